Background: an optimization exercise with open tools, aiming at small area and a short achievable clock period. Do not read the settings as production practice.
Only simulation tests tie the RTL to the original design; equivalence was not proved.
Order is by start time. A run may have started before the one above it ended, and the first run may already hold edits.
Some runs may be left out. An edit can pass the tests and still lose a function that they never use.

File: design/flow/run.sh
#!/bin/bash
# synth_recipe.tcl (not shown) runs the flow's synth.tcl, then flattens the netlist and writes it again
# the make line also repeats each setting of config.mk as NAME=value (left out here)
make -C /OpenROAD-flow-scripts/flow DESIGN_CONFIG=/design/flow/config.mk WORK_HOME=/design/flow/orfs CLKGATE_MAP_FILE= SYNTH_SCRIPT=/design/flow/synth_recipe.tcl finish
File: design/flow/config.mk
export PLATFORM = sky130hd
export DESIGN_NAME = sx16_mc_ecc
export DESIGN_NICKNAME = sx16_mc_ecc
export VERILOG_FILES = /design/flow/design.v
export SDC_FILE = /design/flow/constraint.sdc
export NUM_CORES = 4
export LEC_CHECK = 0
export CAP_MARGIN = 20
export CORE_MARGIN = 2
export CORE_UTILIZATION = 40
export PLACE_DENSITY = 0.6
export SLEW_MARGIN = 20
File: design/flow/constraint.sdc
create_clock -name core_clock -period 26.0 [get_ports {clk}]
set_input_delay 5.2000 -clock core_clock [delete_from_list [all_inputs] [get_ports {clk}]]
set_output_delay 5.2000 -clock core_clock [all_outputs]
set_load 0.01 [all_outputs]
File: design/flow/design.v
module sx16_mc_ecc (
    input  wire        clk,
    input  wire        rst,           
    input  wire        ctl_rst,       
    input  wire        acc_valid,
    input  wire [1:0]  acc_op,        
    input  wire [1:0]  acc_sc,        
    input  wire [39:0] acc_addr,      
    input  wire [79:0] acc_word,      
    input  wire [63:0] acc_wdata,     
    input  wire [7:0]  acc_wmask,     
    input  wire        reg_we,
    input  wire        reg_re,
    input  wire [3:0]  reg_addr,
    input  wire [31:0] reg_wdata,
    output reg         res_valid,
    output reg  [79:0] res_word,
    output reg  [1:0]  res_status,    
    output reg  [3:0]  res_pos,       
    output reg  [2:0]  res_dev,       
    output reg         res_poison_wr,
    output reg         ev_erase,
    output reg  [1:0]  ev_erase_cause,
    output reg  [1:0]  ev_erase_sc,
    output reg  [2:0]  ev_erase_dev,
    output reg  [31:0] reg_rdata
);
    localparam OP_READ  = 2'd0;
    localparam OP_WRITE = 2'd1;
    localparam OP_MERGE = 2'd2;
    localparam ST_CLEAN  = 2'd0;
    localparam ST_CORR   = 2'd1;
    localparam ST_UNCORR = 2'd2;
    localparam ST_POISON = 2'd3;
    localparam RA_CFG     = 4'd0;
    localparam RA_ERASE   = 4'd1;
    localparam RA_CNT     = 4'd2;
    localparam RA_DEV0    = 4'd3;
    localparam RA_LAST_LO = 4'd7;
    localparam RA_LAST_HI = 4'd8;
    function [7:0] gf_mul;
        input [7:0] a;
        input [7:0] b;
        reg   [7:0] p;
        reg   [7:0] aa;
        integer k;
        begin
            p  = 8'h00;
            aa = a;
            for (k = 0; k < 8; k = k + 1) begin
                if (b[k])
                    p = p ^ aa;
                aa = {aa[6:0], 1'b0} ^ (aa[7] ? 8'h1D : 8'h00);
            end
            gf_mul = p;
        end
    endfunction
    function [7:0] gf_inv;
        input [7:0] a;
        reg   [7:0] sq;
        reg   [7:0] r;
        integer k;
        begin
            sq = a;
            r  = 8'h01;
            for (k = 1; k < 8; k = k + 1) begin
                sq = gf_mul(sq, sq);
                r  = gf_mul(r, sq);
            end
            gf_inv = r;
        end
    endfunction
    function [7:0] alpha_pow;
        input [3:0] e;
        begin
            case (e)
                4'd0: alpha_pow = 8'h01;
                4'd1: alpha_pow = 8'h02;
                4'd2: alpha_pow = 8'h04;
                4'd3: alpha_pow = 8'h08;
                4'd4: alpha_pow = 8'h10;
                4'd5: alpha_pow = 8'h20;
                4'd6: alpha_pow = 8'h40;
                4'd7: alpha_pow = 8'h80;
                4'd8: alpha_pow = 8'h1D;
                4'd9: alpha_pow = 8'h3A;
                default: alpha_pow = 8'h00;
            endcase
        end
    endfunction
    reg  [11:0] erase_q;           
    reg  [7:0]  auto_n;
    reg         auto_en;
    reg  [15:0] corr_cnt;
    reg  [15:0] uncorr_cnt;
    reg  [29:0] dev_cnt [0:3];     
    reg  [39:0] last_addr;
    reg         last_poison;
    reg  [31:0] last_hi_latch;
    wire any_rst = rst | ctl_rst;
    wire acc     = acc_valid & ~any_rst;
    wire rd      = reg_re & ~any_rst;
    wire wr      = reg_we & ~any_rst;
    reg  [7:0]  c     [0:9];
    reg  [7:0]  fixed [0:9];
    reg  [7:0]  s0, s1;
    reg  [7:0]  q;
    reg  [2:0]  er_dev;
    reg         erased;
    reg  [3:0]  pa, pb;
    reg  [7:0]  s0p, s1p, xa, yb, den;
    reg  [1:0]  dec_status;
    reg  [3:0]  dec_pos;
    reg  [2:0]  dec_dev;
    integer i;
    always @* begin
        for (i = 0; i < 10; i = i + 1)
            c[i] = acc_word[8*i +: 8];
        s0 = 8'h00;
        s1 = 8'h00;
        for (i = 0; i < 10; i = i + 1) begin
            s0 = s0 ^ c[i];
            s1 = s1 ^ gf_mul(alpha_pow(9 - i), c[i]);
        end
        for (i = 0; i < 10; i = i + 1)
            fixed[i] = c[i];
        er_dev = erase_q[3*acc_sc +: 3];
        erased = (er_dev <= 3'd4);
        pa     = (er_dev == 3'd4) ? 4'd8 : {1'b0, er_dev};
        pb     = (er_dev == 3'd4) ? 4'd9 : {1'b0, er_dev} + 4'd4;
        q    = 8'h00;
        s0p  = 8'h00;
        s1p  = 8'h00;
        den  = 8'h00;
        xa   = 8'h00;
        yb   = 8'h00;
        dec_status = ST_UNCORR;
        dec_pos    = 4'd15;
        dec_dev    = 3'd7;
        if (s0 == 8'h00 && s1 == 8'hEE) begin
            dec_status = ST_POISON;
        end else if (s0 == 8'h00 && s1 == 8'h00) begin
            dec_status = ST_CLEAN;
        end else if (erased) begin
            s0p = s0 ^ c[pa] ^ c[pb];
            s1p = s1 ^ gf_mul(alpha_pow(9 - pa), c[pa]) ^ gf_mul(alpha_pow(9 - pb), c[pb]);
            den = alpha_pow(9 - pa) ^ alpha_pow(9 - pb);
            xa  = gf_mul(s1p ^ gf_mul(alpha_pow(9 - pb), s0p), gf_inv(den));
            yb  = s0p ^ xa;
            fixed[pa] = xa;
            fixed[pb] = yb;
            if (xa != c[pa] || yb != c[pb]) begin
                dec_status = ST_CORR;
                dec_pos    = (xa != c[pa]) ? pa : pb;
                dec_dev    = er_dev;
            end else begin
                dec_status = ST_CLEAN;
            end
        end else if (s0 != 8'h00) begin
            q = gf_mul(s1, gf_inv(s0));
            for (i = 0; i < 10; i = i + 1) begin
                if (q == alpha_pow(9 - i)) begin
                    fixed[i]   = c[i] ^ s0;
                    dec_status = ST_CORR;
                    dec_pos    = i;
                    dec_dev    = (i < 8) ? (i % 4) : 3'd4;
                end
            end
        end
    end
    reg  [7:0]  d [0:7];
    reg  [7:0]  d0, d1, c8, c9;
    reg         poison_wr;
    reg  [79:0] out_word;
    always @* begin
        for (i = 0; i < 8; i = i + 1) begin
            if (acc_op == OP_WRITE)
                d[i] = acc_wdata[8*i +: 8];
            else if (acc_op == OP_MERGE && acc_wmask[i])
                d[i] = acc_wdata[8*i +: 8];
            else
                d[i] = fixed[i];
        end
        d0 = 8'h00;
        d1 = 8'h00;
        for (i = 0; i < 8; i = i + 1) begin
            d0 = d0 ^ d[i];
            d1 = d1 ^ gf_mul(alpha_pow(9 - i), d[i]);
        end
        c8 = gf_mul(d0 ^ d1, gf_inv(8'h03));
        c9 = d0 ^ c8;
        poison_wr = (acc_op == OP_MERGE) &&
                    (dec_status == ST_UNCORR || dec_status == ST_POISON);
        if (poison_wr) begin
            c8 = c8 ^ 8'h5A;
            c9 = c9 ^ 8'h5A;
        end
        if (acc_op == OP_WRITE || acc_op == OP_MERGE) begin
            for (i = 0; i < 8; i = i + 1)
                out_word[8*i +: 8] = d[i];
            out_word[71:64] = c8;
            out_word[79:72] = c9;
        end else begin
            for (i = 0; i < 10; i = i + 1)
                out_word[8*i +: 8] = fixed[i];
        end
    end
    wire        is_decode  = acc && (acc_op != OP_WRITE);
    wire        count_corr = is_decode && (dec_status == ST_CORR);
    wire        count_unc  = acc && (acc_op != OP_WRITE) && (acc_op != OP_MERGE) &&
                             (dec_status == ST_UNCORR || dec_status == ST_POISON);
    wire [5:0]  old_dcnt   = dev_cnt[acc_sc][6*dec_dev +: 6];
    wire        dcnt_inc   = count_corr && (old_dcnt != 6'd63);
    wire        reach      = dcnt_inc && ({2'b00, old_dcnt} + 8'd1 == auto_n);
    wire        auto_hit   = reach && auto_en;
    wire        sc_erased  = (erase_q[3*acc_sc +: 3] <= 3'd4);
    wire        clr        = wr && (reg_addr == RA_CFG) && reg_wdata[1];
    reg  [11:0] erase_nx;
    always @* begin
        erase_nx = erase_q;
        if (wr && reg_addr == RA_ERASE)
            erase_nx = reg_wdata[11:0];
        if (auto_hit && !sc_erased)
            erase_nx[3*acc_sc +: 3] = dec_dev;
    end
    reg [31:0] rd_val;
    always @* begin
        case (reg_addr)
            RA_CFG:     rd_val = {16'h0000, auto_n, 7'b0000000, auto_en};
            RA_ERASE:   rd_val = {20'h00000, erase_q};
            RA_CNT:     rd_val = {uncorr_cnt, corr_cnt};
            4'd3:       rd_val = {2'b00, dev_cnt[0]};
            4'd4:       rd_val = {2'b00, dev_cnt[1]};
            4'd5:       rd_val = {2'b00, dev_cnt[2]};
            4'd6:       rd_val = {2'b00, dev_cnt[3]};
            RA_LAST_LO: rd_val = last_addr[31:0];
            RA_LAST_HI: rd_val = last_hi_latch;
            default:    rd_val = 32'h0000_0000;
        endcase
    end
    integer k;
    always @(posedge clk) begin
        if (rst)
            erase_q <= 12'hFFF;
        else if (!ctl_rst)
            erase_q <= erase_nx;
        if (any_rst) begin
            auto_n        <= 8'h10;
            auto_en       <= 1'b1;
            corr_cnt      <= 16'h0000;
            uncorr_cnt    <= 16'h0000;
            for (k = 0; k < 4; k = k + 1)
                dev_cnt[k] <= 30'h0;
            last_addr     <= 40'h0;
            last_poison   <= 1'b0;
            last_hi_latch <= 32'h0;
            res_valid      <= 1'b0;
            res_word       <= 80'h0;
            res_status     <= 2'd0;
            res_pos        <= 4'd0;
            res_dev        <= 3'd0;
            res_poison_wr  <= 1'b0;
            ev_erase       <= 1'b0;
            ev_erase_cause <= 2'd0;
            ev_erase_sc    <= 2'd0;
            ev_erase_dev   <= 3'd0;
            reg_rdata      <= 32'h0;
        end else begin
            if (wr && reg_addr == RA_CFG) begin
                auto_n  <= (reg_wdata[15:8] == 8'h00) ? 8'h01 : reg_wdata[15:8];
                auto_en <= reg_wdata[0];
            end
            if (clr) begin
                corr_cnt   <= 16'h0000;
                uncorr_cnt <= 16'h0000;
                for (k = 0; k < 4; k = k + 1)
                    dev_cnt[k] <= 30'h0;
            end else begin
                if (count_corr && corr_cnt != 16'hFFFF)
                    corr_cnt <= corr_cnt + 16'h0001;
                if (count_unc && uncorr_cnt != 16'hFFFF)
                    uncorr_cnt <= uncorr_cnt + 16'h0001;
                if (dcnt_inc)
                    dev_cnt[acc_sc][6*dec_dev +: 6] <= old_dcnt + 6'd1;
            end
            if (count_unc) begin
                last_addr   <= acc_addr;
                last_poison <= (dec_status == ST_POISON);
            end
            reg_rdata <= rd ? rd_val : 32'h0;
            if (rd && reg_addr == RA_LAST_LO)
                last_hi_latch <= {last_poison, 23'h000000, last_addr[39:32]};
            res_valid     <= acc;
            res_word      <= acc ? out_word : 80'h0;
            res_status    <= (acc && acc_op != OP_WRITE) ? dec_status : ST_CLEAN;
            res_pos       <= (acc && acc_op != OP_WRITE) ? dec_pos : 4'd15;
            res_dev       <= (acc && acc_op != OP_WRITE) ? dec_dev : 3'd7;
            res_poison_wr <= acc && poison_wr;
            ev_erase       <= auto_hit;
            ev_erase_cause <= auto_hit ? (sc_erased ? 2'd2 : 2'd0) : 2'd0;
            ev_erase_sc    <= auto_hit ? acc_sc : 2'd0;
            ev_erase_dev   <= auto_hit ? dec_dev : 3'd0;
        end
    end
endmodule
==> metrics.md, run 1 <==
| Metric | Value |
|---|---|
| Outcome | `timing/DRC/antenna clean` |
| Max Cap Viol | `0` |
| Delay-heaviest family, CP | `XOR/XNOR gates` |
| Reg-to-Reg Start | `erase_q[11]` |
| CTS Buf Count | `36` |
| Share of cells above drive strength 1 | `12.64%` |
| Clk pin slew, worst setup/hold paths | `60 ps` |
| Vias per cell | `6.107` |
| Max incr delay on CP | `around 710 ps` |
| Die area | `between 100,000 and 150,000 um2` |
| Worst-margin pin slew | `~1200 ps` |
| Crit path launch type | `primary input` |
| Normalized max-slew margin | `between 15 and 20%` |
| Cell at the slowest stage of the critical path | `clkdlybuf4s50_1` |
| Reg2reg path depth | `67` |
| Die Y | `375.5 um` |
| Unrepaired setup endpoints after global routing | `no` |
| Detailed-route via count | `about 57,000` |
| Dpl hpwl | `about 180,000 um` |
| Mapped Cells | `roughly 7,000` |
| Crit path required time | `approximately 26,000 ps` |
| Final WS setup | `829.3 ps` |
| Largest fanout on the critical path | `19` |
| Reg-to-reg critical path endpoint | `res_word[65]` |
| Sequential-to-total area share from yosys stat | `around 15%` |
| Vias in the first global route | `~53,000` |
| Ys Warns | `4` |
| Final period util | `between 90% and 100%` |
| Largest area contributor in the netlist | `xnor2_1` |
| Worst Setup End Kind | `flip-flop` |
| Most numerous cell on the critical path | `xnor2_1` |
| Setup crit start | `acc_word[3]` |
| Antenna-violating nets left | `0` |
| CTS root buffer | `clkbuf_16` |
| Buf/Inv on CP | `9` |
| Hold-fix buffers at CTS | `0` |
| Overall routing resource usage | `around 33%` |
| Detailed router's first-iteration violation count | `between 7,000 and 8,000` |
| Area of the core | `137,300 um2` |
| Synth Area per Inst | `approximately 7.7 um2` |
| Slew Viols, Final | `0` |
| Hold WS | `441.7 ps` |
| Top-Level Pins | `about 370` |
| Reg-to-reg slack, setup | `5610 ps` |
| Area Growth Syn to Fin | `17.50%` |
| Nets@finish | `7,825` |
| Synthesis-stage register bit count | `between 300 and 400` |
| 1st-pass router iterations | `9` |
| # rows | `~140` |
| Asr flop ratio synth | `0%` |
| Clk sinks | `353` |
| Most frequent cells after synthesis | `nor2_1 (1,038), xnor2_1 (1,038), nand2_1 (820)` |
| Die Wd | `between 300 and 400 um` |
| Main synth FF type | `dfxtp_1` |
| Netlist cell types | `~130` |
| CTS tree | `done` |
| Starting density of the core | `about two fifths` |
| Clock Latency Late Sink | `about 580 ps` |
| Worst-case clock buffer depth | `3` |
| Setup CP Type | `in2reg` |
| Largest cells by area after synthesis | `xnor2_1 (16%), dfxtp_1 (8.4%), xnor3_1 (8.2%)` |
| HP Class | `reg2reg` |
| Routed len/inst | `between 20 and 30 um` |
| Gr ovfl total | `0` |
| Number of flops mapped to enable cells by yosys | `120` |
| Syn_nets | `about 7,400` |
| Synth top area share | `16.47%` |
| Remaining routing DRC violations | `0` |
| Final setup violation count | `0` |
| Final hold violation count | `0` |
| Largest net degree at the start of global routing | `80` |
| I/O Buffers | `351` |
| Period minus WS final | `approximately 25,000 ps` |
| CTS H-tree depth | `2` |
| Skew final | `between 20 and 30 ps` |
| GP Congestion | `~1` |
| Antenna violations before repair | `16` |
| Stages on the worst setup path | `roughly 70` |
| Synthesized area | `around 55,000 um2` |
| Post-Route WL | `242,400 um` |
| Crit path DAT | `between 20,000 and 30,000 ps` |
| First-pass GRT wire length | `around 350,000 um` |
| Fmax achieved | `0.03973 GHz` |
| Placement Setup Slack | `-769.7 ps` |
| Final setup TNS | `0 ps` |
| Worst Setup EP | `res_word[76]` |
-- metrics by stage --
stage          area, um2  instances  utilization (%)
2_1_floorplan      55230       7166                -
3_3_place_gp       62780       9270            45.72
3_5_place_dp       62790       9270            45.72
4_1_cts            64090       9335            46.67
5_1_grt            64870       9368            47.24
6_report           64870       9370            47.24
-- sequential cells by signal, summed over array words and instances, names as in the netlist, 2 cells and up --
register,flops
last_addr,40
dev_cnt,120
res_pos,4
reg_rdata,32
res_word,80
last_hi_latch,9
res_status,2
corr_cnt,16
ev_erase_dev,3
res_dev,3
auto_n,8
uncorr_cnt,16
erase_q,12
ev_erase_sc,2
-- worst min path at each step --
stage               cells after the start           from               end  slack (ps)
floorplan                               2  last_addr[32]  last_hi_latch[0]         420
global placement                        2  last_addr[35]  last_hi_latch[3]         440
detailed placement                      2  last_addr[38]  last_hi_latch[6]         440
CTS                                     2  last_addr[38]  last_hi_latch[6]         450
global route                            2  last_addr[37]  last_hi_latch[5]         460
finish                                  2  last_addr[38]  last_hi_latch[6]         440
-- logic make-up (layout without fill, tap and decap cells) --
logic type	Yosys count	in the layout	synth area share, %
multiplexers	244	244	5.342
other	1	3	0.006792
AND/OR/NAND/NOR	2690	2690	21.67
adder cells (fa/ha/maj)	42	42	0.9564
XOR/XNOR	1647	1647	33.87
AO/OA/AOI/OAI	1558	1558	18.57
flip-flops	353	353	14.98
buffers and inverters	631	1039	4.610
-- worst min-delay path, delay by kind of cell (launching register included) --
kind	cells	cell delay (ps)
simple gates	2	90
flops	1	310
-- cell usage in the layout, fill, tap and decap left out, types with 36 or more instances in the layout --
cell	n
nor2_1	1023
xnor2_1	999
nand2_1	817
buf_4	515
a21oi_1	398
clkdlybuf4s50_1	344
o21ai_0	307
xor2_1	273
dfxtp_1	233
xnor3_1	191
nand3_1	182
nor3_1	177
mux2i_1	174
edfxtp_1	120
a22oi_1	106
a31oi_1	90
inv_1	78
o22ai_1	74
nand2b_1	66
xnor2_2	65
and2_1	57
and3_1	50
nor2b_1	50
a211oi_1	49
o31ai_1	45
o21a_1	42
o21ai_1	41
o211ai_1	41
clkbuf_16	39
or3_1	37
ha_1	37
xnor3_2	36
a221oi_1	36
-- area by class of cell --
cell class                 instances  area, um2
fill                           13480      72450
multi-input combinational       6182      45200
clock inverter                    19      241.5
inverter                         101      386.6
timing repair buffer             872       7493
timing repair inverter             1      5.005
clock buffer                      46       1022
antenna                            2      5.005
tap                             1794       2245
sequential                       353       8268
-- per-layer routing --
metal  up-vias  part of all wire (%)  GRT usage, %
met4        22                   5.3         14.38
met3       616                   9.7         5.677
met1     27530                    42         45.07
li1      25850                     -             -
met2      3202                    43         50.63
met5         -                 0.061             0
-- timing repair --
item | in CTS | in global routing
cloned | 0 | 1
setup buffers | 0 | 32
pin swaps | 0 | 19
setup endpoints to repair | 12 | 333
resized for setup | 5 | 89
Power of run 1 is left out: the tool's default activity adds up to more than one toggle a clock period on the data nets, which glitch-free logic cannot reach.
==> inputs of run 2 (changes only) <==
==> design/flow/design.v (replaced) <==
module sx16_mc_ecc (
    input  wire        clk,
    input  wire        rst,           
    input  wire        ctl_rst,       
    input  wire        acc_valid,
    input  wire [1:0]  acc_op,        
    input  wire [1:0]  acc_sc,        
    input  wire [39:0] acc_addr,      
    input  wire [79:0] acc_word,      
    input  wire [63:0] acc_wdata,     
    input  wire [7:0]  acc_wmask,     
    input  wire        reg_we,
    input  wire        reg_re,
    input  wire [3:0]  reg_addr,
    input  wire [31:0] reg_wdata,
    output reg         res_valid,
    output reg  [79:0] res_word,
    output reg  [1:0]  res_status,    
    output reg  [3:0]  res_pos,       
    output reg  [2:0]  res_dev,       
    output reg         res_poison_wr,
    output reg         ev_erase,
    output reg  [1:0]  ev_erase_cause,
    output reg  [1:0]  ev_erase_sc,
    output reg  [2:0]  ev_erase_dev,
    output reg  [31:0] reg_rdata
);
    localparam OP_WRITE = 2'd1;
    localparam OP_MERGE = 2'd2;
    localparam ST_CLEAN  = 2'd0;
    localparam ST_CORR   = 2'd1;
    localparam ST_UNCORR = 2'd2;
    localparam ST_POISON = 2'd3;
    localparam RA_CFG     = 4'd0;
    localparam RA_ERASE   = 4'd1;
    localparam RA_CNT     = 4'd2;
    localparam RA_LAST_LO = 4'd7;
    localparam RA_LAST_HI = 4'd8;
    function [7:0] gf_mul;
        input [7:0] a;
        input [7:0] b;
        reg   [7:0] p;
        reg   [7:0] aa;
        integer k, j;
        begin
            p  = 8'h00;
            aa = a;
            for (k = 0; k < 8; k = k + 1) begin
                if (b[k])
                    p = p ^ aa;
                aa = {aa[6:0], 1'b0} ^ (aa[7] ? 8'h1D : 8'h00);
            end
            gf_mul = p;
        end
    endfunction
    function [7:0] gf_inv;
        input [7:0] a;
        reg   [7:0] sq;
        reg   [7:0] r;
        integer k, j;
        begin
            sq = a;
            r  = 8'h01;
            for (k = 1; k < 8; k = k + 1) begin
                sq = gf_mul(sq, sq);
                r  = gf_mul(r, sq);
            end
            gf_inv = r;
        end
    endfunction
    function [7:0] alpha_pow;
        input integer e;
        integer k, j;
        reg [7:0] r;
        begin
            r = 8'h01;
            for (k = 0; k < e; k = k + 1)
                r = gf_mul(r, 8'h02);
            alpha_pow = r;
        end
    endfunction
    reg  [11:0] erase_q;           
    reg  [7:0]  auto_n;
    reg         auto_en;
    reg  [15:0] corr_cnt;
    reg  [15:0] uncorr_cnt;
    reg  [29:0] dev_cnt [0:3];     
    reg  [39:0] last_addr;
    reg         last_poison;
    reg  [8:0]  last_hi_latch;     
    wire any_rst = rst | ctl_rst;
    wire acc     = acc_valid & ~any_rst;
    wire rd      = reg_re & ~any_rst;
    wire wr      = reg_we & ~any_rst;
    reg  [7:0]  c [0:9];
    reg  [7:0]  w [0:7];
    reg  [7:0]  s0, s1;
    reg  [7:0]  t [0:9];            
    reg  [9:0]  match;
    reg  [7:0]  dak [0:4];          
    reg  [7:0]  gk  [0:3];          
    integer i;
    wire [2:0]  er_dev = erase_q[3*acc_sc +: 3];
    wire        erased = (er_dev <= 3'd4);
    always @* begin
        for (i = 0; i < 10; i = i + 1)
            c[i] = acc_word[8*i +: 8];
        for (i = 0; i < 8; i = i + 1)
            w[i] = acc_wdata[8*i +: 8];
        s0 = 8'h00;
        s1 = 8'h00;
        for (i = 0; i < 10; i = i + 1) begin
            s0 = s0 ^ c[i];
            s1 = s1 ^ gf_mul(alpha_pow(9 - i), c[i]);
        end
        for (i = 0; i < 10; i = i + 1) begin
            t[i]     = s1 ^ gf_mul(alpha_pow(9 - i), s0);
            match[i] = (t[i] == 8'h00);
        end
        for (i = 0; i < 4; i = i + 1) begin
            dak[i] = gf_mul(t[i + 4], gf_inv(alpha_pow(9 - i) ^ alpha_pow(5 - i)));
            gk[i]  = gf_mul(t[i + 4], gf_mul(gf_inv(alpha_pow(9 - i) ^ alpha_pow(5 - i)),
                                             gf_mul(alpha_pow(9 - i) ^ 8'h01, gf_inv(8'h03))));
        end
        dak[4] = gf_mul(t[9], gf_inv(8'h03));
    end
    wire       s0z     = (s0 == 8'h00);
    wire       poison  = s0z && (s1 == 8'hEE);
    wire       clean   = s0z && (s1 == 8'h00);
    wire       anym    = |match;
    wire       er_fix  = erased && !poison && !clean;
    wire       one_fix = !erased && anym && !s0z;
    wire       bad     = poison || (!erased && !clean && !one_fix);    
    wire [7:0] da      = dak[er_dev];
    wire [7:0] db      = s0 ^ da;
    wire [7:0] gd      = gk[er_dev[1:0]];
    wire       er_lo   = er_fix && !er_dev[2];                        
    wire       er_hi   = er_fix &&  er_dev[2];                        
    reg  [7:0] e [0:9];
    always @* begin
        for (i = 0; i < 10; i = i + 1)
            e[i] = (one_fix && match[i]) ? s0 : 8'h00;
        for (i = 0; i < 4; i = i + 1) begin
            if (er_lo && er_dev[1:0] == i) begin
                e[i]     = da;
                e[i + 4] = db;
            end
        end
        if (er_hi) begin
            e[8] = da;
            e[9] = db;
        end
    end
    reg  [1:0]  dec_status;
    reg  [3:0]  dec_pos;
    reg  [2:0]  dec_dev;
    reg  [4:0]  devh;               
    always @* begin
        dec_pos = 4'd15;
        dec_dev = 3'd7;
        devh    = 5'd0;
        if (poison)
            dec_status = ST_POISON;
        else if (clean)
            dec_status = ST_CLEAN;
        else if (erased) begin
            dec_status = ST_CORR;
            dec_dev    = er_dev;
            devh[er_dev] = 1'b1;
            if (er_dev[2])
                dec_pos = match[9] ? 4'd9 : 4'd8;
            else
                dec_pos = match[er_dev[1:0] + 4] ? {2'b01, er_dev[1:0]} : {2'b00, er_dev[1:0]};
        end else if (anym) begin
            dec_status = ST_CORR;
            for (i = 0; i < 10; i = i + 1)
                if (match[i]) begin
                    dec_pos = i;
                    dec_dev = (i < 8) ? (i % 4) : 3'd4;
                    devh[(i < 8) ? (i % 4) : 4] = 1'b1;
                end
        end else
            dec_status = ST_UNCORR;
    end
    wire        is_wr     = (acc_op == OP_WRITE);
    wire        is_mg     = (acc_op == OP_MERGE);
    wire        is_rd     = !is_wr && !is_mg;
    wire        poison_wr = is_mg && bad;
    wire [7:0]  sel       = (is_wr ? 8'h00 : is_mg ? ~acc_wmask : 8'hFF);
    reg  [7:0]  b [0:7];
    reg  [7:0]  b0, b1, p8, p9, h8, h9, x8, x9;
    reg  [79:0] out_word;
    reg         kx, ky;
    always @* begin
        for (i = 0; i < 8; i = i + 1)
            b[i] = sel[i] ? c[i] : w[i];
        b0 = 8'h00;
        b1 = 8'h00;
        for (i = 0; i < 8; i = i + 1) begin
            b0 = b0 ^ b[i];
            b1 = b1 ^ gf_mul(alpha_pow(9 - i), b[i]);
        end
        p8 = gf_mul(b0 ^ b1, gf_inv(8'h03));
        p9 = b0 ^ p8;
        h8 = gf_mul(s0 ^ s1, gf_inv(8'h03));
        h9 = s0 ^ h8;
        kx = (one_fix && |(match[7:0] & sel)) ||
             (er_lo && sel[{1'b1, er_dev[1:0]}]);
        ky = er_lo && (sel[{1'b0, er_dev[1:0]}] ^ sel[{1'b1, er_dev[1:0]}]);
        x8 = (kx ? h8 : 8'h00) ^ (ky ? gd : 8'h00) ^ (poison_wr ? 8'h5A : 8'h00);
        x9 = (kx ? h9 : 8'h00) ^ (ky ? (da ^ gd) : 8'h00) ^ (poison_wr ? 8'h5A : 8'h00);
        for (i = 0; i < 8; i = i + 1)
            out_word[8*i +: 8] = b[i] ^ (sel[i] ? e[i] : 8'h00);
        if (is_rd) begin
            out_word[71:64] = c[8] ^ e[8];
            out_word[79:72] = c[9] ^ e[9];
        end else begin
            out_word[71:64] = p8 ^ x8;
            out_word[79:72] = p9 ^ x9;
        end
    end
    wire        fixd       = er_fix || one_fix;
    wire        count_corr = acc && !is_wr && fixd;
    wire        count_unc  = acc && is_rd && bad;
    wire [29:0] sc_cnt     = dev_cnt[acc_sc];
    wire [5:0]  an_m1      = auto_n[5:0] - 6'd1;
    reg  [4:0]  sat_d, hit_d;
    reg  [5:0]  inc_d [0:4];        
    always @* begin
        for (i = 0; i < 5; i = i + 1) begin
            sat_d[i] = (sc_cnt[6*i +: 6] == 6'd63);
            hit_d[i] = (sc_cnt[6*i +: 6] == an_m1);
            inc_d[i] = sc_cnt[6*i +: 6] + 6'd1;
        end
    end
    wire [4:0]  dinc       = (count_corr ? devh : 5'd0) & ~sat_d;      
    wire        auto_hit   = auto_en && (auto_n[7:6] == 2'b00) && (|(hit_d & dinc));
    wire        clr        = wr && (reg_addr == RA_CFG) && reg_wdata[1];
    reg  [11:0] erase_nx;
    always @* begin
        erase_nx = erase_q;
        if (wr && reg_addr == RA_ERASE)
            erase_nx = reg_wdata[11:0];
        if (auto_hit && !erased)
            erase_nx[3*acc_sc +: 3] = dec_dev;
    end
    reg [31:0] rd_val;
    always @* begin
        case (reg_addr)
            RA_CFG:     rd_val = {16'h0000, auto_n, 7'b0000000, auto_en};
            RA_ERASE:   rd_val = {20'h00000, erase_q};
            RA_CNT:     rd_val = {uncorr_cnt, corr_cnt};
            4'd3:       rd_val = {2'b00, dev_cnt[0]};
            4'd4:       rd_val = {2'b00, dev_cnt[1]};
            4'd5:       rd_val = {2'b00, dev_cnt[2]};
            4'd6:       rd_val = {2'b00, dev_cnt[3]};
            RA_LAST_LO: rd_val = last_addr[31:0];
            RA_LAST_HI: rd_val = {last_hi_latch[8], 23'h000000, last_hi_latch[7:0]};
            default:    rd_val = 32'h0000_0000;
        endcase
    end
    integer k, j;
    always @(posedge clk) begin
        if (rst)
            erase_q <= 12'hFFF;
        else if (!ctl_rst)
            erase_q <= erase_nx;
        if (any_rst) begin
            auto_n        <= 8'h10;
            auto_en       <= 1'b1;
            corr_cnt      <= 16'h0000;
            uncorr_cnt    <= 16'h0000;
            for (k = 0; k < 4; k = k + 1)
                dev_cnt[k] <= 30'h0;
            last_addr     <= 40'h0;
            last_poison   <= 1'b0;
            last_hi_latch <= 9'h0;
            res_valid      <= 1'b0;
            res_word       <= 80'h0;
            res_status     <= 2'd0;
            res_pos        <= 4'd0;
            res_dev        <= 3'd0;
            res_poison_wr  <= 1'b0;
            ev_erase       <= 1'b0;
            ev_erase_cause <= 2'd0;
            ev_erase_sc    <= 2'd0;
            ev_erase_dev   <= 3'd0;
            reg_rdata      <= 32'h0;
        end else begin
            if (wr && reg_addr == RA_CFG) begin
                auto_n  <= (reg_wdata[15:8] == 8'h00) ? 8'h01 : reg_wdata[15:8];
                auto_en <= reg_wdata[0];
            end
            if (clr) begin
                corr_cnt   <= 16'h0000;
                uncorr_cnt <= 16'h0000;
                for (k = 0; k < 4; k = k + 1)
                    dev_cnt[k] <= 30'h0;
            end else begin
                if (count_corr && corr_cnt != 16'hFFFF)
                    corr_cnt <= corr_cnt + 16'h0001;
                if (count_unc && uncorr_cnt != 16'hFFFF)
                    uncorr_cnt <= uncorr_cnt + 16'h0001;
                for (k = 0; k < 4; k = k + 1)
                    if (acc_sc == k)
                        for (j = 0; j < 5; j = j + 1)
                            if (dinc[j])
                                dev_cnt[k][6*j +: 6] <= inc_d[j];
            end
            if (count_unc) begin
                last_addr   <= acc_addr;
                last_poison <= poison;
            end
            reg_rdata <= rd ? rd_val : 32'h0;
            if (rd && reg_addr == RA_LAST_LO)
                last_hi_latch <= {last_poison, last_addr[39:32]};
            res_valid     <= acc;
            res_word      <= acc ? out_word : 80'h0;
            res_status    <= (acc && !is_wr) ? dec_status : ST_CLEAN;
            res_pos       <= (acc && !is_wr) ? dec_pos : 4'd15;
            res_dev       <= (acc && !is_wr) ? dec_dev : 3'd7;
            res_poison_wr <= acc && poison_wr;
            ev_erase       <= auto_hit;
            ev_erase_cause <= auto_hit ? (erased ? 2'd2 : 2'd0) : 2'd0;
            ev_erase_sc    <= auto_hit ? acc_sc : 2'd0;
            ev_erase_dev   <= auto_hit ? dec_dev : 3'd0;
        end
    end
endmodule
==> run 2 against run 1 <==
Against the previous run: still clean; global-route usage is 0.74 points higher; first-iteration DRC count decreased by 58%; worst setup slack gained 12000 ps; register-to-register slack better by 14000 ps; flip-flop and latch count down 1; wire length fell by 51%; synthesized area is 52% lower; largest cell class unchanged; highest routed layer is now met4.
==> metrics.md, run 2 <==
| Metric | Value |
|---|---|
| 1st-pass router iterations | `9 (unchanged)` |
| Largest cells by area after synthesis | `dfxtp_1 (26%), xnor2_1 (15%), xnor3_1 (9.0%)` |
| Period minus WS final | `12,680 ps (-12,490 ps)` |
| Die Y | `262.6 um (-30%)` |
| CTS root buffer | `clkbuf_16` |
| Largest fanout on the critical path | `10 (-9)` |
| Detailed-route via count | `25,680 (-55%)` |
| Detailed router's first-iteration violation count | `3,226 (-58%)` |
| Final hold violation count | `0 (unchanged)` |
| Crit path launch type | `primary input` |
| Share of cells above drive strength 1 | `6.263% (-6.4 points)` |
| Antenna-violating nets left | `0 (unchanged)` |
| Hold Startpoint | `last_addr[37]` |
| Count leader, synth | `xnor2_1` |
| CTS tree | `done` |
| Final period util | `48.79% (-48 points)` |
| Worst-case clock buffer depth | `3 (unchanged)` |
| HP Class | `reg2reg` |
| Worst-margin pin slew | `1199 ps (-49.24 ps)` |
| Routed len/inst | `28.25 um (+9.2%)` |
| Synth top area share | `26.35% (+9.9 points)` |
| Fin cells | `4,233 (-55%)` |
| Area Growth Syn to Fin | `22.40%` |
| Diodes inserted | `0 (-2)` |
| Clk sinks | `352 (-0.28%)` |
| Setup repair bufs after CTS | `0 (unchanged)` |
| Hold-fix buffers at CTS | `0 (unchanged)` |
| Crit path required time | `26,470 ps (+20 ps)` |
| Crit-path cells | `clkdlybuf4s50_1 -> xor2_1 -> xnor2_1 -> xnor3_1 -> xor2_1 -> xnor3_1 -> inv_1 -> ha_1 -> nand2_1 -> nor3_1 -> nand3_1 -> nand4_1 -> nor4_1 -> a21oi_4 -> nor2_1 -> nor3_1 -> nand3_1 -> nor2_1` |
| Largest net degree at the start of global routing | `78 (-2.5%)` |
| Netlist cell types | `88 (-30%)` |
| CTS H-tree depth | `2 (unchanged)` |
| Worst Hold Path Cells | `2 (unchanged)` |
| First-pass GRT wire length | `173,900 um (-51%)` |
| Largest area contributor in the netlist | `dfxtp_1` |
| Max incr delay on CP | `870 ps (+160 ps)` |
| Largest registers | `dev_cnt: 120 flops, res_word: 80 flops, last_addr: 40 flops` |
| Overall routing resource usage | `33.63% (+0.74 points)` |
| Clock Latency Late Sink | `600 ps (+20 ps)` |
| Post-Route WL | `119,600 um (-51%)` |
| Reg-to-Reg Start | `erase_q[9]` |
| Antenna violations before repair | `4 (-12)` |
| # placed instances | `4,154 (-55%)` |
| Worst Setup End Kind | `flip-flop` |
| Asr flop ratio synth | `0% (unchanged)` |
| Reg2reg path depth | `14 (-79%)` |
| Slew Viols, Final | `0 (unchanged)` |
| Setup CP Type | `in2reg` |
| Fill cells | `6,235 (-54%)` |
| Clk pin slew, worst setup/hold paths | `60 ps (about the same)` |
| Most frequent cells in the layout | `xnor2_1 (457), dfxtp_1 (352), clkdlybuf4s50_1 (351), nand2_1 (322), nor2_1 (276)` |
| CTS Buf Count | `43 (+19%)` |
| Crit path DAT | `13,160 ps (-12,460 ps)` |
| Most frequent cells after synthesis | `xnor2_1 (459), dfxtp_1 (352), nand2_1 (325)` |
| Reg-to-reg critical path endpoint | `res_word[2]` |
| Mapped Cells | `3,045 (-58%)` |
| Dpl hpwl | `91,320 um (-50%)` |
| Final core occ | `49.61% (+2.4 points)` |
| Remaining routing DRC violations | `0 (unchanged)` |
| Synth Area per Inst | `8.783 um2 (+14%)` |
| Hold EP | `last_hi_latch[5]` |
| Nets@finish | `3,610 (-54%)` |
| Cell at the slowest stage of the critical path | `nor3_1` |
| Ys Warns | `10 (+6)` |
| Final setup violation count | `0 (unchanged)` |
| Reg-to-reg slack, setup | `19,800 ps (+14,190 ps)` |
| Main synth FF type | `dfxtp_1` |
| Gr ovfl total | `0 (unchanged)` |
| Number of flops mapped to enable cells by yosys | `0 (-100%)` |
| Top-Level Pins | `369 (unchanged)` |
| Synthesis-stage register bit count | `352 (-0.28%)` |
| Max Cap Viol | `0 (unchanged)` |
| Vias in the first global route | `24,740 (-53%)` |
| Normalized max-slew margin | `19.77% (+3.3 points)` |
| Vias per cell | `6.067 (-0.66%)` |
| Outcome | `timing/DRC/antenna clean` |
| # rows | `94 (-31%)` |
| Area of the core | `65,980 um2 (-52%)` |
| Fmax achieved | `0.07883 GHz (+98%)` |
| Most flop-heavy register | `dev_cnt` |
| Post_cts resized | `0 (-5)` |
| Most common cell after layout, fill and taps aside | `xnor2_1` |
| Sequential-to-total area share from yosys stat | `26.35% (+11 points)` |
| Synthesized area | `26,740 um2 (-52%)` |
| Starting density of the core | `40.53% (+0.33 points)` |
| Final setup TNS | `0 ps (unchanged)` |
| Unrepaired setup endpoints after global routing | `no` |
| Syn_nets | `3,319 (-55%)` |
| Skew final | `27.26 ps (+1.146 ps)` |
| Die Wd | `262.6 um (-30%)` |
| I/O Buffers | `351 (unchanged)` |
| Max reg flops | `120 (unchanged)` |
| GP Congestion | `1.007 (-0.59%)` |
| Die area | `68,950 um2 (-51%)` |
run 2: changes by cell type after synthesis, sizes merged, moves of 120 or more:
cell	change
buf	-122
edfxtp	-120
nor2	-763
xnor3	-120
o21ai	-273
xnor2	-603
xor2	-187
nor3	-138
nand2	-497
a21oi	-203
clkbuf	-244
run 2: cell type report:
cell class                      count  area [um2]  area share (%)
Inverter                           57       214.0          0.6536
Timing Repair Buffer              410        3976           12.15
Clock buffer                       60        1230           3.757
Multi-Input combinational cell   2472       18920           57.81
Sequential cell                   352        7047           21.53
Clock inverter                     18       264.0          0.8065
Tap cell                          864        1081           3.302
run 2: worst max-delay path: cells and delay by family:
family,cells,cell delay (ps)
adder cells (fa/ha/maj),1,140
AO/OA/AOI/OAI,1,420
XOR/XNOR,5,3230
AND/OR/NAND/NOR,9,3480
buffers and inverters,2,690
run 2: metrics by stage:
step                      area (um2)  setup WS (ps)  hold slack, ps
after detailed placement       31210          13070           437.6
after global placement         31200          13150           436.9
final                          32740          13320           442.2
after floorplan                26740          15490           415.4
after global routing           32740          13390           460.1
after CTS                      32700          13680           447.5
run 2: cell families after synthesis:
family                   after synthesis  share of synthesized area (%)
XOR/XNOR                             719                          30.44
multiplexers                         189                          7.364
AO/OA/AOI/OAI                        615                          15.71
other                                  1                        0.01402
adder cells (fa/ha/maj)               36                          1.684
AND/OR/NAND/NOR                      912                          15.17
flip-flops                           352                          26.35
buffers and inverters                221                          3.270
run 2: worst max-delay path by stage:
| stage | start | end | slack, ps |
|---|---|---|---|
| after CTS | acc_word[71] | ev_erase_dev[2] | 13680 |
| after global placement | acc_word[71] | ev_erase_cause[1] | 13150 |
| after global routing | acc_word[62] | ev_erase_cause[1] | 13390 |
| after floorplan | acc_word[34] | uncorr_cnt[7] | 15490 |
| final | acc_word[71] | ev_erase_dev[2] | 13320 |
| after detailed placement | acc_word[71] | ev_erase_cause[1] | 13070 |
run 2: layer usage:
metal | GRT usage, % | up-vias | part of all wire, %
li1 | - | 11340 | -
met1 | 46.63 | 12490 | 43
met2 | 52.00 | 1601 | 43
met3 | 5.191 | 256 | 9.3
met4 | 14.09 | 0 | 4.9
met5 | 0 | - | 0
Power of run 2 is left out for the same reason.
==> inputs of run 3 (changes only) <==
==> design/flow/design.v (replaced) <==
module sx16_mc_ecc (
    input  wire        clk,
    input  wire        rst,           
    input  wire        ctl_rst,       
    input  wire        acc_valid,
    input  wire [1:0]  acc_op,        
    input  wire [1:0]  acc_sc,        
    input  wire [39:0] acc_addr,      
    input  wire [79:0] acc_word,      
    input  wire [63:0] acc_wdata,     
    input  wire [7:0]  acc_wmask,     
    input  wire        reg_we,
    input  wire        reg_re,
    input  wire [3:0]  reg_addr,
    input  wire [31:0] reg_wdata,
    output reg         res_valid,
    output reg  [79:0] res_word,
    output reg  [1:0]  res_status,    
    output reg  [3:0]  res_pos,       
    output reg  [2:0]  res_dev,       
    output reg         res_poison_wr,
    output reg         ev_erase,
    output reg  [1:0]  ev_erase_cause,
    output reg  [1:0]  ev_erase_sc,
    output reg  [2:0]  ev_erase_dev,
    output reg  [31:0] reg_rdata
);
    localparam OP_WRITE = 2'd1;
    localparam OP_MERGE = 2'd2;
    localparam ST_CLEAN  = 2'd0;
    localparam ST_CORR   = 2'd1;
    localparam ST_UNCORR = 2'd2;
    localparam ST_POISON = 2'd3;
    localparam RA_CFG     = 4'd0;
    localparam RA_ERASE   = 4'd1;
    localparam RA_CNT     = 4'd2;
    localparam RA_LAST_LO = 4'd7;
    localparam RA_LAST_HI = 4'd8;
    function [7:0] gf_mul;
        input [7:0] a;
        input [7:0] b;
        reg   [7:0] p;
        reg   [7:0] aa;
        integer k;
        begin
            p  = 8'h00;
            aa = a;
            for (k = 0; k < 8; k = k + 1) begin
                if (b[k])
                    p = p ^ aa;
                aa = {aa[6:0], 1'b0} ^ (aa[7] ? 8'h1D : 8'h00);
            end
            gf_mul = p;
        end
    endfunction
    function [7:0] gf_inv;
        input [7:0] a;
        reg   [7:0] sq;
        reg   [7:0] r;
        integer k;
        begin
            sq = a;
            r  = 8'h01;
            for (k = 1; k < 8; k = k + 1) begin
                sq = gf_mul(sq, sq);
                r  = gf_mul(r, sq);
            end
            gf_inv = r;
        end
    endfunction
    function [7:0] mx;
        input [7:0] a;
        mx = {a[6:0], 1'b0} ^ (a[7] ? 8'h1D : 8'h00);
    endfunction
    function [7:0] dx;
        input [7:0] a;
        dx = {1'b0, a[7:1]} ^ (a[0] ? 8'h8E : 8'h00);
    endfunction
    function [7:0] alpha_pow;
        input integer e;
        integer k;
        reg [7:0] r;
        begin
            r = 8'h01;
            for (k = 0; k < e; k = k + 1)
                r = gf_mul(r, 8'h02);
            alpha_pow = r;
        end
    endfunction
    integer i, j, k;
    wire any_rst = rst | ctl_rst;
    reg  [7:0]  c [0:9];
    reg  [7:0]  s0, s1;
    reg  [7:0]  a [0:9];            
    reg  [9:0]  match;              
    reg  [63:0] base;               
    wire        in_wr = (acc_op == OP_WRITE);
    wire        in_mg = (acc_op == OP_MERGE);
    wire [7:0]  in_sel = in_wr ? 8'h00 : in_mg ? ~acc_wmask : 8'hFF;   
    always @* begin
        for (i = 0; i < 10; i = i + 1)
            c[i] = acc_word[8*i +: 8];
        s0 = 8'h00;
        s1 = 8'h00;
        for (i = 0; i < 10; i = i + 1) begin
            s0 = s0 ^ c[i];
            s1 = s1 ^ gf_mul(alpha_pow(9 - i), c[i]);
        end
        a[0] = s0;
        a[1] = mx(a[0]);
        a[2] = mx(a[1]);
        a[3] = gf_mul(s0, alpha_pow(3));
        a[4] = mx(a[3]);
        a[5] = mx(a[4]);
        a[6] = gf_mul(s0, alpha_pow(6));
        a[7] = mx(a[6]);
        a[8] = mx(a[7]);
        a[9] = mx(a[8]);
        for (i = 0; i < 10; i = i + 1)
            match[i] = (s1 == a[9 - i]);
        for (i = 0; i < 8; i = i + 1)
            base[8*i +: 8] = in_sel[i] ? c[i] : acc_wdata[8*i +: 8];
    end
    reg         p_rst, p_crst;
    reg         p_acc;
    reg  [1:0]  p_op;               
    reg  [1:0]  p_sc;
    reg  [7:0]  p_sel;
    reg  [7:0]  p_s0, p_s1;
    reg  [9:0]  p_match;
    reg  [63:0] p_base;
    reg  [15:0] p_chk;              
    reg  [39:0] p_addr;
    reg         p_re;
    reg  [3:0]  p_raddr;
    reg         p_we_cfg, p_we_er;
    reg  [15:0] p_wdata;
    reg  [2:0]  p_erdev;            
    always @(posedge clk) begin
        p_rst    <= rst;
        p_crst   <= ctl_rst;
        p_acc    <= acc_valid & ~any_rst;
        p_op     <= {in_mg, in_wr};
        p_sc     <= acc_sc;
        p_sel    <= in_sel;
        p_s0     <= s0;
        p_s1     <= s1;
        p_match  <= match;
        p_base   <= base;
        p_chk    <= acc_word[79:64];
        p_addr   <= acc_addr;
        p_re     <= reg_re & ~any_rst;
        p_raddr  <= reg_addr;
        p_we_cfg <= reg_we & ~any_rst & (reg_addr == RA_CFG);
        p_we_er  <= reg_we & ~any_rst & (reg_addr == RA_ERASE);
        p_wdata  <= reg_wdata[15:0];
    end
    reg  [11:0] erase_q;           
    reg  [7:0]  auto_n;
    reg         auto_en;
    reg  [15:0] corr_cnt;
    reg  [15:0] uncorr_cnt;
    reg  [29:0] dev_cnt [0:3];     
    reg  [39:0] last_addr;
    reg         last_poison;
    reg  [8:0]  last_hi_latch;     
    wire p_anyrst = p_rst | p_crst;
    wire [9:0]  match_q = p_match;
    reg  [7:0]  r [2:5];            
    reg  [7:0]  q [2:5];            
    wire [2:0]  er_dev = p_erdev;
    wire        erased = (er_dev <= 3'd4);
    always @* begin
        r[2] = dx(dx(p_s1));
        r[3] = dx(r[2]);
        r[4] = dx(r[3]);
        r[5] = dx(r[4]);
        q[2] = mx(mx(p_s0));
        q[3] = mx(q[2]);
        q[4] = mx(q[3]);
        q[5] = mx(q[4]);
    end
    wire [7:0] h8      = gf_mul(p_s0 ^ p_s1, gf_inv(8'h03));
    wire [7:0] h9      = p_s0 ^ h8;
    wire [7:0] v_lo    = p_s0 ^ r[5 - er_dev[1:0]];
    wire [7:0] t_lo    = p_s1 ^ q[5 - er_dev[1:0]];
    wire [7:0] da_lo   = gf_mul(v_lo, gf_inv(alpha_pow(4) ^ 8'h01));
    wire [7:0] gd      = gf_mul(v_lo, gf_mul(gf_inv(alpha_pow(4) ^ 8'h01), gf_inv(8'h03))) ^
                         gf_mul(t_lo, gf_mul(gf_mul(gf_inv(alpha_pow(4) ^ 8'h01), alpha_pow(4)),
                                             gf_inv(8'h03)));
    wire       s0z     = (p_s0 == 8'h00);
    wire       poison  = s0z && (p_s1 == 8'hEE);
    wire       clean   = s0z && (p_s1 == 8'h00);
    wire       anym    = |match_q;
    wire       er_fix  = erased && !poison && !clean;
    wire       one_fix = !erased && anym && !s0z;
    wire       bad     = poison || (!erased && !clean && !one_fix);    
    wire [7:0] da      = er_dev[2] ? h8 : da_lo;
    wire [7:0] db      = p_s0 ^ da;
    wire       er_lo   = er_fix && !er_dev[2];                        
    wire       er_hi   = er_fix &&  er_dev[2];                        
    reg  [7:0] e [0:9];
    always @* begin
        for (i = 0; i < 10; i = i + 1)
            e[i] = (one_fix && match_q[i]) ? p_s0 : 8'h00;
        for (i = 0; i < 4; i = i + 1) begin
            if (er_lo && er_dev[1:0] == i) begin
                e[i]     = da;
                e[i + 4] = db;
            end
        end
        if (er_hi) begin
            e[8] = da;
            e[9] = db;
        end
    end
    reg  [1:0]  dec_status;
    reg  [3:0]  dec_pos;
    reg  [2:0]  dec_dev;
    reg  [4:0]  devh;               
    always @* begin
        dec_pos = 4'd15;
        dec_dev = 3'd7;
        devh    = 5'd0;
        if (poison)
            dec_status = ST_POISON;
        else if (clean)
            dec_status = ST_CLEAN;
        else if (erased) begin
            dec_status = ST_CORR;
            dec_dev    = er_dev;
            devh[er_dev] = 1'b1;
            if (er_dev[2])
                dec_pos = match_q[9] ? 4'd9 : 4'd8;
            else
                dec_pos = match_q[er_dev[1:0] + 4] ? {2'b01, er_dev[1:0]} : {2'b00, er_dev[1:0]};
        end else if (anym) begin
            dec_status = ST_CORR;
            for (i = 0; i < 10; i = i + 1)
                if (match_q[i]) begin
                    dec_pos = i;
                    dec_dev = (i < 8) ? (i % 4) : 3'd4;
                    devh[(i < 8) ? (i % 4) : 4] = 1'b1;
                end
        end else
            dec_status = ST_UNCORR;
    end
    wire        is_wr     = p_op[0];
    wire        is_mg     = p_op[1];
    wire        is_rd     = !is_wr && !is_mg;
    wire        poison_wr = is_mg && bad;
    reg  [7:0]  b0, b1, p8, p9, x8, x9;
    reg  [79:0] out_word;
    reg         kx, ky;
    always @* begin
        b0 = 8'h00;
        b1 = 8'h00;
        for (i = 0; i < 8; i = i + 1) begin
            b0 = b0 ^ p_base[8*i +: 8];
            b1 = b1 ^ gf_mul(alpha_pow(9 - i), p_base[8*i +: 8]);
        end
        p8 = gf_mul(b0 ^ b1, gf_inv(8'h03));
        p9 = b0 ^ p8;
        kx = (one_fix && |(match_q[7:0] & p_sel)) ||
             (er_lo && p_sel[{1'b1, er_dev[1:0]}]);
        ky = er_lo && (p_sel[{1'b0, er_dev[1:0]}] ^ p_sel[{1'b1, er_dev[1:0]}]);
        x8 = (kx ? h8 : 8'h00) ^ (ky ? gd : 8'h00) ^ (poison_wr ? 8'h5A : 8'h00);
        x9 = (kx ? h9 : 8'h00) ^ (ky ? (da ^ gd) : 8'h00) ^ (poison_wr ? 8'h5A : 8'h00);
        for (i = 0; i < 8; i = i + 1)
            out_word[8*i +: 8] = p_base[8*i +: 8] ^ (p_sel[i] ? e[i] : 8'h00);
        if (is_rd) begin
            out_word[71:64] = p_chk[7:0] ^ e[8];
            out_word[79:72] = p_chk[15:8] ^ e[9];
        end else begin
            out_word[71:64] = p8 ^ x8;
            out_word[79:72] = p9 ^ x9;
        end
    end
    wire        fixd       = er_fix || one_fix;
    wire        count_corr = p_acc && !is_wr && fixd;
    wire        count_unc  = p_acc && is_rd && bad;
    wire [29:0] sc_cnt     = dev_cnt[p_sc];
    wire [5:0]  an_m1      = auto_n[5:0] - 6'd1;
    reg  [4:0]  sat_d, hit_d;
    reg  [5:0]  inc_d [0:4];        
    always @* begin
        for (i = 0; i < 5; i = i + 1) begin
            sat_d[i] = (sc_cnt[6*i +: 6] == 6'd63);
            hit_d[i] = (sc_cnt[6*i +: 6] == an_m1);
            inc_d[i] = sc_cnt[6*i +: 6] + 6'd1;
        end
    end
    wire [4:0]  dinc       = (count_corr ? devh : 5'd0) & ~sat_d;      
    wire        auto_hit   = auto_en && (auto_n[7:6] == 2'b00) && (|(hit_d & dinc));
    wire        clr        = p_we_cfg && p_wdata[1];
    reg  [11:0] erase_nx;
    always @* begin
        erase_nx = erase_q;
        if (p_we_er)
            erase_nx = p_wdata[11:0];
        if (auto_hit && !erased)
            erase_nx[3*p_sc +: 3] = dec_dev;
    end
    wire [11:0] erase_d = p_rst ? 12'hFFF : p_crst ? erase_q : erase_nx;
    reg [31:0] rd_val;
    always @* begin
        case (p_raddr)
            RA_CFG:     rd_val = {16'h0000, auto_n, 7'b0000000, auto_en};
            RA_ERASE:   rd_val = {20'h00000, erase_q};
            RA_CNT:     rd_val = {uncorr_cnt, corr_cnt};
            4'd3:       rd_val = {2'b00, dev_cnt[0]};
            4'd4:       rd_val = {2'b00, dev_cnt[1]};
            4'd5:       rd_val = {2'b00, dev_cnt[2]};
            4'd6:       rd_val = {2'b00, dev_cnt[3]};
            RA_LAST_LO: rd_val = last_addr[31:0];
            RA_LAST_HI: rd_val = {last_hi_latch[8], 23'h000000, last_hi_latch[7:0]};
            default:    rd_val = 32'h0000_0000;
        endcase
    end
    always @* begin
        res_valid      = p_acc;
        res_word       = p_acc ? out_word : 80'h0;
        res_status     = (p_acc && !is_wr) ? dec_status : ST_CLEAN;
        res_pos        = p_anyrst ? 4'd0 : (p_acc && !is_wr) ? dec_pos : 4'd15;
        res_dev        = p_anyrst ? 3'd0 : (p_acc && !is_wr) ? dec_dev : 3'd7;
        res_poison_wr  = p_acc && poison_wr;
        ev_erase       = p_acc && auto_hit;
        ev_erase_cause = (p_acc && auto_hit && erased) ? 2'd2 : 2'd0;
        ev_erase_sc    = (p_acc && auto_hit) ? p_sc : 2'd0;
        ev_erase_dev   = (p_acc && auto_hit) ? dec_dev : 3'd0;
        reg_rdata      = p_re ? rd_val : 32'h0;
    end
    always @(posedge clk) begin
        erase_q <= erase_d;
        p_erdev <= erase_d[3*acc_sc +: 3];
        if (p_anyrst) begin
            auto_n        <= 8'h10;
            auto_en       <= 1'b1;
            corr_cnt      <= 16'h0000;
            uncorr_cnt    <= 16'h0000;
            for (k = 0; k < 4; k = k + 1)
                dev_cnt[k] <= 30'h0;
            last_addr     <= 40'h0;
            last_poison   <= 1'b0;
            last_hi_latch <= 9'h0;
        end else begin
            if (p_we_cfg) begin
                auto_n  <= (p_wdata[15:8] == 8'h00) ? 8'h01 : p_wdata[15:8];
                auto_en <= p_wdata[0];
            end
            if (clr) begin
                corr_cnt   <= 16'h0000;
                uncorr_cnt <= 16'h0000;
                for (k = 0; k < 4; k = k + 1)
                    dev_cnt[k] <= 30'h0;
            end else begin
                if (count_corr && corr_cnt != 16'hFFFF)
                    corr_cnt <= corr_cnt + 16'h0001;
                if (count_unc && uncorr_cnt != 16'hFFFF)
                    uncorr_cnt <= uncorr_cnt + 16'h0001;
                for (k = 0; k < 4; k = k + 1)
                    if (p_sc == k)
                        for (j = 0; j < 5; j = j + 1)
                            if (dinc[j])
                                dev_cnt[k][6*j +: 6] <= inc_d[j];
            end
            if (count_unc) begin
                last_addr   <= p_addr;
                last_poison <= poison;
            end
            if (p_re && p_raddr == RA_LAST_LO)
                last_hi_latch <= {last_poison, last_addr[39:32]};
        end
    end
endmodule
==> run 3 against run 2 <==
Against the previous run: synthesized area is 1.6% higher; synthesized cell count is 5.4% higher; clock skew is 6.4 ps higher; design area is 0.91% higher.
==> metrics.md, run 3 <==
| Metric | Value |
|---|---|
| Crit path required time | `20,800 ps (-5670 ps)` |
| Share of cells above drive strength 1 | `5.697% (-0.57 points)` |
| CTS Buf Count | `48 (+12%)` |
| Die Y | `264.6 um (+0.77%)` |
| CTS H-tree depth | `2 (unchanged)` |
| Dpl hpwl | `80,950 um (-11%)` |
| Most flop-heavy register | `dev_cnt` |
| Top-Level Pins | `369 (unchanged)` |
| Vias in the first global route | `24,020 (-2.9%)` |
| Nets@finish | `3,717 (+3.0%)` |
| Skew final | `33.70 ps (+6.447 ps)` |
| Antenna-violating nets left | `0 (unchanged)` |
| Clock Latency Late Sink | `620 ps (+20 ps)` |
| Asr flop ratio synth | `0% (unchanged)` |
| Synthesis-stage register bit count | `410 (+16%)` |
| Most frequent cells in the layout | `xnor2_1 (478), nand2_1 (443), dfxtp_1 (409), clkdlybuf4s50_1 (351), nor2_1 (260)` |
| Gr ovfl total | `0 (unchanged)` |
| Routed len/inst | `24.33 um (-14%)` |
| Clk pin slew, worst setup/hold paths | `60 ps (about the same)` |
| Synth top area share | `30.22% (+3.9 points)` |
| Synthesized area | `27,160 um2 (+1.6%)` |
| CTS tree | `done` |
| Hold-fix buffers at CTS | `0 (unchanged)` |
| Number of flops mapped to enable cells by yosys | `0 (unchanged)` |
| 1st-pass router iterations | `7 (-2)` |
| Setup CP Type | `reg2out` |
| Normalized max-slew margin | `19.40% (-0.37 points)` |
| GP Congestion | `0.9560 (-5.0%)` |
| Most numerous cell on the critical path | `xnor2_2` |
| Final hold violation count | `0 (unchanged)` |
| Hold EP | `last_addr[32]` |
| # rows | `95 (+1.1%)` |
| Largest fanout on the critical path | `19 (+9)` |
| CTS root buffer | `clkbuf_16` |
| Most common cell after layout, fill and taps aside | `xnor2_1` |
| Largest net degree at the start of global routing | `84 (+7.7%)` |
| Final setup TNS | `0 ps (unchanged)` |
| Max reg flops | `120 (unchanged)` |
| Worst Hold Path Cells | `2 (unchanged)` |
| Worst-case clock buffer depth | `3 (unchanged)` |
| Synth Area per Inst | `8.467 um2 (-3.6%)` |
| Unrepaired setup endpoints after global routing | `no` |
| Reg2reg path depth | `16 (+2)` |
| Largest cells by area after synthesis | `dfxtp_1 (30%), xnor2_1 (15%), nand2_1 (6.1%)` |
| Most frequent cells after synthesis | `xnor2_1 (478), nand2_1 (444), dfxtp_1 (410)` |
| Crit path DAT | `6530 ps (-6630 ps)` |
| Worst-margin pin slew | `1202 ps (+3.030 ps)` |
| Cell at the slowest stage of the critical path | `mux2i_1` |
| Vias per cell | `5.686 (-6.3%)` |
| Hold Startpoint | `p_addr[32]` |
| Period minus WS final | `11,730 ps (-956.2 ps)` |
| Crit-path cells | `ha_1 -> clkinv_1 -> mux2i_1 -> xnor2_2 -> xnor2_2 -> xnor2_2 -> mux2i_1 -> o21ai_0 -> a21boi_0 -> xor2_1 -> and2_1 -> clkdlybuf4s50_1` |
| I/O Buffers | `351 (unchanged)` |
| HP Class | `reg2reg` |
| Reg-to-reg slack, setup | `20,600 ps (+800 ps)` |
| Max Cap Viol | `0 (unchanged)` |
| Count leader, synth | `xnor2_1` |
| Max incr delay on CP | `900 ps (+30 ps)` |
| Syn_nets | `3,470 (+4.5%)` |
| Main synth FF type | `dfxtp_1` |
| First-pass GRT wire length | `156,900 um (-9.8%)` |
| Reg-to-Reg Start | `p_erdev[0]` |
| Fmax achieved | `0.08526 GHz (+8.2%)` |
| Detailed router's first-iteration violation count | `2,724 (-16%)` |
| Post_cts resized | `0 (unchanged)` |
| Sequential-to-total area share from yosys stat | `30.22% (+3.9 points)` |
| Area Growth Syn to Fin | `21.62%` |
| Starting density of the core | `40.45% (-0.088 points)` |
| Final period util | `45.11% (-3.7 points)` |
| Mapped Cells | `3,208 (+5.4%)` |
| Reg-to-reg critical path endpoint | `p_erdev[1]` |
| Detailed-route via count | `24,830 (-3.3%)` |
| Overall routing resource usage | `29.66% (-4.0 points)` |
| Antenna violations before repair | `1 (-3)` |
| Slew Viols, Final | `0 (unchanged)` |
| Worst Setup End Kind | `output port` |
| Setup repair bufs after CTS | `0 (unchanged)` |
| Clk sinks | `410 (+16%)` |
| Remaining routing DRC violations | `0 (unchanged)` |
| Crit path launch type | `flip-flop` |
| Final setup violation count | `0 (unchanged)` |
| Netlist cell types | `90 (+2.3%)` |
| Area of the core | `67,160 um2 (+1.8%)` |
| Die Wd | `264.6 um (+0.77%)` |
| Largest area contributor in the netlist | `dfxtp_1` |
| Die area | `70,010 um2 (+1.5%)` |
| Largest registers | `dev_cnt: 120 flops, p_base: 64 flops` |
| Post-Route WL | `106,300 um (-11%)` |
| Outcome | `timing/DRC/antenna clean` |
| Ys Warns | `40 (+30)` |
[run 3: changes by cell type in the layout (fill, tap and decap cells not counted), sizes merged, moves of 50 or more]
cell | before | now
mux2i | 181 | 131
and2 | 11 | 84
dfxtp | 352 | 410
xnor3 | 108 | 34
nand2 | 325 | 444
a21oi | 203 | 149
xor2 | 122 | 176
[run 3: per-stage QoR]
stage          util, %  setup slack [ps]  area (um2)  hold slack, ps  std cells
2_1_floorplan        -             17030       27160           417.4       3208
3_3_place_gp     46.65             14990       31330           422.5       4278
3_5_place_dp     46.65             15050       31330           425.7       4278
4_1_cts          49.18             14340       33030           417.4       4366
5_1_grt          49.19             13940       33030           433.4       4367
6_report         49.19             14270       33030           417.7       4367
[run 3: critical path, delay by kind of cell (launching register included)]
family          cells  cell delay (ps)
compound gates      2              730
xor+xnor            4              960
fa+ha+maj           1              750
buf+inv             2             1230
flops               1              750
mux                 2             1350
simple gates        1              150
[run 3: final cells by class]
cell class	count	area, um2
sequential	410	8209
clock inverter	23	364.1
antenna	1	2.502
tap	873	1092
timing repair buffer	397	3859
multi-input combinational	2534	17930
clock buffer	65	1335
fill	6538	34120
inverter	64	240.2
[run 3: cell families after synthesis]
| kind of cell | after synthesis | synth area share (%) |
|---|---|---|
| xor gates and xnor gates | 716 | 26.10 |
| other | 1 | 0.01381 |
| AOI/OAI and AO/OA | 589 | 15.35 |
| and+or+nand+nor | 1061 | 17.74 |
| muxes | 143 | 5.463 |
| buffers and inverters | 264 | 4.012 |
| adders and majority gates | 24 | 1.106 |
| DFF | 410 | 30.22 |
[run 3: worst max-delay path by stage]
stage,from,cells past startpoint,to
floorplan,p_erdev[0],13,res_word[75]
global placement,p_erdev[0],12,res_word[0]
detailed placement,p_erdev[0],12,res_word[0]
CTS,p_erdev[0],12,res_word[0]
global route,p_erdev[0],12,res_word[0]
finish,p_erdev[0],12,res_word[0]
[run 3: routing by layer]
| metal | global-route usage (%) | wire length [um] |
|---|---|---|
| met1 | 35.95 | 42460 |
| met2 | 51.01 | 50960 |
| met3 | 4.552 | 6678 |
| met4 | 14.97 | 6172 |
| met5 | 0 | 0 |
Power of run 3 is not shown: the default activity estimate is doubtful for this run.
==> inputs of run 4 (changes only) <==
--- a/design/flow/design.v
+++ b/design/flow/design.v
@@ -135,7 +135,8 @@
     reg  [3:0]  p_raddr;
     reg         p_we_cfg, p_we_er;
     reg  [15:0] p_wdata;
-    reg  [2:0]  p_erdev;            
+    reg  [4:0]  p_erh;              
+    reg         p_erased;
     always @(posedge clk) begin
         p_rst    <= rst;
         p_crst   <= ctl_rst;
@@ -163,13 +164,15 @@
     reg  [29:0] dev_cnt [0:3];     
     reg  [39:0] last_addr;
     reg         last_poison;
+    reg         last_valid;
     reg  [8:0]  last_hi_latch;     
     wire p_anyrst = p_rst | p_crst;
     wire [9:0]  match_q = p_match;
     reg  [7:0]  r [2:5];            
     reg  [7:0]  q [2:5];            
-    wire [2:0]  er_dev = p_erdev;
-    wire        erased = (er_dev <= 3'd4);
+    wire [4:0]  erh    = p_erh;
+    wire        erased = p_erased;
+    wire [2:0]  er_dev = {erh[4], erh[2] | erh[3], erh[1] | erh[3]};
     always @* begin
         r[2] = dx(dx(p_s1));
         r[3] = dx(r[2]);
@@ -182,8 +185,15 @@
     end
     wire [7:0] h8      = gf_mul(p_s0 ^ p_s1, gf_inv(8'h03));
     wire [7:0] h9      = p_s0 ^ h8;
-    wire [7:0] v_lo    = p_s0 ^ r[5 - er_dev[1:0]];
-    wire [7:0] t_lo    = p_s1 ^ q[5 - er_dev[1:0]];
+    reg  [7:0] v_lo, t_lo;
+    always @* begin
+        v_lo = p_s0;
+        t_lo = p_s1;
+        for (i = 0; i < 4; i = i + 1) begin
+            v_lo = v_lo ^ (erh[i] ? r[5 - i] : 8'h00);
+            t_lo = t_lo ^ (erh[i] ? q[5 - i] : 8'h00);
+        end
+    end
     wire [7:0] da_lo   = gf_mul(v_lo, gf_inv(alpha_pow(4) ^ 8'h01));
     wire [7:0] gd      = gf_mul(v_lo, gf_mul(gf_inv(alpha_pow(4) ^ 8'h01), gf_inv(8'h03))) ^
                          gf_mul(t_lo, gf_mul(gf_mul(gf_inv(alpha_pow(4) ^ 8'h01), alpha_pow(4)),
@@ -195,16 +205,16 @@
     wire       er_fix  = erased && !poison && !clean;
     wire       one_fix = !erased && anym && !s0z;
     wire       bad     = poison || (!erased && !clean && !one_fix);    
-    wire [7:0] da      = er_dev[2] ? h8 : da_lo;
+    wire [7:0] da      = erh[4] ? h8 : da_lo;
     wire [7:0] db      = p_s0 ^ da;
-    wire       er_lo   = er_fix && !er_dev[2];                        
-    wire       er_hi   = er_fix &&  er_dev[2];                        
+    wire       er_lo   = er_fix && !erh[4];                           
+    wire       er_hi   = er_fix &&  erh[4];                           
     reg  [7:0] e [0:9];
     always @* begin
         for (i = 0; i < 10; i = i + 1)
             e[i] = (one_fix && match_q[i]) ? p_s0 : 8'h00;
         for (i = 0; i < 4; i = i + 1) begin
-            if (er_lo && er_dev[1:0] == i) begin
+            if (er_fix && erh[i]) begin
                 e[i]     = da;
                 e[i + 4] = db;
             end
@@ -229,11 +239,11 @@
         else if (erased) begin
             dec_status = ST_CORR;
             dec_dev    = er_dev;
-            devh[er_dev] = 1'b1;
-            if (er_dev[2])
+            devh       = erh;
+            if (erh[4])
                 dec_pos = match_q[9] ? 4'd9 : 4'd8;
             else
-                dec_pos = match_q[er_dev[1:0] + 4] ? {2'b01, er_dev[1:0]} : {2'b00, er_dev[1:0]};
+                dec_pos = {1'b0, |(match_q[7:4] & erh[3:0]), er_dev[1:0]};
         end else if (anym) begin
             dec_status = ST_CORR;
             for (i = 0; i < 10; i = i + 1)
@@ -262,8 +272,8 @@
         p8 = gf_mul(b0 ^ b1, gf_inv(8'h03));
         p9 = b0 ^ p8;
         kx = (one_fix && |(match_q[7:0] & p_sel)) ||
-             (er_lo && p_sel[{1'b1, er_dev[1:0]}]);
-        ky = er_lo && (p_sel[{1'b0, er_dev[1:0]}] ^ p_sel[{1'b1, er_dev[1:0]}]);
+             (er_fix && |(erh[3:0] & p_sel[7:4]));
+        ky = er_fix && |(erh[3:0] & (p_sel[3:0] ^ p_sel[7:4]));
         x8 = (kx ? h8 : 8'h00) ^ (ky ? gd : 8'h00) ^ (poison_wr ? 8'h5A : 8'h00);
         x9 = (kx ? h9 : 8'h00) ^ (ky ? (da ^ gd) : 8'h00) ^ (poison_wr ? 8'h5A : 8'h00);
         for (i = 0; i < 8; i = i + 1)
@@ -293,6 +303,13 @@
     wire [4:0]  dinc       = (count_corr ? devh : 5'd0) & ~sat_d;      
     wire        auto_hit   = auto_en && (auto_n[7:6] == 2'b00) && (|(hit_d & dinc));
     wire        clr        = p_we_cfg && p_wdata[1];
+    wire        rstclr     = p_anyrst || clr;
+    wire [15:0] corr_nx    = rstclr ? 16'h0000 : corr_cnt + 16'h0001;
+    wire [15:0] uncorr_nx  = rstclr ? 16'h0000 : uncorr_cnt + 16'h0001;
+    reg  [5:0]  inc_z [0:4];
+    always @*
+        for (i = 0; i < 5; i = i + 1)
+            inc_z[i] = rstclr ? 6'd0 : inc_d[i];
     reg  [11:0] erase_nx;
     always @* begin
         erase_nx = erase_q;
@@ -302,6 +319,7 @@
             erase_nx[3*p_sc +: 3] = dec_dev;
     end
     wire [11:0] erase_d = p_rst ? 12'hFFF : p_crst ? erase_q : erase_nx;
+    wire [2:0]  er_next = erase_d[3*acc_sc +: 3];      
     reg [31:0] rd_val;
     always @* begin
         case (p_raddr)
@@ -312,7 +330,7 @@
             4'd4:       rd_val = {2'b00, dev_cnt[1]};
             4'd5:       rd_val = {2'b00, dev_cnt[2]};
             4'd6:       rd_val = {2'b00, dev_cnt[3]};
-            RA_LAST_LO: rd_val = last_addr[31:0];
+            RA_LAST_LO: rd_val = last_valid ? last_addr[31:0] : 32'h0;
             RA_LAST_HI: rd_val = {last_hi_latch[8], 23'h000000, last_hi_latch[7:0]};
             default:    rd_val = 32'h0000_0000;
         endcase
@@ -331,45 +349,36 @@
         reg_rdata      = p_re ? rd_val : 32'h0;
     end
     always @(posedge clk) begin
-        erase_q <= erase_d;
-        p_erdev <= erase_d[3*acc_sc +: 3];
+        erase_q  <= erase_d;
+        for (i = 0; i < 5; i = i + 1)
+            p_erh[i] <= (er_next == i);
+        p_erased <= (er_next <= 3'd4);
         if (p_anyrst) begin
-            auto_n        <= 8'h10;
-            auto_en       <= 1'b1;
-            corr_cnt      <= 16'h0000;
-            uncorr_cnt    <= 16'h0000;
-            for (k = 0; k < 4; k = k + 1)
-                dev_cnt[k] <= 30'h0;
-            last_addr     <= 40'h0;
-            last_poison   <= 1'b0;
-            last_hi_latch <= 9'h0;
-        end else begin
-            if (p_we_cfg) begin
-                auto_n  <= (p_wdata[15:8] == 8'h00) ? 8'h01 : p_wdata[15:8];
-                auto_en <= p_wdata[0];
-            end
-            if (clr) begin
-                corr_cnt   <= 16'h0000;
-                uncorr_cnt <= 16'h0000;
-                for (k = 0; k < 4; k = k + 1)
-                    dev_cnt[k] <= 30'h0;
-            end else begin
-                if (count_corr && corr_cnt != 16'hFFFF)
-                    corr_cnt <= corr_cnt + 16'h0001;
-                if (count_unc && uncorr_cnt != 16'hFFFF)
-                    uncorr_cnt <= uncorr_cnt + 16'h0001;
-                for (k = 0; k < 4; k = k + 1)
-                    if (p_sc == k)
-                        for (j = 0; j < 5; j = j + 1)
-                            if (dinc[j])
-                                dev_cnt[k][6*j +: 6] <= inc_d[j];
-            end
-            if (count_unc) begin
-                last_addr   <= p_addr;
-                last_poison <= poison;
-            end
-            if (p_re && p_raddr == RA_LAST_LO)
-                last_hi_latch <= {last_poison, last_addr[39:32]};
+            auto_n  <= 8'h10;
+            auto_en <= 1'b1;
+        end else if (p_we_cfg) begin
+            auto_n  <= (p_wdata[15:8] == 8'h00) ? 8'h01 : p_wdata[15:8];
+            auto_en <= p_wdata[0];
+        end
+        if (rstclr || (count_corr && corr_cnt != 16'hFFFF))
+            corr_cnt <= corr_nx;
+        if (rstclr || (count_unc && uncorr_cnt != 16'hFFFF))
+            uncorr_cnt <= uncorr_nx;
+        for (k = 0; k < 4; k = k + 1)
+            for (j = 0; j < 5; j = j + 1)
+                if (rstclr || (p_sc == k && dinc[j]))
+                    dev_cnt[k][6*j +: 6] <= inc_z[j];
+        if (p_anyrst)
+            last_valid <= 1'b0;
+        else if (count_unc)
+            last_valid <= 1'b1;
+        if (count_unc) begin
+            last_addr   <= p_addr;
+            last_poison <= poison;
         end
+        if (p_anyrst)
+            last_hi_latch <= 9'h0;
+        else if (p_re && p_raddr == RA_LAST_LO)
+            last_hi_latch <= last_valid ? {last_poison, last_addr[39:32]} : 9'h0;
     end
 endmodule
==> design/flow/flow/run.sh (new file) <==
#!/bin/bash
# Layout flow: the standard flow (standard.sh, run in this folder), with the
# standard synthesis unchanged and two changes to how the layout is made:
#  - the port buffers that global placement inserts are sky130_fd_sc_hd__buf_1
#    (buffer_ports otherwise picks sky130_fd_sc_hd__clkdlybuf4s50_1);
#  - repair_timing keeps working until the setup slack reaches 16 ns instead of
#    stopping at 0 (same clock, same constraints; it only sizes and buffers more).
# Each make run's full output goes to its own log in this folder; ORFS keeps its
# per-step logs under orfs/logs.
set -euo pipefail
bash standard.sh synth > synth.log 2>&1
export BUFFER_PORTS_ARGS="-buffer_cell sky130_fd_sc_hd__buf_1"
export SETUP_SLACK_MARGIN=16
bash standard.sh > layout.log 2>&1
==> design/flow/standard.sh (new file) <==
#!/bin/bash
# synth_recipe.tcl (not shown) runs the flow's synth.tcl, then flattens the netlist and writes it again
# the make line also repeats each setting of config.mk as NAME=value (left out here)
make -C /OpenROAD-flow-scripts/flow DESIGN_CONFIG=/design/flow/config.mk WORK_HOME=/design/flow/orfs CLKGATE_MAP_FILE= SYNTH_SCRIPT=/design/flow/synth_recipe.tcl "${@:-finish}"
--- a/design/flow/config.mk
+++ b/design/flow/config.mk
@@ -8,5 +8,6 @@
 export CAP_MARGIN = 20
 export CORE_MARGIN = 2
 export CORE_UTILIZATION = 40
+export CTS_BUF_LIST = sky130_fd_sc_hd__clkbuf_8
 export PLACE_DENSITY = 0.6
 export SLEW_MARGIN = 20
removed: design/flow/run.sh
==> run 4 against run 3 <==
Against the previous run: still clean on timing, DRC and antenna; global-route usage decreased by 3.0 points; worst setup slack improved by 1900 ps; non-clock buffer count increased by 33; design area decreased by 6.3%; sequential share of layout area increased by 8.2 points; synthesized cell count decreased by 11%.
==> metrics.md, run 4 <==
| Metric | Value |
|---|---|
| Outcome | `timing/DRC/antenna clean` |
| Detailed-route via count | `22,950 (-7.6%)` |
| 1st-pass router iterations | `10 (+3)` |
| Top-Level Pins | `369 (unchanged)` |
| Final hold violation count | `0 (unchanged)` |
| Antenna-violating nets left | `0 (unchanged)` |
| Netlist cell types | `89 (-1.1%)` |
| Remaining routing DRC violations | `0 (unchanged)` |
| Worst-margin pin slew | `1080 ps (-122.2 ps)` |
| GP Congestion | `0.9445 (-1.2%)` |
| Starting density of the core | `40.60% (+0.15 points)` |
| Hold Startpoint | `p_addr[12]` |
| Die Wd | `262.8 um (-0.68%)` |
| Worst Setup End Kind | `output port` |
| Die area | `69,050 um2 (-1.4%)` |
| Hold-fix buffers at CTS | `0 (unchanged)` |
| Area of the core | `65,980 um2 (-1.8%)` |
| Syn_nets | `3,112 (-10%)` |
| Clk sinks | `414 (+0.98%)` |
| Setup CP Type | `reg2out` |
| Slew Viols, Final | `0 (unchanged)` |
| Number of flops mapped to enable cells by yosys | `193 (+193)` |
| Routed len/inst | `23.18 um (-4.7%)` |
| Clk pin slew, worst setup/hold paths | `60 ps (about the same)` |
| Most common cell after layout, fill and taps aside | `xnor2_1` |
| CTS root buffer | `clkbuf_8` |
| Area Growth Syn to Fin | `15.59%` |
| Synth Area per Inst | `9.372 um2 (+11%)` |
| I/O Buffers | `351 (unchanged)` |
| Clock Latency Late Sink | `700 ps (+80 ps)` |
| CTS Buf Count | `75 (+56%)` |
| Max Cap Viol | `0 (unchanged)` |
| Count leader, synth | `xnor2_1` |
| Post-Route WL | `95,350 um (-10%)` |
| Fmax achieved | `0.1013 GHz (+19%)` |
| Ys Warns | `9 (-78%)` |
| Antenna violations before repair | `2 (+1)` |
| Largest fanout on the critical path | `9 (-10)` |
| Nets@finish | `3,444 (-7.3%)` |
| Crit path DAT | `4670 ps (-1860 ps)` |
| Synth top area share | `21.64% (-8.6 points)` |
| CTS tree | `done` |
| Synthesized area | `26,790 um2 (-1.4%)` |
| Die Y | `262.8 um (-0.68%)` |
| Crit path launch type | `flip-flop` |
| Worst-case clock buffer depth | `3 (unchanged)` |
| Detailed router's first-iteration violation count | `2,657 (-2.5%)` |
| Reg-to-Reg Start | `p_sc[0]` |
| Overall routing resource usage | `26.65% (-3.0 points)` |
| Largest area contributor in the netlist | `edfxtp_1` |
| # rows | `94 (-1.1%)` |
| CTS H-tree depth | `3 (+1)` |
| Skew final | `56.96 ps (+23.25 ps)` |
| Largest cells by area after synthesis | `edfxtp_1 (22%), xnor2_1 (17%), dfxtp_1 (17%)` |
| Setup crit start | `p_s1[3]` |
| Largest registers | `dev_cnt: 120 flops, p_base: 64 flops` |
| Final setup TNS | `0 ps (unchanged)` |
| Vias per cell | `5.579 (-1.9%)` |
| First-pass GRT wire length | `139,200 um (-11%)` |
| HP Class | `reg2reg` |
| Unrepaired setup endpoints after global routing | `yes` |
| Asr flop ratio synth | `0% (unchanged)` |
| Gr ovfl total | `0 (unchanged)` |
| Final period util | `37.96% (-7.2 points)` |
| Dpl hpwl | `70,130 um (-13%)` |
| Most frequent cells in the layout | `xnor2_1 (509), nand2_1 (368), buf_1 (351), dfxtp_1 (212), edfxtp_1 (193)` |
| Most flop-heavy register | `dev_cnt` |
| Max reg flops | `120 (unchanged)` |
| Sequential-to-total area share from yosys stat | `38.15% (+7.9 points)` |
| Period minus WS final | `9868 ps (-1860 ps)` |
| Vias in the first global route | `21,860 (-9.0%)` |
| Final setup violation count | `0 (unchanged)` |
| Mapped Cells | `2,858 (-11%)` |
| Largest net degree at the start of global routing | `73 (-13%)` |
| Normalized max-slew margin | `27.22% (+7.8 points)` |
| Synthesis-stage register bit count | `414 (+0.98%)` |
| Share of cells above drive strength 1 | `8.839% (+3.1 points)` |
| Crit path required time | `20,800 ps (about the same)` |
| Main synth FF type | `dfxtp_1` |
| Most frequent cells after synthesis | `xnor2_1 (522), nand2_1 (369), dfxtp_1 (221)` |
-- run 4: changes by cell type in the layout (fill, tap and decap cells not counted), sizes merged, moves of 18 or more --
| cell | previous run | this run |
|---|---|---|
| a21oi | 149 | 114 |
| a222oi | 48 | 71 |
| nor2 | 264 | 182 |
| nand3 | 71 | 53 |
| buf | 46 | 430 |
| dfxtp | 410 | 221 |
| a22oi | 91 | 43 |
| xnor2 | 500 | 537 |
| o21ai | 51 | 99 |
| mux2i | 131 | 22 |
| edfxtp | 0 | 193 |
| nand2 | 444 | 369 |
| clkbuf | 65 | 83 |
| clkdlybuf4s50 | 351 | 0 |
-- run 4: final timing paths --
check,endpoint,slack [ps],depth (start not counted)
hold reg to reg,last_addr[12],390,0
setup / recovery,res_word[76],16130,13
hold / removal,last_addr[12],390,0
setup reg to reg,p_erh[4],21260,17
-- run 4: cells by family after synthesis --
group                      after synthesis  synth area share (%)
and+or+nand+nor                        876                 15.15
AOI/OAI and AO/OA                      536                 14.03
buffers and inverters                  224                 3.354
other                                    1               0.01400
adders and majority gates               16                0.7474
muxes                                   30                 1.233
DFF                                    414                 38.15
xor gates and xnor gates               761                 27.32
-- run 4: worst max-delay path: stages (launching register included) --
cell and delay, ps:
dfxtp_4 410, xor3_2 530, xnor2_1 200, nand2b_1 130
xnor3_4 580, xor2_4 240, xor3_1 460, mux2_4 370
clkinvlp_4 190, o21ai_0 90, a21oi_1 250, xor2_1 90
o22ai_1 270, buf_1 200
-- run 4: timing repair --
action                                  in CTS  in global routing
hold endpoints to repair                     0                  0
pin swaps                                    1                 10
resized for setup                           27                 29
gates cloned                                 1                  0
setup buffers                                4                 22
endpoints found under the setup margin      76                 50
-- run 4: through the flow --
step / std cells / setup slack (ps) / area (um2) / util (%) / hold WS, ps
floorplan: 2858 / 17340 / 26790 / - / 385.5
global placement: 3950 / 16160 / 28950 / 43.87 / 387.4
detailed placement: 3950 / 16140 / 28950 / 43.87 / 388.7
CTS: 4089 / 15990 / 30610 / 46.39 / 389.4
global route: 4113 / 15890 / 30960 / 46.93 / 401.5
finish: 4113 / 16130 / 30960 / 46.93 / 395.0
-- run 4: final cells by class --
| class | count | area (um2) |
|---|---|---|
| timing repair inverter | 1 | 5.005 |
| clock inverter | 51 | 336.6 |
| multi-input combinational | 2220 | 15980 |
| antenna | 2 | 5.005 |
| timing repair buffer | 430 | 1983 |
| inverter | 48 | 187.7 |
| clock buffer | 83 | 1142 |
| tap | 864 | 1081 |
| fill | 6396 | 35020 |
| sequential | 414 | 10240 |
-- run 4: metal layers --
| layer | up-vias | global-route usage [%] | wire length (um) |
|---|---|---|---|
| li1 | 10650 | - | - |
| met1 | 10910 | 34.76 | 38620 |
| met2 | 1192 | 44.09 | 44820 |
| met3 | 194 | 4.376 | 8216 |
| met4 | 0 | 10.44 | 3692 |
| met5 | - | 0 | 0 |
Power of run 4 is not shown: the default activity estimate is doubtful for this run.
==> inputs of run 5 (changes only) <==
==> design/flow/flow/run.sh (replaced) <==
#!/bin/bash
# Layout flow: the standard flow (standard.sh, run in this folder), with the
# standard synthesis unchanged and three changes to how the layout is made:
#  - the port buffers that global placement inserts are sky130_fd_sc_hd__buf_1
#    (buffer_ports otherwise picks sky130_fd_sc_hd__clkdlybuf4s50_1);
#  - clock tree synthesis clusters up to 25 sinks within 60 um per clkbuf_16 leaf buffer
#    and inserts no dummy loads (same clock, same sinks, fewer buffers);
#  - repair_timing keeps working until the setup slack reaches 16 ns instead of
#    stopping at 0 (same clock, same constraints; it only sizes and buffers more).
# Each make run's full output goes to its own log in this folder; ORFS keeps its
# per-step logs under orfs/logs.
set -euo pipefail
bash standard.sh synth > synth.log 2>&1
export BUFFER_PORTS_ARGS="-buffer_cell sky130_fd_sc_hd__buf_1"
export CTS_ARGS="-sink_clustering_enable -repair_clock_nets -dont_use_dummy_load -buf_list sky130_fd_sc_hd__clkbuf_16 -sink_clustering_size 25 -sink_clustering_max_diameter 60"
export SETUP_SLACK_MARGIN=16
bash standard.sh > layout.log 2>&1
--- a/design/flow/config.mk
+++ b/design/flow/config.mk
@@ -8,6 +8,5 @@
 export CAP_MARGIN = 20
 export CORE_MARGIN = 2
 export CORE_UTILIZATION = 40
-export CTS_BUF_LIST = sky130_fd_sc_hd__clkbuf_8
 export PLACE_DENSITY = 0.6
 export SLEW_MARGIN = 20
==> run 5 against run 4 <==
Against the previous run: count of clock-buffer cells in the layout decreased by 43; flip-flop and latch count unchanged; still clean; fmax is 0.36% lower; hold slack worse by 33 ps; clock skew rose by 35 ps; register-to-register slack got worse by 180 ps; global-route usage is 0.42 points lower; non-clock buffer count fell by 14; synthesized area stayed put.
==> metrics.md, run 5 <==
| Metric | Value |
|---|---|
| Outcome | `timing/DRC/antenna clean` |
| Syn_nets | `3,112 (unchanged)` |
| Slew Viols, Final | `0 (unchanged)` |
| Worst Hold Path Cells | `0 (unchanged)` |
| Most common cell after layout, fill and taps aside | `xnor2_1` |
| Sequential-to-total area share from yosys stat | `38.15% (unchanged)` |
| CTS H-tree depth | `2 (-1)` |
| Final hold violation count | `0 (unchanged)` |
| CTS tree | `done` |
| Vias in the first global route | `21,520 (-1.5%)` |
| Die Wd | `262.8 um (unchanged)` |
| Normalized max-slew margin | `26.84% (-0.39 points)` |
| Fin area | `30,290 um2 (-2.2%)` |
| Crit path required time | `20,800 ps (about the same)` |
| Register Area | `10,240 um2 (about the same)` |
| Synthesis-stage register bit count | `414 (unchanged)` |
| Final setup TNS | `0 ps (unchanged)` |
| Final period util | `38.09% (+0.14 points)` |
| HP Class | `reg2reg` |
| Skew final | `91.93 ps (+34.98 ps)` |
| Detailed router's first-iteration violation count | `2,568 (-3.3%)` |
| Clock Latency Late Sink | `600 ps (-100 ps)` |
| Antenna violations before repair | `2 (unchanged)` |
| Reg2reg path depth | `15 (-2)` |
| Die Y | `262.8 um (unchanged)` |
| Main synth FF type | `dfxtp_1` |
| Most frequent cells after synthesis | `xnor2_1 (522), nand2_1 (369), dfxtp_1 (221)` |
| Most frequent cells in the layout | `xnor2_1 (513), nand2_1 (368), buf_1 (351), dfxtp_1 (214), edfxtp_1 (193)` |
| Area Growth Syn to Fin | `13.08%` |
| Starting density of the core | `40.60% (unchanged)` |
| Clk pin slew, worst setup/hold paths | `70 ps (about the same)` |
| Fill cells | `6,415 (+0.30%)` |
| Largest area contributor in the netlist | `edfxtp_1` |
| Vias per cell | `5.662 (+1.5%)` |
| Synth top area share | `21.64% (unchanged)` |
| Worst-margin pin slew | `1086 ps (+5.758 ps)` |
| Antenna-violating nets left | `0 (unchanged)` |
| Period minus WS final | `9904 ps (+35.70 ps)` |
| First-pass GRT wire length | `137,500 um (-1.2%)` |
| # rows | `94 (unchanged)` |
| CTS Buf Count | `40 (-47%)` |
| Remaining routing DRC violations | `0 (unchanged)` |
| Max Cap Viol | `0 (unchanged)` |
| Number of flops mapped to enable cells by yosys | `193 (unchanged)` |
| Setup CP Type | `reg2out` |
| Largest cells by area after synthesis | `edfxtp_1 (22%), xnor2_1 (17%), dfxtp_1 (17%)` |
| Nets@finish | `3,395 (-1.4%)` |
| Multi-input gate area | `15,910 um2 (-0.41%)` |
| Gr ovfl total | `0 (unchanged)` |
| Clk sinks | `414 (unchanged)` |
| Fmax achieved | `0.1010 GHz (-0.36%)` |
| Met2 Usage GRT | `43.25% (-0.84 points)` |
| 1st-pass router iterations | `9 (-1)` |
| Ys Warns | `9 (unchanged)` |
| M3 GR Usage | `3.298% (-1.1 points)` |
| Largest net degree at the start of global routing | `73 (unchanged)` |
| Dpl hpwl | `70,130 um (unchanged)` |
| Die area | `69,050 um2 (unchanged)` |
| Max reg flops | `120 (unchanged)` |
| Crit path launch type | `flip-flop` |
| Count leader, synth | `xnor2_1` |
| Most flop-heavy register | `dev_cnt` |
| Unrepaired setup endpoints after global routing | `yes` |
| Post-Route WL | `94,200 um (-1.2%)` |
| Synth Area per Inst | `9.372 um2 (unchanged)` |
| Share of cells above drive strength 1 | `6.467% (-2.4 points)` |
| Crit path DAT | `4700 ps (+30 ps)` |
| Area of the core | `65,980 um2 (unchanged)` |
| Worst Setup End Kind | `output port` |
| Overall routing resource usage | `26.23% (-0.42 points)` |
| Mapped Cells | `2,858 (unchanged)` |
| Largest fanout on the critical path | `31 (+22)` |
| Placed Area | `28,950 um2 (unchanged)` |
| Worst-case clock buffer depth | `3 (unchanged)` |
| Final setup violation count | `0 (unchanged)` |
| Top-Level Pins | `369 (unchanged)` |
| Global Route met1 Usage | `34.95% (+0.20 points)` |
| GP Congestion | `0.9445 (unchanged)` |
| Asr flop ratio synth | `0% (unchanged)` |
| Synthesized area | `26,790 um2 (unchanged)` |
| Routed len/inst | `23.53 um (+1.5%)` |
| Detailed-route via count | `22,670 (-1.2%)` |
| Largest registers | `dev_cnt: 120 flops, p_base: 64 flops` |
| I/O Buffers | `351 (unchanged)` |
| CTS root buffer | `clkbuf_16` |
| Netlist cell types | `89 (unchanged)` |
| Global routing's busiest layer | `met2` |
-- run 5: cell types whose count changed in the layout (fill, tap and decap cells not counted), sizes merged --
cell      delta
clkinvlp     -4
diode        -1
inv         -21
bufinv       -3
clkinv      -23
clkbuf      -43
buf         -14
-- run 5: kinds of logic (layout without fill, tap and decap cells) --
group | after synthesis | in the layout | synth area share (%)
XOR/XNOR | 761 | 761 | 27.32
adder cells (fa/ha/maj) | 16 | 16 | 0.7474
AO/OA/AOI/OAI | 536 | 536 | 14.03
other | 1 | 2 | 0.01400
AND/OR/NAND/NOR | 876 | 876 | 15.15
buffers and inverters | 224 | 505 | 3.354
flip-flops | 414 | 414 | 38.15
multiplexers | 30 | 30 | 1.233
-- run 5: worst max-delay path, stage by stage (launching register included) --
cell	delay [ps]
dfxtp_2	380
inv_1	270
ha_4	520
a222oi_1	200
a21oi_1	510
ha_1	290
nand2_1	100
o211ai_1	430
o32ai_1	160
nor4_2	270
buf_4	290
or2_2	290
inv_1	130
and2_1	170
buf_1	120
-- run 5: through the flow --
stage	cells	hold WS (ps)	util (%)	worst slack, ps
4_1_cts	3993	368.4	45.56	15990
3_5_place_dp	3950	388.7	43.87	16140
2_1_floorplan	2858	385.5	-	17340
6_report	4004	362.1	45.91	16100
5_1_grt	4003	370.5	45.90	15940
3_3_place_gp	3950	387.4	43.87	16160
-- run 5: cell type report --
type / count / area share (%)
multi-input combinational: 2220 / 52.54
clock buffer: 40 / 3.305
tap: 864 / 3.569
inverter: 48 / 0.6196
timing repair inverter: 1 / 0.01652
timing repair buffer: 416 / 6.151
antenna: 1 / 0.008262
sequential: 414 / 33.79
-- run 5: what timing repair did --
action / CTS / global route
setup buffers: 2 / 10
endpoints found under the hold margin: 0 / 0
resized for setup: 19 / 18
gates cloned: 1 / 0
hold buffers: 0 / 0
pin swaps: 1 / 6
setup endpoints to repair: 64 / 36
-- run 5: routing by layer --
| metal | wire length [um] | share of wire (%) |
|---|---|---|
| met1 | 38610 | 41 |
| met2 | 43880 | 47 |
| met3 | 7869 | 8.4 |
| met4 | 3841 | 4.1 |
| met5 | 0 | 0 |
-- run 5: final timing paths --
| path | end | slack, ps | startpoint |
|---|---|---|---|
| worst min-delay path | last_addr[18] | 360 | p_addr[18] |
| worst min register to register | last_addr[18] | 360 | p_addr[18] |
| worst max register to register | p_erh[4] | 21080 | p_sc[0] |
| worst max-delay path | ev_erase_cause[1] | 16100 | p_sc[0] |
Power of run 5 is not shown: the default activity estimate is doubtful for this run.
==> inputs of run 6 (changes only) <==
==> design/flow/flow/run.sh (replaced) <==
#!/bin/bash
# Layout flow: the standard flow (standard.sh, run in this folder), with the
# standard synthesis unchanged and three changes to how the layout is made:
#  - the port buffers that global placement inserts are sky130_fd_sc_hd__buf_1
#    (buffer_ports otherwise picks sky130_fd_sc_hd__clkdlybuf4s50_1);
#  - clock tree synthesis clusters up to 30 sinks within 80 um per clkbuf_16 leaf buffer
#    and inserts no dummy loads (same clock, same sinks, fewer buffers);
#  - repair_timing keeps working until the setup slack reaches 16 ns instead of
#    stopping at 0 (same clock, same constraints; it only sizes and buffers more).
# Each make run's full output goes to its own log in this folder; ORFS keeps its
# per-step logs under orfs/logs.
set -euo pipefail
bash standard.sh synth > synth.log 2>&1
export BUFFER_PORTS_ARGS="-buffer_cell sky130_fd_sc_hd__buf_1"
export CTS_ARGS="-sink_clustering_enable -repair_clock_nets -dont_use_dummy_load -buf_list sky130_fd_sc_hd__clkbuf_16 -sink_clustering_size 30 -sink_clustering_max_diameter 80"
export SETUP_SLACK_MARGIN=16
bash standard.sh > layout.log 2>&1
==> run 6 against run 5 <==
Against the previous run: still clean; register-to-register slack improved by 20 ps; design area down 1.1%; global-route usage down 0.24 points; worst setup slack better by 0.60 ps; count of clock-buffer cells in the layout fell by 15; flip-flop and latch count unchanged; core utilization is 0.51 points lower; critical path type unchanged; critical endpoint unchanged.
==> metrics.md, run 6 <==
| Metric | Value |
|---|---|
| Crit path launch type | `flip-flop` |
| GP Congestion | `0.9445 (unchanged)` |
| Nets@finish | `3,383 (-0.35%)` |
| Synthesized area | `26,790 um2 (unchanged)` |
| Skew final | `69.76 ps (-22.17 ps)` |
| CTS root buffer | `clkbuf_16` |
| Starting density of the core | `40.60% (unchanged)` |
| Detailed-route via count | `22,560 (-0.52%)` |
| Post-synthesis xor/xnor area fraction | `27.32% (unchanged)` |
| Number of flops mapped to enable cells by yosys | `193 (unchanged)` |
| Largest net degree at the start of global routing | `73 (unchanged)` |
| Die Y | `262.8 um (unchanged)` |
| Ys Warns | `9 (unchanged)` |
| Hold-fix buffers at CTS | `0 (unchanged)` |
| Most frequent cells in the layout | `xnor2_1 (512), nand2_1 (368), buf_1 (351), dfxtp_1 (214), edfxtp_1 (193)` |
| CTS tree | `done` |
| Placed Area | `28,950 um2 (unchanged)` |
| Max incr delay on CP | `510 ps (about the same)` |
| Share of cells above drive strength 1 | `6.108% (-0.36 points)` |
| Vias per cell | `5.651 (-0.19%)` |
| Detailed router's first-iteration violation count | `2,578 (+0.39%)` |
| Most flop-heavy register | `dev_cnt` |
| Clk pin slew, worst setup/hold paths | `110 ps (+40 ps)` |
| Final setup TNS | `0 ps (unchanged)` |
| 1st-pass router iterations | `6 (-3)` |
| # rows | `94 (unchanged)` |
| Fmax achieved | `0.1010 GHz (about the same)` |
| Unrepaired setup endpoints after global routing | `yes` |
| Synthesis-stage register bit count | `414 (unchanged)` |
| Routed len/inst | `23.49 um (-0.14%)` |
| Fin area | `29,950 um2 (-1.1%)` |
| Worst-margin pin slew | `1103 ps (+17.45 ps)` |
| Syn_nets | `3,112 (unchanged)` |
| Largest registers | `dev_cnt: 120 flops, p_base: 64 flops` |
| Sequential-to-total area share from yosys stat | `38.15% (unchanged)` |
| Final hold violation count | `0 (unchanged)` |
| Most frequent cells after synthesis | `xnor2_1 (522), nand2_1 (369), dfxtp_1 (221)` |
| Mapped Cells | `2,858 (unchanged)` |
| Cell at the slowest stage of the critical path | `ha_4` |
| Multiplexer share of the synthesized area | `1.233% (unchanged)` |
| Setup CP Type | `reg2out` |
| Outcome | `timing/DRC/antenna clean` |
| Vias in the first global route | `21,320 (-0.95%)` |
| Crit path required time | `20,800 ps (about the same)` |
| Antenna violations before repair | `1 (-1)` |
| Area of the core | `65,980 um2 (unchanged)` |
| Simple-Gate Fraction of Synth Area | `15.15% (unchanged)` |
| Normalized max-slew margin | `25.66% (-1.2 points)` |
| Placement Setup Slack | `16,140 ps (unchanged)` |
| Crit path DAT | `4700 ps (about the same)` |
| Largest area contributor in the netlist | `edfxtp_1` |
| CTS H-tree depth | `1 (-1)` |
| Main combinational cell family by area after synthesis | `XOR/XNOR gates` |
| Most common cell after layout, fill and taps aside | `xnor2_1` |
| Gr ovfl total | `0 (unchanged)` |
| Worst-case clock buffer depth | `3 (unchanged)` |
| Max Cap Viol | `0 (unchanged)` |
| Count leader, synth | `xnor2_1` |
| Largest fanout on the critical path | `31 (unchanged)` |
| Clk sinks | `414 (unchanged)` |
| Compound-Gate Fraction of Synth Area | `14.03% (unchanged)` |
| Main synth FF type | `dfxtp_1` |
| Slew Viols, Final | `0 (unchanged)` |
| Worst Hold Path Cells | `0 (unchanged)` |
| Synth top area share | `21.64% (unchanged)` |
| Final setup violation count | `0 (unchanged)` |
| Post-Route WL | `93,760 um (-0.46%)` |
| Remaining routing DRC violations | `0 (unchanged)` |
| Overall routing resource usage | `25.98% (-0.24 points)` |
| Top-Level Pins | `369 (unchanged)` |
| First-pass GRT wire length | `136,500 um (-0.69%)` |
| Period minus WS final | `9903 ps (-0.6000 ps)` |
| Most numerous cell on the critical path | `inv_1` |
| Area Growth Syn to Fin | `11.83%` |
| Final period util | `38.09% (about the same)` |
| I/O Buffers | `351 (unchanged)` |
| Synth Area per Inst | `9.372 um2 (unchanged)` |
| Reg2reg path depth | `15 (unchanged)` |
| Asr flop ratio synth | `0% (unchanged)` |
| HP Class | `reg2reg` |
| Adder-cell share of the synthesized area | `0.7474% (unchanged)` |
| Netlist cell types | `89 (unchanged)` |
| Diodes inserted | `0 (-1)` |
| Final WS setup | `16,100 ps (+0.6000 ps)` |
| Antenna-violating nets left | `0 (unchanged)` |
| Dpl hpwl | `70,130 um (unchanged)` |
| Worst Setup End Kind | `output port` |
| Max reg flops | `120 (unchanged)` |
| Die Wd | `262.8 um (unchanged)` |
| Largest cells by area after synthesis | `edfxtp_1 (22%), xnor2_1 (17%), dfxtp_1 (17%)` |
| CTS Buf Count | `25 (-38%)` |
| Crit-path cells | `inv_1 -> ha_4 -> a222oi_1 -> a21oi_1 -> ha_1 -> nand2_1 -> o211ai_1 -> o32ai_1 -> nor4_2 -> buf_4 -> or2_2 -> inv_1 -> and2_1 -> buf_1` |
| Clock Latency Late Sink | `600 ps (about the same)` |
| Die area | `69,050 um2 (unchanged)` |
[run 6: cell counts after synthesis]
No cell type changed its count.
[run 6: logic make-up (layout without fill, tap and decap cells)]
kind of cell	after synthesis	after routing
flip-flops	414	414
buffers and inverters	224	493
multiplexers	30	30
other	1	1
XOR/XNOR	761	761
AO/OA/AOI/OAI	536	536
adder cells (fa/ha/maj)	16	16
AND/OR/NAND/NOR	876	876
[run 6: critical path, delay by kind of cell, from the launching register on]
kind                     cells  cell delay [ps]
AO/OA/AOI/OAI                4             1270
adder cells (fa/ha/maj)      2              790
buffers and inverters        4              820
flip-flops                   1              390
AND/OR/NAND/NOR              4              820
[run 6: path summary, 6_finish.rpt]
path	start	end	slack (ps)
worst max-delay path	p_sc[0]	ev_erase_cause[1]	16100
worst min-delay path	p_addr[18]	last_addr[18]	330
worst max register to register	p_sc[0]	p_erh[4]	21100
worst min register to register	p_addr[18]	last_addr[18]	330
[run 6: layer usage]
metal  share of wire, %  routed length (um)  track usage (%)  up-vias
met2                 47               44140            43.56     1119
li1                   -                   -                -    10470
met5                  0                   0                0        -
met1                 41               38590            34.68    10810
met4                3.7                3502            9.164        0
met3                8.0                7527            2.886      156
[run 6: repair_timing]
| item | CTS | global route |
|---|---|---|
| cloned | 1 | 0 |
| endpoints found under the setup margin | 66 | 44 |
| pin swaps | 1 | 6 |
| resized for setup | 20 | 20 |
| setup buffers | 2 | 13 |
[run 6: cell type report]
type | instances | area [um2]
fill | 6451 | 36030
multi-input combinational | 2220 | 15930
sequential | 414 | 10240
timing repair buffer | 419 | 1893
tap | 864 | 1081
clock buffer | 25 | 625.6
inverter | 48 | 187.7
timing repair inverter | 1 | 5.005
[run 6: through the flow]
stage / hold slack [ps] / std cells / utilization, %
2_1_floorplan: 385.5 / 2858 / -
3_3_place_gp: 387.4 / 3950 / 43.87
3_5_place_dp: 388.7 / 3950 / 43.87
4_1_cts: 339.6 / 3978 / 45.00
5_1_grt: 334.0 / 3991 / 45.40
6_report: 328.7 / 3991 / 45.40
Power of run 6 is not shown: the default activity estimate is doubtful for this run.
==> inputs of run 7 (changes only) <==
--- a/design/flow/flow/run.sh
+++ b/design/flow/flow/run.sh
@@ -5,7 +5,7 @@
 #    (buffer_ports otherwise picks sky130_fd_sc_hd__clkdlybuf4s50_1);
 #  - clock tree synthesis clusters up to 30 sinks within 80 um per clkbuf_16 leaf buffer
 #    and inserts no dummy loads (same clock, same sinks, fewer buffers);
-#  - repair_timing keeps working until the setup slack reaches 16 ns instead of
+#  - repair_timing keeps working until the setup slack reaches 16.3 ns instead of
 #    stopping at 0 (same clock, same constraints; it only sizes and buffers more).
 # Each make run's full output goes to its own log in this folder; ORFS keeps its
 # per-step logs under orfs/logs.
@@ -13,5 +13,5 @@
 bash standard.sh synth > synth.log 2>&1
 export BUFFER_PORTS_ARGS="-buffer_cell sky130_fd_sc_hd__buf_1"
 export CTS_ARGS="-sink_clustering_enable -repair_clock_nets -dont_use_dummy_load -buf_list sky130_fd_sc_hd__clkbuf_16 -sink_clustering_size 30 -sink_clustering_max_diameter 80"
-export SETUP_SLACK_MARGIN=16
+export SETUP_SLACK_MARGIN=16.3
 bash standard.sh > layout.log 2>&1
==> run 7 against run 6 <==
Against the previous run: core utilization up 0.91 points; design area rose by 2.0%; flip-flop and latch count stayed put; first-iteration DRC count is 3.0% higher; non-clock buffer count up 27; worst setup slack improved by 310 ps; global-route usage increased by 0.31 points; via count grew 0.40%; sequential share of layout area decreased by 0.63 points; count of clock-buffer cells in the layout stayed put; critical endpoint is now res_word[32].
==> metrics.md, run 7 <==
| Metric | Value |
|---|---|
| CTS tree | `done` |
| Hold EP | `last_addr[18]` |
| Normalized max-slew margin | `25.38% (-0.28 points)` |
| Main synth FF type | `dfxtp_1` |
| Detailed router's first-iteration violation count | `2,656 (+3.0%)` |
| Crit path DAT | `4390 ps (-310 ps)` |
| 1st-pass router iterations | `8 (+2)` |
| Compound-Gate Fraction of Synth Area | `14.03% (unchanged)` |
| Area of the core | `65,980 um2 (unchanged)` |
| Routed len/inst | `23.55 um (+0.22%)` |
| Synthesized area | `26,790 um2 (unchanged)` |
| Gr ovfl total | `0 (unchanged)` |
| CTS root buffer | `clkbuf_16` |
| Slew Viols, Final | `0 (unchanged)` |
| Unrepaired setup endpoints after global routing | `yes` |
| Main combinational cell family by area after synthesis | `XOR/XNOR gates` |
| Skew final | `67.89 ps (-1.872 ps)` |
| Mapped Cells | `2,858 (unchanged)` |
| CTS Buf Count | `25 (unchanged)` |
| Fin cells | `4,018 (+0.68%)` |
| Most frequent cells after synthesis | `xnor2_1 (522), nand2_1 (369), dfxtp_1 (221)` |
| Crit path required time | `20,800 ps (about the same)` |
| GP Congestion | `0.9445 (unchanged)` |
| Detailed-route via count | `22,650 (+0.40%)` |
| Top-Level Pins | `369 (unchanged)` |
| Crit-path cells | `buf_4 -> xnor3_1 -> xnor3_4 -> xor2_4 -> xnor3_1 -> mux2_4 -> o211ai_1 -> nand3_1 -> xnor2_1 -> and2_1 -> buf_1` |
| Placed Area | `28,950 um2 (unchanged)` |
| Largest area contributor in the netlist | `edfxtp_1` |
| Die Y | `262.8 um (unchanged)` |
| Outcome | `timing/DRC/antenna clean` |
| Setup CP Type | `reg2out` |
| Reg-to-reg critical path endpoint | `p_erh[4]` |
| Adder-cell share of the synthesized area | `0.7474% (unchanged)` |
| Max reg flops | `120 (unchanged)` |
| Largest registers | `dev_cnt: 120 flops, p_base: 64 flops` |
| Largest fanout on the critical path | `26 (-16%)` |
| Reg2reg path depth | `15 (unchanged)` |
| Worst-margin pin slew | `1108 ps (+4.128 ps)` |
| Share of cells above drive strength 1 | `8.370% (+2.3 points)` |
| Syn_nets | `3,112 (unchanged)` |
| Fin area | `30,550 um2 (+2.0%)` |
| Reg-to-Reg Start | `p_sc[0]` |
| Reg-to-reg slack, setup | `21,430 ps (+330 ps)` |
| Number of flops mapped to enable cells by yosys | `193 (unchanged)` |
| Vias per cell | `5.636 (-0.28%)` |
| Netlist cell types | `89 (unchanged)` |
| Final setup TNS | `0 ps (unchanged)` |
| Synth Area per Inst | `9.372 um2 (unchanged)` |
| Max incr delay on CP | `540 ps (+30 ps)` |
| Worst Setup End Kind | `output port` |
| Final hold violation count | `0 (unchanged)` |
| Worst Hold Path Cells | `0 (unchanged)` |
| Overall routing resource usage | `26.29% (+0.31 points)` |
| Diodes inserted | `0 (unchanged)` |
| Clk sinks | `414 (unchanged)` |
| Multi-input gate area | `16,240 um2 (+2.0%)` |
| Post-synthesis xor/xnor area fraction | `27.32% (unchanged)` |
| Ys Warns | `9 (unchanged)` |
| # placed instances | `3,950 (unchanged)` |
| Nets@finish | `3,410 (+0.80%)` |
| Multiplexer share of the synthesized area | `1.233% (unchanged)` |
| Cell at the slowest stage of the critical path | `xnor3_4` |
| Most flop-heavy register | `dev_cnt` |
| I/O Buffers | `351 (unchanged)` |
| Fill cells | `6,372 (-1.2%)` |
| Dpl hpwl | `70,130 um (unchanged)` |
| Count leader, synth | `xnor2_1` |
| Crit path launch type | `flip-flop` |
| Most common cell after layout, fill and taps aside | `xnor2_1` |
| Vias in the first global route | `21,560 (+1.1%)` |
| Asr flop ratio synth | `0% (unchanged)` |
| Final setup violation count | `0 (unchanged)` |
| Most frequent cells in the layout | `xnor2_1 (488), nand2_1 (368), buf_1 (351), dfxtp_1 (209), edfxtp_1 (193)` |
| Hold Startpoint | `p_addr[18]` |
| Synth top area share | `21.64% (unchanged)` |
| Fmax achieved | `0.1042 GHz (+3.2%)` |
| Antenna violations before repair | `1 (unchanged)` |
| # rows | `94 (unchanged)` |
| Largest net degree at the start of global routing | `73 (unchanged)` |
| Hold-fix buffers at CTS | `0 (unchanged)` |
| Period minus WS final | `9595 ps (-308.6 ps)` |
| Max Cap Viol | `0 (unchanged)` |
| Area Growth Syn to Fin | `14.06%` |
| Clock Latency Late Sink | `600 ps (about the same)` |
| Most numerous cell on the critical path | `xnor3_1` |
| Post-Route WL | `94,610 um (+0.90%)` |
| Synthesis-stage register bit count | `414 (unchanged)` |
| Largest cells by area after synthesis | `edfxtp_1 (22%), xnor2_1 (17%), dfxtp_1 (17%)` |
| Worst-case clock buffer depth | `3 (unchanged)` |
| Die Wd | `262.8 um (unchanged)` |
| Register Area | `10,250 um2 (+0.11%)` |
| CTS H-tree depth | `1 (unchanged)` |
| Final period util | `36.90% (-1.2 points)` |
| Antenna-violating nets left | `0 (unchanged)` |
| Remaining routing DRC violations | `0 (unchanged)` |
| Die area | `69,050 um2 (unchanged)` |
| HP Class | `reg2reg` |
| Simple-Gate Fraction of Synth Area | `15.15% (unchanged)` |
| First-pass GRT wire length | `137,900 um (+0.99%)` |
| Sequential-to-total area share from yosys stat | `38.15% (unchanged)` |
| Clk pin slew, worst setup/hold paths | `100 ps (about the same)` |
| Starting density of the core | `40.60% (unchanged)` |
## run 7: layout make-up
type	count	area share (%)
well taps	864	3.538
clock buffers	25	2.048
multi-input cells	2220	53.17
flip-flops and latches	414	33.54
repair inverters	1	0.01638
inverters	48	0.6266
repair buffers	446	7.064
## run 7: worst max-delay path: cells and delay by family, from the launching register on
kind                   cells  cell delay, ps
AO/OA/AOI/OAI              1             220
XOR/XNOR                   5            1920
buffers and inverters      2             550
flip-flops                 1             310
multiplexers               1             380
AND/OR/NAND/NOR            2             410
## run 7: timing repair
item / CTS / global route
pin swaps: 11 / 22
setup buffers: 22 / 20
gates resized for setup: 55 / 48
endpoints found under the setup margin: 78 / 56
gates cloned: 1 / 0
## run 7: worst max path at each step
| stage | startpoint | end | slack [ps] | depth (start not counted) |
|---|---|---|---|---|
| after floorplan | p_s1[0] | res_word[72] | 17340 | 12 |
| after global placement | p_s1[0] | res_word[5] | 16160 | 12 |
| after detailed placement | p_sc[0] | ev_erase_cause[1] | 16140 | 16 |
| after CTS | p_sc[0] | ev_erase_cause[1] | 16210 | 14 |
| after global routing | p_sc[0] | ev_erase_cause[1] | 16250 | 16 |
| final | p_s0[3] | res_word[32] | 16410 | 11 |
## run 7: cell families (layout without fill, tap and decap cells)
family	count (synthesis)	in the layout
fa+ha+maj	16	16
compound gates	536	536
buf+inv	224	520
xor+xnor	761	761
simple gates	876	876
mux	30	30
flops	414	414
other cells	1	1
## run 7: routing by layer
metal	wire, um	vias up	global-route usage [%]
li1	-	10520	-
met1	38260	10830	34.74
met2	44530	1118	43.85
met3	8058	178	3.308
met4	3756	0	10.08
met5	0	-	0
## run 7: through the flow
| stage | util [%] | setup WS, ps | hold slack (ps) |
|---|---|---|---|
| final | 46.30 | 16410 | 330.8 |
| after global routing | 46.30 | 16250 | 334.0 |
| after CTS | 45.64 | 16210 | 339.6 |
| after detailed placement | 43.87 | 16140 | 388.7 |
| after global placement | 43.87 | 16160 | 387.4 |
| after floorplan | - | 17340 | 385.5 |
Power of run 7 is not shown: the default activity estimate is doubtful for this run.

==> re-timing with driven ports <==
Ports are ideal in the flow. The routed layouts listed here were re-timed in OpenROAD. Step 1: set_driving_cell puts a clkbuf_16 on clk and a buf_2 on each other input, an assumption about the parent block. Step 2 moves the port delays by t, midway between the first and last clock arrival at a register: inputs arrive t later, outputs are due t later. That takes back most of the time a late clock gives input paths. Three values: ideal ports, drivers, drivers and shift; two values: the first two.
run	shift t [ns]	setup slack, ns	clock arrival spread, ns
run 1	0.627	0.829 / 0.857 / 0.230	0.028 / 0.028
run 2	0.657	13.315 / 13.356 / 12.699	0.038 / 0.038
run 3	0.665	14.271 / 14.208 / 14.872	0.034 / 0.033
run 4	0.738	16.132 / 16.066 / 16.803	0.063 / 0.063
run 5	0.626	16.096 / 16.027 / 16.653	0.092 / 0.092
run 6	0.641	16.097 / 16.025 / 16.665	0.075 / 0.075
run 7	0.643	16.405 / 16.331 / 16.974	0.073 / 0.073
After both steps setup and hold are still met in every run listed. For run 2, which loses most, drivers alone change the setup slack by +0.041 ns; drivers and shift together by -0.616 ns.
